What follows belongs to an exercise in optimizing a design on an open flow for small area, a short achievable clock period and few clock cycles per item; a production flow would make more cautious choices. In this exercise RTL edits were held to simulation tests only and were not proved equivalent to the original. Runs are listed by start time; runs that overlapped did not see each other's results, and the first one shown may already differ from the original design. The series may have gaps, and a smaller design here may also do less where the tests do not look. Power is estimated from default activity; no workload was simulated.

File: flow/run.sh
#!/bin/bash
# synth_recipe.tcl (not shown) runs the flow's synth.tcl, then flattens the netlist and writes it again
# the make line also repeats each setting of config.mk as NAME=value (left out here)
make -C /OpenROAD-flow-scripts/flow DESIGN_CONFIG=/design/flow/config.mk WORK_HOME=/design/flow/orfs CLKGATE_MAP_FILE= SYNTH_SCRIPT=/design/flow/synth_recipe.tcl finish
File: flow/config.mk
export PLATFORM = sky130hd
export DESIGN_NAME = coach_xu
export DESIGN_NICKNAME = coach_xu
export VERILOG_FILES = /design/flow/design.v
export SDC_FILE = /design/flow/constraint.sdc
export NUM_CORES = 4
export LEC_CHECK = 0
export CAP_MARGIN = 20
export CORE_MARGIN = 2
export CORE_UTILIZATION = 25
export PLACE_DENSITY = 0.45
export SLEW_MARGIN = 20
File: flow/constraint.sdc
create_clock -name core_clock -period 12.0 [get_ports {clk}]
set_input_delay 2.4000 -clock core_clock [delete_from_list [all_inputs] [get_ports {clk}]]
set_output_delay 2.4000 -clock core_clock [all_outputs]
set_load 0.01 [all_outputs]
File: flow/design.v
module coach_xu (
  input  wire        clk,
  input  wire        rst,
  input  wire        start,
  input  wire [35:0] insn,
  input  wire [71:0] a,
  input  wire [71:0] b,
  input  wire [71:0] d_in,
  input  wire        c_in,
  input  wire        trap_mode,
  output wire        ready,
  output reg         done,
  output reg  [71:0] result,
  output reg         wr_en,
  output reg  [4:0]  flags,       
  output reg  [4:0]  flags_we,
  output reg         trap,
  output reg  [3:0]  tcause,
  output reg  [1:0]  tval
);
  localparam [71:0] SMIN = {1'b1, 71'b0};
  localparam [71:0] SMAX = {1'b0, {71{1'b1}}};
  localparam FN = 4, FZ = 3, FC = 2, FV = 1, FDZ = 0;
  localparam [3:0] M_MUL   = 4'd0,   
                   M_MULC  = 4'd1,
                   M_MULH  = 4'd2,
                   M_MULHU = 4'd3,
                   M_MULS  = 4'd4,
                   M_DIV   = 4'd5,
                   M_DIVC  = 4'd6,
                   M_REM   = 4'd7,
                   M_REMC  = 4'd8,
                   M_DIVU  = 4'd9,
                   M_REMU  = 4'd10,
                   M_DIVUC = 4'd11,
                   M_REMUC = 4'd12;
  localparam [1:0] S_IDLE = 2'd0, S_MUL = 2'd1, S_DIV = 2'd2, S_FIN = 2'd3;
  wire [7:0]  op    = insn[35:28];
  wire [5:0]  fd    = insn[27:22];
  wire [5:0]  fa    = insn[21:16];
  wire [5:0]  fb    = insn[15:10];
  wire [9:0]  func  = insn[9:0];
  wire [15:0] imm16 = insn[15:0];
  wire [21:0] imm22 = insn[21:0];
  wire [71:0] imm_s = {{56{imm16[15]}}, imm16};
  wire [71:0] imm_z = {56'b0, imm16};
  function reg_ok;
    input [5:0] f;
    input       tm;
    begin
      reg_ok = (f < 6'd40) || (tm && f < 6'd48);
    end
  endfunction
  reg  [71:0] as_x, as_y;
  reg         as_sub, as_cb;
  wire [71:0] as_yy  = as_sub ? ~as_y : as_y;
  wire        as_ci  = as_sub ? ~as_cb : as_cb;
  wire [72:0] as_sum = {1'b0, as_x} + {1'b0, as_yy} + {72'b0, as_ci};
  wire [71:0] as_res = as_sum[71:0];
  wire        as_c   = as_sub ? ~as_sum[72] : as_sum[72];
  wire        as_v   = (as_x[71] == as_yy[71]) && (as_res[71] != as_x[71]);
  reg  [71:0]  sh_amt;
  wire         sh_big  = (|sh_amt[71:7]) || (sh_amt[6:0] >= 7'd72);
  wire [6:0]   sh_n    = sh_amt[6:0];
  wire [143:0] shl_w   = {72'b0, a} << sh_n;
  wire [143:0] shr_w   = {a, 72'b0} >> sh_n;
  wire [143:0] sar_w   = $signed({a, 72'b0}) >>> sh_n;
  wire         sh_lost = |a;
  reg  [71:0]  by_idx;
  wire         by_big  = (|by_idx[71:4]) || (by_idx[3:0] >= 4'd9);
  wire [6:0]   by_pos  = {by_idx[3:0], 3'b000};
  wire [7:0]   by_val  = a >> by_pos;
  wire [71:0]  by_mask = {64'b0, 8'hFF} << by_pos;
  wire [71:0]  by_ins  = (d_in & ~by_mask) | ({64'b0, a[7:0]} << by_pos);
  reg        c_ill;            
  reg        c_atrap;          
  reg [1:0]  c_tval;
  reg        c_wr;
  reg [71:0] c_res;
  reg [4:0]  c_fl;
  reg [4:0]  c_fwe;
  reg        c_multi;          
  reg [3:0]  c_mkind;
  reg [71:0] c_mb;             
  reg        use_d, use_a, use_b;    
  reg        zero_d, zero_b;         
  always @* begin
    c_ill   = 1'b0;
    c_atrap = 1'b0;
    c_tval  = 2'd0;
    c_wr    = 1'b0;
    c_res   = 72'b0;
    c_fl    = 5'b0;
    c_fwe   = 5'b0;
    c_multi = 1'b0;
    c_mkind = M_MUL;
    c_mb    = b;
    use_d   = 1'b0;
    use_a   = 1'b0;
    use_b   = 1'b0;
    zero_d  = 1'b0;
    zero_b  = 1'b0;
    as_x    = a;
    as_y    = b;
    as_sub  = 1'b0;
    as_cb   = 1'b0;
    sh_amt  = b;
    by_idx  = b;
    case (op)
      8'h01: begin
        use_d = 1'b1; use_a = 1'b1; use_b = 1'b1;
        case (func)
          10'h000, 10'h001, 10'h002: begin       
            as_cb = (func == 10'h002) ? c_in : 1'b0;
            c_wr  = 1'b1;
            c_res = as_res;
            c_fl  = {as_res[71], as_res == 72'b0, as_c, as_v, 1'b0};
            c_fwe = 5'b11110;
            if (func == 10'h001 && as_v) begin
              c_atrap = 1'b1; c_tval = 2'd1;
            end
          end
          10'h003, 10'h004, 10'h005: begin       
            as_sub = 1'b1;
            as_cb  = (func == 10'h005) ? c_in : 1'b0;
            c_wr   = 1'b1;
            c_res  = as_res;
            c_fl   = {as_res[71], as_res == 72'b0, as_c, as_v, 1'b0};
            c_fwe  = 5'b11110;
            if (func == 10'h004 && as_v) begin
              c_atrap = 1'b1; c_tval = 2'd1;
            end
          end
          10'h006, 10'h007: begin                
            use_b  = 1'b0; zero_b = 1'b1;
            as_x   = 72'b0;
            as_y   = a;
            as_sub = 1'b1;
            c_wr   = 1'b1;
            c_res  = as_res;
            c_fl   = {as_res[71], as_res == 72'b0, as_c, as_v, 1'b0};
            c_fwe  = 5'b11110;
            if (func == 10'h007 && as_v) begin
              c_atrap = 1'b1; c_tval = 2'd1;
            end
          end
          10'h008, 10'h009, 10'h00A, 10'h00B: begin   
            case (func[1:0])
              2'd0: c_res = a & b;
              2'd1: c_res = a | b;
              2'd2: c_res = a ^ b;
              default: c_res = a & ~b;
            endcase
            c_wr  = 1'b1;
            c_fl  = {c_res[71], c_res == 72'b0, 3'b000};
            c_fwe = 5'b11110;
          end
          10'h00C: begin                         
            use_d = 1'b0; zero_d = 1'b1;
            as_sub = 1'b1;
            c_fl  = {as_res[71], as_res == 72'b0, as_c, as_v, 1'b0};
            c_fwe = 5'b11110;
          end
          10'h00D: begin                         
            use_d = 1'b0; zero_d = 1'b1;
            c_fl  = {a[71] & b[71], (a & b) == 72'b0, 3'b000};
            c_fwe = 5'b11110;
          end
          10'h00E: begin c_wr = 1'b1; c_res = ($signed(a) < $signed(b)) ? a : b; end   
          10'h00F: begin c_wr = 1'b1; c_res = ($signed(a) > $signed(b)) ? a : b; end   
          10'h010: begin c_wr = 1'b1; c_res = (a < b) ? a : b; end                     
          10'h011: begin c_wr = 1'b1; c_res = (a > b) ? a : b; end                     
          default: c_ill = 1'b1;
        endcase
      end
      8'h02: begin
        use_d = 1'b1; use_a = 1'b1; use_b = 1'b1;
        c_multi = 1'b1;
        case (func)
          10'h000: c_mkind = M_MUL;
          10'h001: c_mkind = M_MULC;
          10'h002: c_mkind = M_MULH;
          10'h003: c_mkind = M_MULHU;
          10'h004: c_mkind = M_DIV;
          10'h005: c_mkind = M_DIVC;
          10'h006: c_mkind = M_REM;
          10'h007: c_mkind = M_REMC;
          10'h008: c_mkind = M_DIVU;
          10'h009: c_mkind = M_REMU;
          10'h00A: c_mkind = M_DIVUC;
          10'h00B: c_mkind = M_REMUC;
          default: begin c_ill = 1'b1; c_multi = 1'b0; end
        endcase
      end
      8'h03, 8'h15, 8'h16, 8'h17: begin
        use_d = 1'b1; use_a = 1'b1;
        if (op == 8'h03) begin
          use_b  = 1'b1;
          sh_amt = b;
          if (func > 10'h002) c_ill = 1'b1;
        end else begin
          sh_amt = imm_z;
        end
        c_wr  = 1'b1;
        c_fwe = 5'b11110;
        if ((op == 8'h03 && func == 10'h000) || op == 8'h15) begin         
          c_res    = sh_big ? 72'b0 : shl_w[71:0];
          c_fl[FC] = sh_big ? sh_lost : |shl_w[143:72];
        end else if ((op == 8'h03 && func == 10'h001) || op == 8'h16) begin  
          c_res    = sh_big ? 72'b0 : shr_w[143:72];
          c_fl[FC] = sh_big ? sh_lost : |shr_w[71:0];
        end else begin                                                       
          c_res    = sh_big ? {72{a[71]}} : sar_w[143:72];
          c_fl[FC] = sh_big ? sh_lost : |sar_w[71:0];
        end
        c_fl[FN] = c_res[71];
        c_fl[FZ] = (c_res == 72'b0);
      end
      8'h04: begin
        use_d = 1'b1; use_a = 1'b1; use_b = 1'b1;
        case (func)
          10'h000, 10'h001: begin                
            as_sub = func[0];
            c_wr   = 1'b1;
            c_res  = as_v ? (as_x[71] ? SMIN : SMAX) : as_res;
            c_fl   = {c_res[71], c_res == 72'b0, 1'b0, as_v, 1'b0};
            c_fwe  = 5'b11110;
          end
          10'h002: begin                         
            c_multi = 1'b1;
            c_mkind = M_MULS;
          end
          default: c_ill = 1'b1;
        endcase
      end
      8'h05, 8'h1A, 8'h1B: begin
        use_d = 1'b1; use_a = 1'b1;
        if (op == 8'h05) begin
          use_b  = 1'b1;
          by_idx = b;
          if (func > 10'h002) c_ill = 1'b1;
        end else begin
          by_idx = imm_z;
          if (by_big) c_ill = 1'b1;
        end
        c_fl[FV] = by_big;
        c_fwe    = 5'b00010;
        if ((op == 8'h05 && func == 10'h002) || op == 8'h1B) begin          
          c_wr  = ~by_big;
          c_res = by_ins;
        end else begin                                                       
          c_wr = 1'b1;
          if (by_big)
            c_res = 72'b0;
          else if (op == 8'h05 && func == 10'h001)
            c_res = {{64{by_val[7]}}, by_val};
          else
            c_res = {64'b0, by_val};
        end
      end
      8'h10: begin                               
        use_d = 1'b1; use_a = 1'b1;
        as_y  = imm_s;
        c_wr  = 1'b1;
        c_res = as_res;
        c_fl  = {as_res[71], as_res == 72'b0, as_c, as_v, 1'b0};
        c_fwe = 5'b11110;
      end
      8'h11, 8'h12, 8'h13: begin                 
        use_d = 1'b1; use_a = 1'b1;
        case (op[1:0])
          2'd1:    c_res = a & imm_z;
          2'd2:    c_res = a | imm_z;
          default: c_res = a ^ imm_z;
        endcase
        c_wr  = 1'b1;
        c_fl  = {c_res[71], c_res == 72'b0, 3'b000};
        c_fwe = 5'b11110;
      end
      8'h14: begin                               
        use_a  = 1'b1; zero_d = 1'b1;
        as_y   = imm_s;
        as_sub = 1'b1;
        c_fl   = {as_res[71], as_res == 72'b0, as_c, as_v, 1'b0};
        c_fwe  = 5'b11110;
      end
      8'h18: begin                               
        use_d = 1'b1; use_a = 1'b1;
        c_multi = 1'b1;
        c_mkind = M_MUL;
        c_mb    = imm_s;
      end
      8'h19: begin                               
        use_d = 1'b1;
        c_wr  = 1'b1;
        c_res = {{34{imm22[21]}}, imm22, 16'b0};
      end
      default: c_ill = 1'b1;
    endcase
    if ((use_d && !reg_ok(fd, trap_mode)) ||
        (use_a && !reg_ok(fa, trap_mode)) ||
        (use_b && !reg_ok(fb, trap_mode)) ||
        (zero_d && fd != 6'd0) ||
        (zero_b && fb != 6'd0))
      c_ill = 1'b1;
    if (c_ill)
      c_multi = 1'b0;
  end
  reg  [1:0]  state;
  reg  [6:0]  cnt;
  reg  [3:0]  m_kind;
  reg  [71:0] acc_hi;      
  reg  [71:0] acc_lo;      
  reg  [71:0] m_opnd;      
  reg         m_qneg;      
  reg         m_rneg;      
  reg         m_dz;        
  reg         m_ovf;       
  wire k_is_div    = (c_mkind >= M_DIV);
  wire k_unsigned  = (c_mkind == M_MULHU) || (c_mkind >= M_DIVU);
  wire [71:0] mag_a = (!k_unsigned && a[71])    ? (~a + 72'd1)    : a;
  wire [71:0] mag_b = (!k_unsigned && c_mb[71]) ? (~c_mb + 72'd1) : c_mb;
  wire [72:0] mul_sum = {1'b0, acc_hi} + (acc_lo[0] ? {1'b0, m_opnd} : 73'b0);
  wire [72:0] div_sh   = {acc_hi, acc_lo[71]};
  wire [73:0] div_diff = {1'b0, div_sh} - {2'b0, m_opnd};
  wire        div_fits = ~div_diff[73];
  wire [143:0] prod_u = {acc_hi, acc_lo};
  wire [143:0] prod   = m_qneg ? (~prod_u + 144'd1) : prod_u;
  wire         prod_ovf = ~((&prod[143:71]) | ~(|prod[143:71]));
  wire [71:0]  quot   = m_dz ? 72'b0 : (m_qneg ? (~acc_lo + 72'd1) : acc_lo);
  wire [71:0]  rem    = m_rneg ? (~acc_hi + 72'd1) : acc_hi;
  reg [71:0] f_res;
  reg        f_v;
  reg        f_atrap;
  reg [1:0]  f_tval;
  always @* begin
    f_res   = 72'b0;
    f_v     = 1'b0;
    f_atrap = 1'b0;
    f_tval  = 2'd0;
    case (m_kind)
      M_MUL, M_MULC: begin
        f_res = prod[71:0];
        f_v   = prod_ovf;
        if (m_kind == M_MULC && prod_ovf) begin
          f_atrap = 1'b1; f_tval = 2'd1;
        end
      end
      M_MULH, M_MULHU: f_res = prod[143:72];
      M_MULS: begin
        f_v   = prod_ovf;
        f_res = prod_ovf ? (m_qneg ? SMIN : SMAX) : prod[71:0];
      end
      M_DIV, M_DIVC, M_DIVU, M_DIVUC: f_res = quot;
      default: f_res = rem;
    endcase
    if (m_kind >= M_DIV && m_kind <= M_REMC) f_v = m_ovf;
    if (m_kind == M_DIVC || m_kind == M_REMC || m_kind == M_DIVUC || m_kind == M_REMUC) begin
      if (m_dz) begin
        f_atrap = 1'b1; f_tval = 2'd2;
      end else if (m_ovf) begin
        f_atrap = 1'b1; f_tval = 2'd1;
      end
    end
  end
  assign ready = (state == S_IDLE);
  always @(posedge clk) begin
    if (rst) begin
      state <= S_IDLE;
      done  <= 1'b0;
    end else begin
      done <= 1'b0;
      case (state)
        S_IDLE: begin
          if (start) begin
            if (c_multi) begin
              m_kind <= c_mkind;
              m_dz   <= k_is_div && (c_mb == 72'b0);
              m_ovf  <= k_is_div && !k_unsigned && (a == SMIN) && (&c_mb);
              m_qneg <= !k_unsigned && (a[71] ^ c_mb[71]);
              m_rneg <= !k_unsigned && a[71];
              cnt    <= 7'd0;
              if (k_is_div) begin
                acc_hi <= 72'b0;
                acc_lo <= mag_a;
                m_opnd <= mag_b;
                state  <= S_DIV;
              end else begin
                acc_hi <= 72'b0;
                acc_lo <= mag_b;
                m_opnd <= mag_a;
                state  <= S_MUL;
              end
            end else begin
              done     <= 1'b1;
              trap     <= c_ill | c_atrap;
              tcause   <= c_ill ? 4'h1 : 4'h2;
              tval     <= c_ill ? 2'd0 : c_tval;
              wr_en    <= c_wr & ~(c_ill | c_atrap);
              result   <= c_res;
              flags    <= c_fl;
              flags_we <= (c_ill | c_atrap) ? 5'b0 : c_fwe;
            end
          end
        end
        S_MUL: begin
          acc_hi <= mul_sum[72:1];
          acc_lo <= {mul_sum[0], acc_lo[71:1]};
          cnt    <= cnt + 7'd1;
          if (cnt == 7'd71) state <= S_FIN;
        end
        S_DIV: begin
          acc_hi <= div_fits ? div_diff[71:0] : div_sh[71:0];
          acc_lo <= {acc_lo[70:0], div_fits};
          cnt    <= cnt + 7'd1;
          if (cnt == 7'd71) state <= S_FIN;
        end
        S_FIN: begin
          state    <= S_IDLE;
          done     <= 1'b1;
          trap     <= f_atrap;
          tcause   <= 4'h2;
          tval     <= f_tval;
          wr_en    <= ~f_atrap;
          result   <= f_res;
          flags    <= {f_res[71], f_res == 72'b0, 1'b0, f_v, m_dz};
          flags_we <= f_atrap ? 5'b0 : ((m_kind >= M_DIV) ? 5'b11111 : 5'b11110);
        end
      endcase
    end
  end
endmodule
==> impl_metrics.env, run 1 <==
export IMPL_run_status="no timing/DRC/antenna violations"
export IMPL_worst_slew_pin_slew_ns=1.36
export IMPL_async_reset_ff_frac=0
export IMPL_grt_max_degree=116
export IMPL_rsz0062_at_grt="no"
export IMPL_clkSinkCount=320
export IMPL_fmax_ghz=0.0870
export IMPL_cpMostUsedCell="buf_4"
export IMPL_wl_per_cell_um=43.5
export IMPL_setup_tns_ns=0
export IMPL_ioPinCount=349
export IMPL_finClkSkew_ns=0.0595
export IMPL_clock_latency_ns=0.68
export IMPL_fin_area_um2=81300
export IMPL_cp_required_ns=12.53
export IMPL_synth_top_area_cell="edfxtp_1"
export IMPL_power_leakage_uw=0.0311
export IMPL_critPathMaxFanout=16
export IMPL_worstRegToRegCells=19
export IMPL_finalWeightedCongestion=1.13
export IMPL_ys_warn_count=1
export IMPL_cp_end_kind="flop"
export IMPL_rows=193
export IMPL_start_kind="input pin"
export IMPL_synth_top_area_share=0.137
export IMPL_arrival_ns=12.02
export IMPL_hold_worst_slack_ns=0.590
export IMPL_switching_power_uw=2720
export IMPL_synth_edff_count=317
export IMPL_grt_pass1_vias=86297
export IMPL_slew_viol_final=0
export IMPL_crit_slowest_cell="nor4_1"
export IMPL_cpPeakStageDelay_ns=0.67
export IMPL_io_buffer_count=346
export IMPL_core_um2=276000
export IMPL_hold_path_class="flop to flop"
export IMPL_drtIter0Drc=15730
export IMPL_initial_core_util=0.251
export IMPL_combPwrFrac=0.511
export IMPL_die_area_um2=282000
export IMPL_intPower_uw=2860
export IMPL_final_net_count=10945
export IMPL_cts_root_buffer="clkbuf_16"
export IMPL_grt_pass1_wl_mm=799
export IMPL_antenna_found_initial=82
export IMPL_postCtsSetupRepairBufs=0
export IMPL_clk_path_buf_depth=3
export IMPL_ir_worst_vdd_uv=89.9
export IMPL_drc=0
export IMPL_dpl_cell_area_um2=79600
export IMPL_die_x_um=531
export IMPL_netlist_instances=10068
export IMPL_netlist_area_um2=69400
export IMPL_drtAntennaViolNets=0
export IMPL_ys_seq_area_frac=0.138
export IMPL_dr_pass1_iters=7
export IMPL_fin_crit_ns=11.49
export IMPL_synth_area_leaders="edfxtp_1, ha_1, a21oi_1, o21ai_0, nand2_1"
export IMPL_crit_type="input pin to flop"
export IMPL_cts_tree="done"
export IMPL_synthFlopType="edfxtp_1"
export IMPL_grt_usage=0.413
export IMPL_cts_resized=0
export IMPL_pwr_density_cell_nw_per_um2=68.7
export IMPL_relSlewSlack=0.0930
export IMPL_synth_seq_cells=320
export IMPL_finalSetupViolations=0
export IMPL_synth_most_common_cell="nand2_1"
export IMPL_grt_ovfl_total=0
export IMPL_ctsHoldBuffers=0
export IMPL_cts_made_buffers=45
export IMPL_postSynthAreaPerCell_um2=6.89
export IMPL_hold_viol=0
export IMPL_die_h_um=531
export IMPL_htree_levels=2
export IMPL_path_clk_slew_ns=0.07
export IMPL_fin_crit_sh=0.957
export IMPL_layout_drive_gt1_share=0.101
export IMPL_num_vias=94175
export IMPL_hold_depth=1
export IMPL_maxCapViolCount=0
export IMPL_routed_wl_mm=607
export IMPL_synth_common_cells="nand2_1, nor2_1, a21oi_1"
export IMPL_dp_hpwl_mm=485
export IMPL_vias_per_cell=6.74
export IMPL_clkPwrFrac=0.264
export IMPL_swShare=0.488
export IMPL_p_seq_frac=0.225
export IMPL_area_delta_synth_final_pct=17.2
export IMPL_synthDistinctLibCells=97
==> final cells by class <==
type | count | area, um2
Multi-Input combinational cell | 8495 | 55800
Inverter | 382 | 1440
Tap cell | 3705 | 4640
Clock inverter | 32 | 357
Clock buffer | 49 | 1160
Antenna cell | 45 | 113
Fill cell | 30538 | 195000
Sequential cell | 320 | 9580
Timing Repair Buffer | 952 | 8170
==> registers in the layout, summed over array words and instances (netlist names), 3 cells and up <==
register / count
acc_hi: 72
acc_lo: 72
m_opnd: 72
result: 72
cnt: 7
flags: 5
m_kind: 4
flags_we: 3
==> worst paths after layout <==
check	startpoint	slack, ns	to
max	insn[33]	0.51	flags[3]
min	cnt[0]	0.59	cnt[0]
max reg2reg	acc_hi[4]	2.13	flags[3]
min reg2reg	cnt[0]	0.59	cnt[0]
==> cells in the final DEF, fill, tap and decap left out, types with 256 or more instances in the layout <==
master           instances
nand2_1               1024
nor2_1                 902
a21oi_1                886
o21ai_0                857
buf_4                  586
ha_1                   482
xnor2_1                394
inv_1                  369
clkdlybuf4s50_1        336
edfxtp_1               317
nor3_1                 269
nand3_1                256
==> critical path, delay by kind of cell <==
family                     cells  cell delay [ns]
xor gates and xnor gates       2             0.24
and+or+nand+nor               13             5.30
AOI/OAI and AO/OA              8             1.75
adders and majority gates      2             0.88
buffers and inverters          5             1.45
==> power groups by stage <==
stage / combinational, uW / sequential, uW / clock [uW]
finish: 2850 / 1260 / 1480
global route: 2840 / 1260 / 1520
CTS: 2670 / 1260 / 1500
detailed placement: 2660 / 1280 / 0
global placement: 2680 / 1280 / 0
floorplan: 1230 / 1270 / 0
==> per-layer routing <==
layer	up-vias	wire, um	global-route usage
li1	38341	-	-
met1	46442	234000	0.509
met2	7555	248000	0.600
met3	1785	70100	0.127
met4	52	55200	0.306
met5	-	329	0
==> logic make-up (layout without fill, tap and decap cells) <==
| logic type | Yosys count | in the layout | synth area share |
|---|---|---|---|
| XOR/XNOR | 543 | 543 | 0.0686 |
| AO/OA/AOI/OAI | 3704 | 3704 | 0.347 |
| AND/OR/NAND/NOR | 3432 | 3432 | 0.235 |
| buffers and inverters | 1254 | 1415 | 0.0681 |
| adder cells (fa/ha/maj) | 492 | 492 | 0.0892 |
| flip-flops | 320 | 320 | 0.138 |
| multiplexers | 322 | 322 | 0.0539 |
| other | 1 | 47 | 0.0000541 |
==> metrics by stage <==
stage	power, uW	util	instances	setup slack, ns
2_1_floorplan	2500	-	10069	0.808
3_3_place_gp	3960	0.288	13847	-0.0534
3_5_place_dp	3940	0.288	13849	0.0949
4_1_cts	5420	0.293	13930	0.767
5_1_grt	5620	0.294	13942	0.303
6_report	5590	0.294	13980	0.512
Testbench counts, summed over its fixed seeds: cycles 86,860, items 4,800.
==> inputs of run 2 (changes only) <==
==> flow/design.v (replaced) <==
module coach_xu (
  input  wire        clk,
  input  wire        rst,
  input  wire        start,
  input  wire [35:0] insn,
  input  wire [71:0] a,
  input  wire [71:0] b,
  input  wire [71:0] d_in,
  input  wire        c_in,
  input  wire        trap_mode,
  output wire        ready,
  output reg         done,
  output reg  [71:0] result,
  output reg         wr_en,
  output wire [4:0]  flags,       
  output reg  [4:0]  flags_we,
  output reg         trap,
  output wire [3:0]  tcause,
  output reg  [1:0]  tval
);
  localparam K    = 8;            
  localparam NSEG = 72 / K;       
  localparam [71:0] SMIN = {1'b1, 71'b0};
  localparam [71:0] SMAX = {1'b0, {71{1'b1}}};
  localparam [2:0] S_IDLE = 3'd0, S_MUL = 3'd1, S_DSET = 3'd2, S_D3 = 3'd3, S_DIV = 3'd4;
  wire [7:0]  op    = insn[35:28];
  wire [5:0]  fd    = insn[27:22];
  wire [5:0]  fa    = insn[21:16];
  wire [5:0]  fb    = insn[15:10];
  wire [9:0]  func  = insn[9:0];
  wire [15:0] imm16 = insn[15:0];
  wire [21:0] imm22 = insn[21:0];
  wire [71:0] imm_s = {{56{imm16[15]}}, imm16};
  wire [71:0] imm_z = {56'b0, imm16};
  function reg_ok;
    input [5:0] f;
    input       tm;
    begin
      reg_ok = (f < 6'd40) || (tm && f < 6'd48);
    end
  endfunction
  function [6:0] blen;
    input [71:0] x;
    integer g, i;
    reg [3:0] gl;
    begin
      blen = 7'd0;
      for (g = 0; g < 9; g = g + 1) begin
        gl = 4'd0;
        for (i = 0; i < 8; i = i + 1)
          if (x[8*g+i]) gl = i + 1;
        if (gl != 4'd0) blen = 8 * g + gl;
      end
    end
  endfunction
  function [3:0] dlen;
    input [71:0] x;
    integer g;
    begin
      dlen = 4'd0;
      for (g = 0; g < NSEG; g = g + 1)
        if (|x[K*g +: K]) dlen = g + 1;
    end
  endfunction
  reg  [2:0]  state;
  reg         fin;        
  reg  [71:0] rx, ry, rd;
  reg         ry_x;       
  reg  [2:0]  r3x;        
  reg  [6:0]  cnt;        
  reg         m_div;      
  reg         m_hi;       
  reg         m_sat;      
  reg         m_chk;      
  reg         m_rem;      
  reg         m_qneg;     
  reg         m_rneg;     
  reg         m_dz;
  reg         m_ovf;      
  reg         m_zlo;      
  reg         e_v;        
  reg         e_ill;
  reg         e_wr;
  reg  [4:0]  e_fwe;
  reg  [2:0]  e_sel;      
  reg         e_zx, e_sub, e_cin;
  reg         e_chk;      
  reg         e_cadd, e_vadd, e_csh, e_vby;
  reg         e_mmu, e_mmx;
  reg         e_shl, e_sha, e_big, e_anz, e_bsx;
  reg  [6:0]  e_fn;
  localparam [2:0] R_ADD = 3'd0, R_SAT = 3'd1, R_MM = 3'd2, R_SH = 3'd3,
                   R_BXT = 3'd4, R_RD = 3'd5;
  assign ready = (state == S_IDLE) || fin;
  wire op_alu  = (op == 8'h01);
  wire op_md   = (op == 8'h02);
  wire op_sh   = (op == 8'h03);
  wire op_sat  = (op == 8'h04);
  wire op_by   = (op == 8'h05);
  wire op_addi = (op == 8'h10);
  wire op_lgi  = (op == 8'h11) || (op == 8'h12) || (op == 8'h13);
  wire op_cmpi = (op == 8'h14);
  wire op_shi  = (op == 8'h15) || (op == 8'h16) || (op == 8'h17);
  wire op_muli = (op == 8'h18);
  wire op_ldu  = (op == 8'h19);
  wire op_byi  = (op == 8'h1A) || (op == 8'h1B);
  wire alu_add = op_alu && (func == 10'h000 || func == 10'h001 || func == 10'h002);
  wire alu_sub = op_alu && (func == 10'h003 || func == 10'h004 || func == 10'h005);
  wire alu_neg = op_alu && (func == 10'h006 || func == 10'h007);
  wire alu_lg  = op_alu && (func == 10'h008 || func == 10'h009 || func == 10'h00A || func == 10'h00B);
  wire alu_cmp = op_alu && (func == 10'h00C);
  wire alu_tst = op_alu && (func == 10'h00D);
  wire alu_mm  = op_alu && (func == 10'h00E || func == 10'h00F || func == 10'h010 || func == 10'h011);
  wire alu_chk = op_alu && (func == 10'h001 || func == 10'h004 || func == 10'h007);
  wire alu_x   = op_alu && (func == 10'h002 || func == 10'h005);
  wire sat_as  = op_sat && (func == 10'h000 || func == 10'h001);
  wire sat_mul = op_sat && (func == 10'h002);
  wire md_ok   = op_md && (func[9:4] == 6'd0) && (func[3:0] <= 4'd11);
  wire md_mul  = op_md && (func[9:2] == 8'd0);         
  wire md_div  = md_ok && !md_mul;
  wire is_mul  = md_mul || op_muli || sat_mul;
  wire is_long = is_mul || md_div;
  wire [71:0] amt    = (op_sh || op_by) ? b : imm_z;
  wire        sh_big = (|amt[71:7]) || (amt[6:0] >= 7'd72);
  wire        by_big = (|amt[71:4]) || (amt[3:0] >= 4'd9);
  wire        sh_l   = (op_sh && func == 10'h000) || (op == 8'h15);
  wire        sh_r   = (op_sh && func == 10'h001) || (op == 8'h16);
  wire        by_ins = (op_by && func == 10'h002) || (op == 8'h1B);
  wire        by_sx  = op_by && func == 10'h001;
  reg        c_ill, c_wr, use_d, use_a, use_b, zero_d, zero_b;
  reg [4:0]  c_fwe;
  always @* begin
    c_ill  = 1'b0;
    c_wr   = 1'b1;
    c_fwe  = 5'b11110;
    use_d  = 1'b1;
    use_a  = 1'b1;
    use_b  = 1'b0;
    zero_d = 1'b0;
    zero_b = 1'b0;
    case (op)
      8'h01: begin
        use_b = 1'b1;
        if (alu_mm) c_fwe = 5'b0;
        if (alu_neg) begin
          use_b = 1'b0; zero_b = 1'b1;
        end
        if (alu_cmp || alu_tst) begin
          use_d = 1'b0; zero_d = 1'b1; c_wr = 1'b0;
        end
        if (!(alu_add || alu_sub || alu_neg || alu_lg || alu_cmp || alu_tst || alu_mm))
          c_ill = 1'b1;
      end
      8'h02: begin
        use_b = 1'b1;
        if (!md_ok) c_ill = 1'b1;
      end
      8'h03, 8'h15, 8'h16, 8'h17: begin
        use_b = op_sh;
        if (op_sh && func > 10'h002) c_ill = 1'b1;
      end
      8'h04: begin
        use_b = 1'b1;
        if (func > 10'h002) c_ill = 1'b1;
      end
      8'h05, 8'h1A, 8'h1B: begin
        use_b = op_by;
        if (op_by && func > 10'h002) c_ill = 1'b1;
        if (!op_by && by_big) c_ill = 1'b1;
        c_fwe = 5'b00010;
        if (by_ins) c_wr = ~by_big;
      end
      8'h10, 8'h11, 8'h12, 8'h13, 8'h18: ;
      8'h14: begin
        zero_d = 1'b1; use_d = 1'b0; c_wr = 1'b0;
      end
      8'h19: begin
        use_a = 1'b0;
        c_fwe = 5'b0;
      end
      default: begin
        c_ill = 1'b1;
        use_d = 1'b0;
        use_a = 1'b0;
      end
    endcase
    if ((use_d && !reg_ok(fd, trap_mode)) ||
        (use_a && !reg_ok(fa, trap_mode)) ||
        (use_b && !reg_ok(fb, trap_mode)) ||
        (zero_d && fd != 6'd0) ||
        (zero_b && fb != 6'd0))
      c_ill = 1'b1;
  end
  wire [71:0] y_op = (op_addi || op_cmpi) ? imm_s :
                     alu_neg ? a :
                     (op_lgi || op_shi || op_byi) ? imm_z : b;
  wire [1:0]  lg_f = op_lgi ? ((op[1:0] == 2'd1) ? 2'd0 : (op[1:0] == 2'd2) ? 2'd1 : 2'd2)
                            : (alu_tst ? 2'd0 : func[1:0]);
  reg  [71:0] pre_res;
  always @* begin
    if (op_ldu)
      pre_res = {{34{imm22[21]}}, imm22, 16'b0};
    else if (op_by || op_byi) begin
      pre_res = d_in;
      case (amt[3:0])
        4'd0: pre_res[7:0]   = a[7:0];
        4'd1: pre_res[15:8]  = a[7:0];
        4'd2: pre_res[23:16] = a[7:0];
        4'd3: pre_res[31:24] = a[7:0];
        4'd4: pre_res[39:32] = a[7:0];
        4'd5: pre_res[47:40] = a[7:0];
        4'd6: pre_res[55:48] = a[7:0];
        4'd7: pre_res[63:56] = a[7:0];
        default: pre_res[71:64] = a[7:0];
      endcase
    end else begin
      case (lg_f)
        2'd0:    pre_res = a & y_op;
        2'd1:    pre_res = a | y_op;
        2'd2:    pre_res = a ^ y_op;
        default: pre_res = a & ~y_op;
      endcase
    end
  end
  wire        k_uns  = (md_mul && func[1:0] == 2'd3) || (md_div && func[3]);
  wire [71:0] k_mb   = op_muli ? imm_s : b;
  wire        k_na   = !k_uns && a[71];
  wire        k_nb   = !k_uns && k_mb[71];
  wire [71:0] mag_a  = k_na ? (~a + 72'd1) : a;
  wire [71:0] mag_b  = k_nb ? (~k_mb + 72'd1) : k_mb;
  wire        k_swap = dlen(a ^ {72{k_na}}) < dlen(k_mb ^ {72{k_nb}});
  wire [6:0]  k_la   = blen(a ^ {72{k_na}}) + {6'd0, k_na};
  wire [6:0]  k_lb   = blen(b ^ {72{k_nb}});
  wire [6:0]  k_s    = k_la - k_lb;
  wire        k_skip = (b == 72'b0) || (k_la < k_lb);
  reg  [71:0] fs_x, fs_y;
  reg  [6:0]  fs_n;
  wire [143:0] fs_w  = {fs_x, fs_y} >> fs_n;
  wire [71:0]  fs_out = fs_w[71:0];
  reg  [71:0]  fs_ge;
  integer fi;
  always @* begin
    for (fi = 0; fi < 72; fi = fi + 1)
      fs_ge[fi] = (fi >= fs_n);
  end
  wire fs_hs = |(fs_x & fs_ge);
  wire fs_ls = |(fs_y & ~fs_ge);
  wire        d3     = (state == S_D3);
  wire [71:0] as_x   = e_zx ? 72'b0 : (d3 ? ry : rx);
  wire [71:0] as_yy  = e_sub ? ~ry : (d3 ? {ry[70:0], 1'b0} : ry);
  wire [72:0] as_sum = {1'b0, as_x} + {1'b0, as_yy} + {72'b0, e_cin};
  wire [71:0] as_res = as_sum[71:0];
  wire        as_c   = e_sub ^ as_sum[72];
  wire        as_v   = (as_x[71] == as_yy[71]) && (as_res[71] != as_x[71]);
  wire        mm_lt  = e_mmu ? as_c : (as_res[71] ^ as_v);
  reg [71:0] x_res;
  always @* begin
    case (e_sel)
      R_ADD:   x_res = as_res;
      R_SAT:   x_res = as_v ? (rx[71] ? SMIN : SMAX) : as_res;
      R_MM:    x_res = (mm_lt ^ e_mmx) ? rx : ry;
      R_SH:    x_res = e_big ? {72{e_sha & rx[71]}} : fs_out;
      R_BXT:   x_res = e_big ? 72'b0 : {{64{e_bsx & fs_out[7]}}, fs_out[7:0]};
      default: x_res = rd;
    endcase
  end
  wire x_c    = e_cadd ? as_c : (e_csh && (e_big ? e_anz : (e_shl ? fs_hs : fs_ls)));
  wire x_v    = e_vadd ? as_v : (e_vby && e_big);
  wire x_trap = e_ill || (e_chk && as_v);
  wire [71+K:0] mp_sum = {{K{1'b0}}, rd} + ry * rx[K-1:0];
  reg  [NSEG-1:1] mp_seg;
  integer si;
  always @* begin
    for (si = 1; si < NSEG; si = si + 1)
      mp_seg[si] = (|rx[K*si +: K]) && (si + cnt < NSEG);
  end
  wire mp_last = ~|mp_seg;
  wire [2:0]  d3_top = {2'b0, ry_x} + {1'b0, ry_x, ry[71]} + {2'b0, as_sum[72]};
  wire [75:0] dv_t1  = {4'b0, rx} - {3'b0, ry_x, ry};
  wire [75:0] dv_t2  = {4'b0, rx} - {2'b0, ry_x, ry, 1'b0};
  wire [75:0] dv_t3  = {4'b0, rx} - {1'b0, r3x, result};
  wire        dv_g1  = ~dv_t1[75];
  wire        dv_g2  = ~dv_t2[75];
  wire        dv_g3  = ~dv_t3[75];
  wire [1:0]  dv_q   = dv_g3 ? 2'd3 : dv_g2 ? 2'd2 : {1'b0, dv_g1};
  wire [71:0] dv_r   = dv_g3 ? dv_t3[71:0] : dv_g2 ? dv_t2[71:0] : dv_g1 ? dv_t1[71:0] : rx;
  wire [6:0]  f_n    = m_div ? 7'd0 : (7'd72 - K * cnt);
  wire        f_neg  = m_rem ? m_rneg : m_qneg;
  wire        f_lz   = m_zlo && !fs_ls;            
  wire        f_inc  = !m_hi || f_lz;
  wire [71:0] f_mag  = fs_out;
  wire [71:0] f_sv   = f_neg ? (~f_mag + {71'b0, f_inc}) : f_mag;
  wire        f_povf = fs_hs || (f_mag[71] && !(f_neg && f_mag[70:0] == 71'b0));
  wire        f_mv   = !m_div && !m_hi && f_povf;
  wire [71:0] f_res  = (m_sat && f_povf) ? (f_neg ? SMIN : SMAX) : f_sv;
  wire        f_trap = m_chk && (m_div ? (m_dz || m_ovf) : f_povf);
  wire [1:0]  f_tval = (m_div && m_dz) ? 2'd2 : 2'd1;
  wire        f_v    = m_div ? m_ovf : f_mv;
  always @* begin
    fs_x = 72'b0;
    fs_y = rx;
    fs_n = e_fn;
    if (state == S_DSET) begin
      fs_x = ry;
      fs_y = 72'b0;
    end else if (fin) begin
      fs_x = (m_div || m_hi) ? 72'b0 : rd;
      fs_y = m_div ? (m_rem ? rx : rd) : (m_hi ? rd : rx);
      fs_n = f_n;
    end else if (e_shl) begin
      fs_x = rx;
      fs_y = 72'b0;
    end else if (e_sha) begin
      fs_x = {72{rx[71]}};
    end
  end
  reg        o_c, o_v, o_dz;
  reg [1:0]  tc;
  assign tcause = {2'b00, tc};
  assign flags  = {result[71], result == 72'b0, o_c, o_v, o_dz};
  always @(posedge clk) begin
    result <= fin ? f_res :
              d3 ? as_sum[71:0] :
              (state == S_DIV) ? {r3x[1:0], result[71:2]} : x_res;
    r3x    <= d3 ? d3_top : {1'b0, r3x[2]};
    o_c    <= fin ? 1'b0 : x_c;
    o_v    <= fin ? f_v : x_v;
    o_dz   <= fin && m_dz && m_div;
    trap   <= fin ? f_trap : x_trap;
    tc     <= (!fin && e_ill) ? 2'd1 : 2'd2;
    tval   <= fin ? f_tval : (e_ill ? 2'd0 : 2'd1);
    wr_en  <= fin ? ~f_trap : (e_wr && !x_trap);
    flags_we <= fin ? (f_trap ? 5'b0 : (m_div ? 5'b11111 : 5'b11110))
                    : (x_trap ? 5'b0 : e_fwe);
  end
  wire acc = ready && start;
  always @(posedge clk) begin
    if (rst) begin
      state <= S_IDLE;
      fin   <= 1'b0;
      e_v   <= 1'b0;
      done  <= 1'b0;
    end else begin
      done <= e_v || fin;
      e_v  <= acc && !(is_long && !c_ill);
      fin  <= 1'b0;
      case (state)
        S_MUL: begin
          if (mp_last) begin
            state <= S_IDLE;
            fin   <= 1'b1;
          end
        end
        S_DSET: state <= S_D3;
        S_D3:   state <= S_DIV;
        S_DIV: begin
          if (cnt == 7'd1) begin
            state <= S_IDLE;
            fin   <= 1'b1;
          end
        end
        default: begin
          if (acc && is_long && !c_ill) begin
            if (md_div && k_skip)
              fin <= 1'b1;           
            else
              state <= md_div ? S_DSET : S_MUL;
          end
        end
      endcase
    end
  end
  always @(posedge clk) begin
    case (state)
      S_MUL: begin
        rd    <= mp_sum[71+K:K];
        rx    <= {mp_sum[K-1:0], rx[71:K]};
        m_zlo <= m_zlo && (mp_sum[K-1:0] == {K{1'b0}});
        cnt   <= cnt + 7'd1;
      end
      S_DSET: begin
        {ry_x, ry} <= fs_w[72:0];
      end
      S_D3: ;
      S_DIV: begin
        rx         <= dv_r;
        {ry_x, ry} <= {2'b0, ry_x, ry[71:2]};
        rd         <= {rd[69:0], dv_q};
        cnt <= cnt - 7'd1;
      end
      default: begin
        ry_x   <= 1'b0;
        cnt    <= md_div ? {1'b0, k_s[6:1]} + 7'd1 : 7'd0;
        m_div  <= md_div;
        m_hi   <= md_mul && func[1];
        m_sat  <= sat_mul;
        m_chk  <= op_md && (func[3:0] == 4'd1 || func[3:0] == 4'd5 || func[3:0] == 4'd7 ||
                            func[3:0] == 4'd10 || func[3:0] == 4'd11);
        m_rem  <= md_div && (func[3] ? func[0] : func[1]);
        m_qneg <= k_na ^ k_nb;
        m_rneg <= k_na;
        m_dz   <= (b == 72'b0);
        m_ovf  <= !k_uns && (a == SMIN) && (&b);
        m_zlo  <= 1'b1;
        e_ill  <= c_ill;
        e_wr   <= c_wr;
        e_fwe  <= c_fwe;
        e_zx   <= alu_neg;
        e_sub  <= alu_sub || alu_neg || alu_cmp || alu_mm || op_cmpi || (sat_as && func[0]);
        e_cin  <= (alu_sub || alu_neg || alu_cmp || alu_mm || op_cmpi || (sat_as && func[0])) ^
                  (alu_x && c_in);
        e_chk  <= alu_chk;
        e_cadd <= alu_add || alu_sub || alu_neg || alu_cmp || op_addi || op_cmpi;
        e_vadd <= alu_add || alu_sub || alu_neg || alu_cmp || op_addi || op_cmpi || sat_as;
        e_csh  <= op_sh || op_shi;
        e_vby  <= op_by || op_byi;
        e_mmu  <= func[4];
        e_mmx  <= func[0];
        e_shl  <= (op_sh || op_shi) && sh_l;
        e_sha  <= (op_sh || op_shi) && !sh_l && !sh_r;
        e_big  <= (op_sh || op_shi) ? sh_big : by_big;
        e_anz  <= |a;
        e_bsx  <= by_sx;
        e_fn   <= md_div ? (7'd72 - {k_s[6:1], 1'b0}) :
                  (op_by || op_byi) ? {amt[3:0], 3'b000} :
                  sh_l ? (7'd72 - amt[6:0]) : amt[6:0];
        e_sel  <= (sat_as) ? R_SAT :
                  (alu_mm) ? R_MM :
                  (op_sh || op_shi) ? R_SH :
                  ((op_by || op_byi) && !by_ins) ? R_BXT :
                  (alu_lg || alu_tst || op_lgi || op_ldu || op_by || op_byi) ? R_RD : R_ADD;
        if (is_long) begin
          rx <= md_div ? mag_a : (k_swap ? mag_a : mag_b);
          ry <= md_div ? mag_b : (k_swap ? mag_b : mag_a);
          rd <= 72'b0;
        end else begin
          rx <= a;
          ry <= y_op;
          rd <= pre_res;
        end
      end
    endcase
  end
endmodule
--- a/flow/config.mk
+++ b/flow/config.mk
@@ -7,6 +7,7 @@
 export LEC_CHECK = 0
 export CAP_MARGIN = 20
 export CORE_MARGIN = 2
-export CORE_UTILIZATION = 25
-export PLACE_DENSITY = 0.45
+export CORE_UTILIZATION = 45
+export PLACE_DENSITY = 0.6
+export SETUP_SLACK_MARGIN = 4
 export SLEW_MARGIN = 20
==> run 2 against run 1 <==
Net effect:
- area after synthesis increased by 39%
- synthesized cell count rose by 37%
- the run now fails in 5_1_grt
==> impl_metrics.env, run 2 <==
export IMPL_grt_ovfl_total=10
export IMPL_lastStage="5_1_grt"
export IMPL_dp_hpwl_mm=589
export IMPL_ys_warn_count=1
export IMPL_clkSinkCount=356
export IMPL_synth_xor_area_share=0.0528
export IMPL_placed_cells=16483
export IMPL_grt_max_degree=139
export IMPL_die_h_um=468
export IMPL_netlist_area_um2=96700
export IMPL_htree_levels=2
export IMPL_synth_mux_area_frac=0.0323
export IMPL_grt_pass1_wl_mm=1100
export IMPL_rows=170
export IMPL_cts_root_buffer="clkbuf_16"
export IMPL_synth_most_common_cell="nand2_1"
export IMPL_synth_top_area_share=0.103
export IMPL_synth_comb_area_leader="compound AO/OA/AOI/OAI gates"
export IMPL_synthFlopType="edfxtp_1"
export IMPL_io_buffer_count=346
export IMPL_postSynthAreaPerCell_um2=6.99
export IMPL_synth_top_area_cell="fa_1"
export IMPL_run_stop_error="[ERROR GRT-0116] Global routing finished with congestion. Check the congestion regions in the DRC Viewer."
export IMPL_run_status="stopped before the end"
export IMPL_netlist_instances=13831
export IMPL_die_x_um=468
export IMPL_finalWeightedCongestion=1.27
export IMPL_ctsHoldBuffers=0
export IMPL_async_reset_ff_frac=0
export IMPL_synthDistinctLibCells=119
export IMPL_synth_edff_count=263
export IMPL_ioPinCount=349
export IMPL_synth_common_cells="nand2_1, a21oi_1, o21ai_0"
export IMPL_cts_made_buffers=50
export IMPL_synth_adder_area_share=0.170
export IMPL_synth_seq_cells=356
export IMPL_ys_seq_area_frac=0.101
export IMPL_initial_core_util=0.452
export IMPL_synth_simple_area_share=0.209
export IMPL_grt_pass1_vias=132008
export IMPL_clk_path_buf_depth=3
export IMPL_synth_area_leaders="fa_1, edfxtp_1, a21oi_1, ha_1, nand2_1"
export IMPL_synth_compound_area_share=0.353
export IMPL_grt_usage=0.713
==> run 2: cell families after synthesis <==
family,count (synthesis)
AO/OA/AOI/OAI,5269
XOR/XNOR,583
adder cells (fa/ha/maj),1019
buffers and inverters,1956
flip-flops,356
multiplexers,293
other,1
AND/OR/NAND/NOR,4354
==> run 2: worst max-delay path by stage <==
| stage | startpoint | end | slack (ns) | depth (start not counted) |
|---|---|---|---|---|
| 3_3_place_gp | insn[33] | rx[70] | 1.93 | 18 |
| 2_1_floorplan | insn[2] | cnt[5] | 4.00 | 29 |
| 4_1_cts | state[1] | result[5] | 3.96 | 27 |
| 3_5_place_dp | insn[33] | cnt[5] | 1.99 | 25 |
==> run 2: stage by stage <==
stage	hold slack [ns]	worst slack (ns)	instance area, um2
2_1_floorplan	0.411	4.00	96800
3_3_place_gp	0.459	1.93	105000
3_5_place_dp	0.447	1.99	105000
4_1_cts	0.444	3.96	108000
==> run 2: layer usage <==
metal  overflow  GRT usage
met5          0      0.220
met4          5      0.675
met3          0      0.556
met2          5      0.867
met1          0      0.740
==> run 2: what timing repair did <==
| item | 4_1_cts |
|---|---|
| setup buffers | 55 |
| resized for setup | 150 |
| gates cloned | 5 |
| setup endpoints to repair | 341 |
| pin swaps | 23 |
Testbench counts for the RTL of run 2, summed over its fixed seeds: cycles 10,450, items 4,800.
==> inputs of run 3 (changes only) <==
--- a/flow/design.v
+++ b/flow/design.v
@@ -82,15 +82,13 @@
   reg         e_ill;
   reg         e_wr;
   reg  [4:0]  e_fwe;
-  reg  [2:0]  e_sel;      
-  reg         e_zx, e_sub, e_cin;
+  reg         e_add, e_sat, e_mm, e_sh, e_bxt, e_rd;    
+  reg         e_sub, e_cin;
   reg         e_chk;      
   reg         e_cadd, e_vadd, e_csh, e_vby;
   reg         e_mmu, e_mmx;
   reg         e_shl, e_sha, e_big, e_anz, e_bsx;
   reg  [6:0]  e_fn;
-  localparam [2:0] R_ADD = 3'd0, R_SAT = 3'd1, R_MM = 3'd2, R_SH = 3'd3,
-                   R_BXT = 3'd4, R_RD = 3'd5;
   assign ready = (state == S_IDLE) || fin;
   wire op_alu  = (op == 8'h01);
   wire op_md   = (op == 8'h02);
@@ -194,6 +192,7 @@
   wire [71:0] y_op = (op_addi || op_cmpi) ? imm_s :
                      alu_neg ? a :
                      (op_lgi || op_shi || op_byi) ? imm_z : b;
+  wire a_sub = alu_sub || alu_neg || alu_cmp || alu_mm || op_cmpi || (sat_as && func[0]);
   wire [1:0]  lg_f = op_lgi ? ((op[1:0] == 2'd1) ? 2'd0 : (op[1:0] == 2'd2) ? 2'd1 : 2'd2)
                             : (alu_tst ? 2'd0 : func[1:0]);
   reg  [71:0] pre_res;
@@ -228,9 +227,13 @@
   wire        k_nb   = !k_uns && k_mb[71];
   wire [71:0] mag_a  = k_na ? (~a + 72'd1) : a;
   wire [71:0] mag_b  = k_nb ? (~k_mb + 72'd1) : k_mb;
-  wire        k_swap = dlen(a ^ {72{k_na}}) < dlen(k_mb ^ {72{k_nb}});
-  wire [6:0]  k_la   = blen(a ^ {72{k_na}}) + {6'd0, k_na};
-  wire [6:0]  k_lb   = blen(b ^ {72{k_nb}});
+  wire [3:0]  k_dap  = dlen(a),    k_dan = dlen(~a);
+  wire [3:0]  k_dbp  = dlen(k_mb), k_dbn = dlen(~k_mb);
+  wire        k_swap = (k_na ? k_dan : k_dap) < (k_nb ? k_dbn : k_dbp);
+  wire [6:0]  k_lap  = blen(a),  k_lan = blen(~a) + 7'd1;
+  wire [6:0]  k_lbp  = blen(b),  k_lbn = blen(~b);
+  wire [6:0]  k_la   = k_na ? k_lan : k_lap;
+  wire [6:0]  k_lb   = k_nb ? k_lbn : k_lbp;
   wire [6:0]  k_s    = k_la - k_lb;
   wire        k_skip = (b == 72'b0) || (k_la < k_lb);
   reg  [71:0] fs_x, fs_y;
@@ -245,29 +248,27 @@
   end
   wire fs_hs = |(fs_x & fs_ge);
   wire fs_ls = |(fs_y & ~fs_ge);
-  wire        d3     = (state == S_D3);
-  wire [71:0] as_x   = e_zx ? 72'b0 : (d3 ? ry : rx);
-  wire [71:0] as_yy  = e_sub ? ~ry : (d3 ? {ry[70:0], 1'b0} : ry);
-  wire [72:0] as_sum = {1'b0, as_x} + {1'b0, as_yy} + {72'b0, e_cin};
+  reg         d3;         
+  wire [72:0] as_sum = {1'b0, rx} + {1'b0, ry} + {72'b0, e_cin};
   wire [71:0] as_res = as_sum[71:0];
   wire        as_c   = e_sub ^ as_sum[72];
-  wire        as_v   = (as_x[71] == as_yy[71]) && (as_res[71] != as_x[71]);
+  wire        as_v   = (rx[71] == ry[71]) && (as_res[71] != rx[71]);
   wire        mm_lt  = e_mmu ? as_c : (as_res[71] ^ as_v);
-  reg [71:0] x_res;
-  always @* begin
-    case (e_sel)
-      R_ADD:   x_res = as_res;
-      R_SAT:   x_res = as_v ? (rx[71] ? SMIN : SMAX) : as_res;
-      R_MM:    x_res = (mm_lt ^ e_mmx) ? rx : ry;
-      R_SH:    x_res = e_big ? {72{e_sha & rx[71]}} : fs_out;
-      R_BXT:   x_res = e_big ? 72'b0 : {{64{e_bsx & fs_out[7]}}, fs_out[7:0]};
-      default: x_res = rd;
-    endcase
-  end
+  wire        sat_cl = e_sat && as_v;
+  wire        mm_a   = mm_lt ^ e_mmx;
+  wire [71:0] x_res  = ({72{e_add || (e_sat && !as_v)}} & as_res) |
+                       ({72{sat_cl}} & {rx[71], {71{!rx[71]}}}) |
+                       ({72{e_mm && mm_a}} & rx) |
+                       ({72{e_mm && !mm_a}} & ~ry) |
+                       ({72{e_sh && !e_big}} & fs_out) |
+                       ({72{e_sh && e_big && e_sha}} & {72{rx[71]}}) |
+                       ({72{e_bxt && !e_big}} & {{64{e_bsx & fs_out[7]}}, fs_out[7:0]}) |
+                       ({72{e_rd}} & rd);
   wire x_c    = e_cadd ? as_c : (e_csh && (e_big ? e_anz : (e_shl ? fs_hs : fs_ls)));
   wire x_v    = e_vadd ? as_v : (e_vby && e_big);
   wire x_trap = e_ill || (e_chk && as_v);
-  wire [71+K:0] mp_sum = {{K{1'b0}}, rd} + ry * rx[K-1:0];
+  wire [K-1:0]  mp_dg  = d3 ? 3 : rx[K-1:0];
+  wire [71+K:0] mp_sum = {{K{1'b0}}, rd} + ry * mp_dg;
   reg  [NSEG-1:1] mp_seg;
   integer si;
   always @* begin
@@ -275,7 +276,7 @@
       mp_seg[si] = (|rx[K*si +: K]) && (si + cnt < NSEG);
   end
   wire mp_last = ~|mp_seg;
-  wire [2:0]  d3_top = {2'b0, ry_x} + {1'b0, ry_x, ry[71]} + {2'b0, as_sum[72]};
+  wire [2:0]  d3_top = mp_sum[74:72] + {1'b0, ry_x, ry_x};
   wire [75:0] dv_t1  = {4'b0, rx} - {3'b0, ry_x, ry};
   wire [75:0] dv_t2  = {4'b0, rx} - {2'b0, ry_x, ry, 1'b0};
   wire [75:0] dv_t3  = {4'b0, rx} - {1'b0, r3x, result};
@@ -320,7 +321,7 @@
   assign flags  = {result[71], result == 72'b0, o_c, o_v, o_dz};
   always @(posedge clk) begin
     result <= fin ? f_res :
-              d3 ? as_sum[71:0] :
+              d3 ? mp_sum[71:0] :
               (state == S_DIV) ? {r3x[1:0], result[71:2]} : x_res;
     r3x    <= d3 ? d3_top : {1'b0, r3x[2]};
     o_c    <= fin ? 1'b0 : x_c;
@@ -337,6 +338,7 @@
   always @(posedge clk) begin
     if (rst) begin
       state <= S_IDLE;
+      d3    <= 1'b0;
       fin   <= 1'b0;
       e_v   <= 1'b0;
       done  <= 1'b0;
@@ -344,6 +346,7 @@
       done <= e_v || fin;
       e_v  <= acc && !(is_long && !c_ill);
       fin  <= 1'b0;
+      d3   <= (state == S_DSET);
       case (state)
         S_MUL: begin
           if (mp_last) begin
@@ -405,10 +408,8 @@
         e_ill  <= c_ill;
         e_wr   <= c_wr;
         e_fwe  <= c_fwe;
-        e_zx   <= alu_neg;
-        e_sub  <= alu_sub || alu_neg || alu_cmp || alu_mm || op_cmpi || (sat_as && func[0]);
-        e_cin  <= (alu_sub || alu_neg || alu_cmp || alu_mm || op_cmpi || (sat_as && func[0])) ^
-                  (alu_x && c_in);
+        e_sub  <= a_sub;
+        e_cin  <= a_sub ^ (alu_x && c_in);
         e_chk  <= alu_chk;
         e_cadd <= alu_add || alu_sub || alu_neg || alu_cmp || op_addi || op_cmpi;
         e_vadd <= alu_add || alu_sub || alu_neg || alu_cmp || op_addi || op_cmpi || sat_as;
@@ -424,18 +425,20 @@
         e_fn   <= md_div ? (7'd72 - {k_s[6:1], 1'b0}) :
                   (op_by || op_byi) ? {amt[3:0], 3'b000} :
                   sh_l ? (7'd72 - amt[6:0]) : amt[6:0];
-        e_sel  <= (sat_as) ? R_SAT :
-                  (alu_mm) ? R_MM :
-                  (op_sh || op_shi) ? R_SH :
-                  ((op_by || op_byi) && !by_ins) ? R_BXT :
-                  (alu_lg || alu_tst || op_lgi || op_ldu || op_by || op_byi) ? R_RD : R_ADD;
+        e_sat  <= sat_as;
+        e_mm   <= alu_mm;
+        e_sh   <= op_sh || op_shi;
+        e_bxt  <= (op_by || op_byi) && !by_ins;
+        e_rd   <= alu_lg || alu_tst || op_lgi || op_ldu || by_ins;
+        e_add  <= !(sat_as || alu_mm || op_sh || op_shi || op_by || op_byi ||
+                    alu_lg || alu_tst || op_lgi || op_ldu);
         if (is_long) begin
           rx <= md_div ? mag_a : (k_swap ? mag_a : mag_b);
           ry <= md_div ? mag_b : (k_swap ? mag_b : mag_a);
           rd <= 72'b0;
         end else begin
-          rx <= a;
-          ry <= y_op;
+          rx <= alu_neg ? 72'b0 : a;
+          ry <= a_sub ? ~y_op : y_op;
           rd <= pre_res;
         end
       end
--- a/flow/config.mk
+++ b/flow/config.mk
@@ -7,7 +7,7 @@
 export LEC_CHECK = 0
 export CAP_MARGIN = 20
 export CORE_MARGIN = 2
-export CORE_UTILIZATION = 45
-export PLACE_DENSITY = 0.6
-export SETUP_SLACK_MARGIN = 4
+export CORE_UTILIZATION = 27
+export PLACE_DENSITY = 0.45
+export SETUP_SLACK_MARGIN = 5
 export SLEW_MARGIN = 20
==> run 3 against run 2 <==
Net effect:
- now clean on timing, DRC and antenna
- area after synthesis up 0.62%
- synthesized cell count shrank 0.16%
==> impl_metrics.env, run 3 <==
export IMPL_rows=220
export IMPL_antenna_found_initial=112
export IMPL_initial_core_util=0.271
export IMPL_finClkSkew_ns=0.0881
export IMPL_finalSetupViolations=0
export IMPL_die_area_um2=365000
export IMPL_grt_pass1_vias=123163
export IMPL_dr_pass1_iters=9
export IMPL_vias_per_cell=6.90
export IMPL_cts_tree="done"
export IMPL_drtAntennaViolNets=0
export IMPL_finalWeightedCongestion=1.13
export IMPL_clkSinkCount=358
export IMPL_worst_slew_pin_slew_ns=1.33
export IMPL_synth_seq_cells=358
export IMPL_relSlewSlack=0.108
export IMPL_synth_top_area_cell="fa_1"
export IMPL_grt_max_degree=122
export IMPL_cts_made_buffers=51
export IMPL_io_buffer_count=346
export IMPL_fin_crit_sh=0.654
export IMPL_die_h_um=604
export IMPL_gr_usage_met3=0.193
export IMPL_synth_area_leaders="fa_1, edfxtp_1, ha_1, a21oi_1, nand2_1"
export IMPL_synth_most_common_cell="nand2_1"
export IMPL_fin_crit_ns=7.85
export IMPL_routed_wl_mm=927
export IMPL_htree_levels=2
export IMPL_slew_viol_final=0
export IMPL_grt_usage=0.485
export IMPL_min_from="e_fwe[3]"
export IMPL_final_common_cell="nand2_1"
export IMPL_synth_edff_count=264
export IMPL_maxCapViolCount=0
export IMPL_area_delta_synth_final_pct=28.4
export IMPL_netlist_instances=13809
export IMPL_critPathMaxFanout=10
export IMPL_grt_pass1_wl_mm=1200
export IMPL_hold_viol=0
export IMPL_dp_hpwl_mm=703
export IMPL_clk_path_buf_depth=3
export IMPL_crit_type="flop to flop"
export IMPL_netlist_area_um2=97300
export IMPL_grt_use_met2=0.680
export IMPL_wl_per_cell_um=47.8
export IMPL_ctsHoldBuffers=0
export IMPL_drtIter0Drc=21079
export IMPL_clock_latency_ns=0.77
export IMPL_ys_warn_count=1
export IMPL_layout_drive_gt1_share=0.190
export IMPL_run_status="no timing/DRC/antenna violations"
export IMPL_arrival_ns=8.46
export IMPL_async_reset_ff_frac=0
export IMPL_crit_start="d3"
export IMPL_synthFlopType="edfxtp_1"
export IMPL_busiest_layer="met2"
export IMPL_num_vias=133755
export IMPL_drc=0
export IMPL_grt_use_met1=0.559
export IMPL_synth_top_area_share=0.103
export IMPL_cp_end_kind="flop"
export IMPL_final_net_count=15753
export IMPL_cp_required_ns=12.61
export IMPL_ys_seq_area_frac=0.101
export IMPL_ioPinCount=349
export IMPL_cts_root_buffer="clkbuf_16"
export IMPL_postSynthAreaPerCell_um2=7.05
export IMPL_cpPeakStageDelay_ns=0.63
export IMPL_setup_tns_ns=0
export IMPL_reg2reg_from="d3"
export IMPL_grt_ovfl_total=0
export IMPL_synthDistinctLibCells=131
export IMPL_path_clk_slew_ns=0.06
export IMPL_crit_slowest_cell="fa_2"
export IMPL_final_cell_mix="nand2_1, a21oi_1, buf_4, nor2_1, o21ai_0"
export IMPL_core_um2=359000
export IMPL_hold_path_class="flop to flop"
export IMPL_rsz0062_at_grt="yes"
export IMPL_start_kind="flop"
export IMPL_fmax_ghz=0.127
export IMPL_synth_common_cells="nand2_1, a21oi_1, nor2_1"
export IMPL_die_x_um=604
## run 3: what timing repair did
action / 4_1_cts / 5_1_grt
pin swaps: 158 / 285
setup endpoints to repair: 385 / 337
setup buffers: 326 / 222
gates cloned: 38 / 12
gates resized for setup: 993 / 675
## run 3: layout make-up
type | count | area, um2
fillers | 39047 | 234000
multi-input cells | 11348 | 86400
repair buffers | 1766 | 17000
flip-flops and latches | 358 | 9830
well taps | 4773 | 5970
inverters | 967 | 3760
clock buffers | 69 | 1460
clock inverters | 27 | 297
diodes | 79 | 198
repair inverters | 1 | 8.76
## run 3: kinds of logic after synthesis
group / count (synthesis) / share of synthesized area
simple gates: 4590 / 0.230
mux: 282 / 0.0300
compound gates: 4812 / 0.327
buf+inv: 2120 / 0.0869
fa+ha+maj: 1004 / 0.168
xor+xnor: 642 / 0.0578
flops: 358 / 0.101
other cells: 1 / 0.0000385
## run 3: stage by stage
stage	std cells	utilization	setup WS [ns]	hold WS, ns	cell area (um2)
detailed placement	18603	0.306	2.30	0.436	110000
floorplan	13810	-	5.00	0.408	97700
global route	19334	0.348	4.10	0.492	125000
CTS	19063	0.333	4.27	0.454	119000
finish	19388	0.348	4.15	0.453	125000
global placement	18597	0.306	2.33	0.447	110000
## run 3: critical path: cells and delay by family (launching register included)
| kind | cells | cell delay [ns] |
|---|---|---|
| AOI/OAI and AO/OA | 9 | 2.56 |
| xor gates and xnor gates | 1 | 0.13 |
| adders and majority gates | 7 | 2.98 |
| buffers and inverters | 8 | 1.19 |
| DFF | 1 | 0.46 |
| and+or+nand+nor | 4 | 0.33 |
## run 3: final timing paths
kind | endpoint | slack, ns | depth (start not counted)
setup reg to reg | r3x[1] | 4.15 | 29
hold reg to reg | flags_we[3] | 0.45 | 2
setup / recovery | r3x[1] | 4.15 | 29
hold / removal | flags_we[3] | 0.45 | 2
## run 3: per-layer routing
| metal | up-vias | routed length, um |
|---|---|---|
| met3 | 3665 | 123000 |
| met2 | 11514 | 365000 |
| met5 | - | 534 |
| met4 | 52 | 112000 |
| li1 | 52198 | - |
| met1 | 66326 | 328000 |
Testbench counts for the RTL of run 3, summed over its fixed seeds: cycles 10,450, items 4,800.
Power of run 3 is not shown: default switching activity piles up to over one toggle a cycle in this logic, so the estimate is an artifact.
==> inputs of run 4 (changes only) <==
--- a/flow/design.v
+++ b/flow/design.v
@@ -227,13 +227,18 @@
   wire        k_nb   = !k_uns && k_mb[71];
   wire [71:0] mag_a  = k_na ? (~a + 72'd1) : a;
   wire [71:0] mag_b  = k_nb ? (~k_mb + 72'd1) : k_mb;
-  wire [3:0]  k_dap  = dlen(a),    k_dan = dlen(~a);
-  wire [3:0]  k_dbp  = dlen(k_mb), k_dbn = dlen(~k_mb);
-  wire        k_swap = (k_na ? k_dan : k_dap) < (k_nb ? k_dbn : k_dbp);
-  wire [6:0]  k_lap  = blen(a),  k_lan = blen(~a) + 7'd1;
-  wire [6:0]  k_lbp  = blen(b),  k_lbn = blen(~b);
-  wire [6:0]  k_la   = k_na ? k_lan : k_lap;
-  wire [6:0]  k_lb   = k_nb ? k_lbn : k_lbp;
+  wire [71:0] k_ax   = a ^ {72{a[71]}};
+  wire [71:0] k_bx   = b ^ {72{b[71]}};
+  wire [3:0]  k_da0  = dlen(k_ax);
+  wire [15:0] k_ix   = imm16 ^ {16{imm16[15]}};
+  wire [3:0]  k_db0  = op_muli ? ((|k_ix[15:8]) ? 4'd2 : {3'd0, |k_ix[7:0]}) : dlen(k_bx);
+  wire [3:0]  k_da   = (a[71] && !k_na) ? NSEG : k_da0;
+  wire [3:0]  k_db   = (k_mb[71] && !k_nb) ? NSEG : k_db0;
+  wire        k_swap = k_da < k_db;
+  wire [6:0]  k_la0  = blen(k_ax);
+  wire [6:0]  k_lb0  = blen(k_bx);
+  wire [6:0]  k_la   = k_na ? k_la0 + 7'd1 : (a[71] ? 7'd72 : k_la0);
+  wire [6:0]  k_lb   = (b[71] && !k_nb) ? 7'd72 : k_lb0;
   wire [6:0]  k_s    = k_la - k_lb;
   wire        k_skip = (b == 72'b0) || (k_la < k_lb);
   reg  [71:0] fs_x, fs_y;
--- a/flow/config.mk
+++ b/flow/config.mk
@@ -6,8 +6,10 @@
 export NUM_CORES = 4
 export LEC_CHECK = 0
 export CAP_MARGIN = 20
+export CELL_PAD_IN_SITES_DETAIL_PLACEMENT = 1
+export CELL_PAD_IN_SITES_GLOBAL_PLACEMENT = 2
 export CORE_MARGIN = 2
-export CORE_UTILIZATION = 27
-export PLACE_DENSITY = 0.45
-export SETUP_SLACK_MARGIN = 5
+export CORE_UTILIZATION = 30
+export PLACE_DENSITY = 0.5
+export SETUP_SLACK_MARGIN = 4
 export SLEW_MARGIN = 20
==> run 4 against run 3 <==
Net effect:
- cell area is 9.0% lower
- sequential cell count stayed put
- sequential share of layout area up 0.77 points
- global-route usage rose by 4.0 points
- critical endpoint is now result[45]
- final cell count decreased by 5.9%
- count of clock-buffer cells in the layout down 1
- first-iteration DRC count is 7.7% lower
- register-to-register slack worse by 0.60 ns
- synthesized cell count is 1.3% lower
- clock skew increased by 0.028 ns
- core utilization rose by 0.67 points
- worst hold slack improved by 0.0035 ns
==> impl_metrics.env, run 4 <==
export IMPL_run_status="no timing/DRC/antenna violations"
export IMPL_hold_path_class="flop to flop"
export IMPL_final_net_count=15073
export IMPL_die_area_um2=326000
export IMPL_nFillCells=39296
export IMPL_synth_edff_count=264
export IMPL_io_buffer_count=346
export IMPL_dp_hpwl_mm=711
export IMPL_die_h_um=571
export IMPL_synth_top_area_cell="fa_1"
export IMPL_ctsHoldBuffers=0
export IMPL_relSlewSlack=0.0550
export IMPL_netlist_instances=13623
export IMPL_synthDistinctLibCells=117
export IMPL_grt_ovfl_total=0
export IMPL_ys_seq_area_frac=0.102
export IMPL_async_reset_ff_frac=0
export IMPL_start_kind="flop"
export IMPL_num_vias=132028
export IMPL_grt_pass1_vias=126966
export IMPL_arrival_ns=9.02
export IMPL_clkSinkCount=358
export IMPL_final_common_cell="nand2_1"
export IMPL_hold_end="done"
export IMPL_finalWeightedCongestion=1.13
export IMPL_synth_seq_cells=358
export IMPL_rsz0062_at_grt="yes"
export IMPL_reg2reg_from="state[1]"
export IMPL_drtAntennaViolNets=0
export IMPL_multi_input_comb_area_um2=81500
export IMPL_ys_warn_count=1
export IMPL_area_delta_synth_final_pct=17.8
export IMPL_synth_most_common_cell="nand2_1"
export IMPL_synth_top_area_share=0.104
export IMPL_worstRegToRegCells=21
export IMPL_critPathMaxFanout=47
export IMPL_ioPinCount=349
export IMPL_drc=0
export IMPL_fin_crit_ns=8.45
export IMPL_rows=208
export IMPL_core_um2=321000
export IMPL_regArea_um2=9830
export IMPL_min_from="e_v"
export IMPL_grt_usage=0.526
export IMPL_worst_slew_pin_slew_ns=1.42
export IMPL_slew_viol_final=0
export IMPL_htree_levels=2
export IMPL_postSynthAreaPerCell_um2=7.09
export IMPL_finClkSkew_ns=0.116
export IMPL_cp_required_ns=12.57
export IMPL_die_x_um=571
export IMPL_cts_made_buffers=55
export IMPL_layout_drive_gt1_share=0.120
export IMPL_crit_type="flop to flop"
export IMPL_grt_max_degree=121
export IMPL_synth_area_leaders="fa_1, edfxtp_1, ha_1, a21oi_1, nand2_1"
export IMPL_wl_per_cell_um=49.0
export IMPL_clk_path_buf_depth=3
export IMPL_path_clk_slew_ns=0.07
export IMPL_initial_core_util=0.301
export IMPL_routed_wl_mm=895
export IMPL_fmax_ghz=0.118
export IMPL_r2r_end="result[45]"
export IMPL_fin_crit_sh=0.704
export IMPL_grt_pass1_wl_mm=1170
export IMPL_setup_tns_ns=0
export IMPL_ff2ff_setup_slack_ns=3.55
export IMPL_hold_viol=0
export IMPL_finalSetupViolations=0
export IMPL_synth_common_cells="nand2_1, a21oi_1, nor2_1"
export IMPL_antenna_found_initial=102
export IMPL_final_cell_mix="nand2_1, a21oi_1, nor2_1, o21ai_0, buf_4"
export IMPL_drtIter0Drc=19456
export IMPL_maxCapViolCount=0
export IMPL_final_cells=18246
export IMPL_netlist_area_um2=96500
export IMPL_cts_tree="done"
export IMPL_cp_end_kind="flop"
export IMPL_vias_per_cell=7.24
export IMPL_hold_depth=2
export IMPL_synthFlopType="edfxtp_1"
export IMPL_dr_pass1_iters=7
export IMPL_clock_latency_ns=0.80
export IMPL_cts_root_buffer="clkbuf_16"
export IMPL_placed_cells=17911
run 4: cell types whose count changed after synthesis, sizes merged, moves of 39 or more:
cell    delta
xnor2     -75
buf       -39
inv      -103
xor2      +76
o311a     -45
nand2     -49
clkbuf    +69
mux2i     -46
a21oi     -99
o31ai     +61
nor2      -40
o21ai     -73
run 4: worst max path at each step:
| stage | start | end | slack [ns] | cells past startpoint |
|---|---|---|---|---|
| 2_1_floorplan | insn[33] | rx[68] | 4.02 | 22 |
| 3_3_place_gp | ry[2] | result[65] | 1.32 | 28 |
| 3_5_place_dp | insn[33] | rx[70] | 1.88 | 18 |
| 4_1_cts | rx[7] | r3x[2] | 3.98 | 31 |
| 5_1_grt | a[2] | cnt[5] | 3.91 | 22 |
| 6_report | state[1] | result[45] | 3.55 | 21 |
run 4: kinds of logic (layout without fill, tap and decap cells):
group           count (synthesis)  in the layout  synth area share
compound gates               4767           4767             0.330
simple gates                 4563           4566             0.232
other cells                     1             85         0.0000388
buf+inv                      2043           2274            0.0831
fa+ha+maj                    1006           1006             0.169
flops                         358            358             0.102
mux                           242            242            0.0260
xor+xnor                      643            643            0.0583
run 4: metal layers:
layer	track usage	share of wire	vias up
li1	-	-	50690
met1	0.600	0.36	66635
met2	0.741	0.40	11047
met3	0.215	0.13	3604
met4	0.485	0.11	52
met5	0.00779	0.00064	-
run 4: critical path, stage by stage, from the launching register on:
cell and delay (ns):
dfxtp_2 0.59, or3b_4 0.59, buf_12 0.27, a21oi_4 0.20, buf_6 0.41, buf_6 0.38
nor2_1 0.28, buf_4 0.26, a22oi_1 0.33, nand2_1 0.09, o221ai_1 0.66, a22oi_1 0.44
and3_1 0.55, buf_4 0.38, nand4b_1 0.31, nor3_2 0.20, buf_4 0.22, nand4_1 0.56
nor2_1 0.54, buf_4 0.22, a21oi_1 0.08, a2111oi_1 0.51
run 4: what timing repair did:
action | CTS | global route
resized for setup | 176 | 166
pin swaps | 23 | 20
setup buffers | 71 | 62
setup endpoints to repair | 277 | 165
gates cloned | 2 | 5
hold endpoints to repair | 0 | 0
run 4: metrics by stage:
stage          area (um2)  utilization  hold WS [ns]  worst slack, ns
2_1_floorplan       96600            -         0.411             4.02
3_3_place_gp       108000        0.338         0.449             1.32
3_5_place_dp       109000        0.338         0.450             1.88
4_1_cts            112000        0.349         0.463             3.98
5_1_grt            114000        0.354         0.487             3.91
6_report           114000        0.355         0.457             3.55
run 4: layout make-up:
type | instances | area share
well taps | 4305 | 0.0474
multi-input cells | 11226 | 0.717
flip-flops and latches | 358 | 0.0864
clock inverters | 36 | 0.00333
inverters | 861 | 0.0290
repair buffers | 1309 | 0.102
clock buffers | 68 | 0.0132
diodes | 83 | 0.00183
Testbench counts for the RTL of run 4, summed over its fixed seeds: cycles 10,450, items 4,800.
Power of run 4 is left out for the same reason.

what the ideal ports hide:
Ports are ideal in the flow. The routed layouts listed here were re-timed in OpenROAD. Step 1 (the two cells are an assumption about what drives the block):
set clk [get_ports {clk}]
set_driving_cell -lib_cell sky130_fd_sc_hd__clkbuf_16 $clk
set_driving_cell -lib_cell sky130_fd_sc_hd__buf_2 [delete_from_list [all_inputs] $clk]
Step 2 adds t to the input delays and takes it off the output delays; t is the mean of the earliest and latest rising clock arrival at the registers after step 1. Input paths then give back, and output paths get back, about the clock's delay inside the block. a / b / c = no drivers / after step 1 / after step 2; a / b = the first two.
run	t (ns)	slack for setup (ns)	worst data-port slew with drivers (ns)
run 1	0.744	0.512 / 0.583 / -0.161	0.24
run 3	0.819	4.151 / 4.151 / 3.920	0.19
run 4	0.840	3.553 / 3.553 / 3.032	0.13
Met with ideal ports but missed after step 2: setup timing in run 1. The setup slack of run 1, which loses most, moves by +0.071 ns with the drivers and by -0.673 ns with both steps.
